Context: an optimization exercise on an open-source flow, tuned for small area. The choices shown serve that exercise and are no tape-out recipe.
The RTL was checked by simulation tests, not by an equivalence proof against the original design.
The runs stand in the order in which they began. Some may have run side by side, so a run need not build on the results above it, and the first need not be the original design.
Some runs may be left out. An edit can pass the tests and still lose a function that they never use.
Power figures rest on the tool's default switching activity, not on a simulated workload.

==> design/flow/design.v <==
module cic5_f32 (
    input  wire        clk,
    input  wire        rst,
    input  wire        start,
    input  wire [47:0] s_in,       
    input  wire [40:0] d_in,       
    output reg         done,       
    output reg  [31:0] result
);
    localparam ST_IDLE  = 2'd0;
    localparam ST_NORM  = 2'd1;
    localparam ST_DIV   = 2'd2;
    localparam ST_ROUND = 2'd3;
    reg [1:0]  state;
    reg        sign;
    reg [7:0]  expo;
    reg [41:0] rem;
    reg [24:0] quo;
    reg [4:0]  cnt;
    wire [47:0] s_abs = s_in[47] ? (~s_in + 48'd1) : s_in;
    wire        rem_ge_d  = rem >= {1'b0, d_in};
    wire        guard     = quo[0];
    wire [23:0] mant      = quo[24:1];
    wire        sticky    = rem != 42'd0;
    wire        round_up  = guard & (sticky | mant[0]);
    wire [24:0] mant_rnd  = {1'b0, mant} + {24'd0, round_up};
    always @(posedge clk) begin
        if (rst) begin
            state  <= ST_IDLE;
            done   <= 1'b0;
            result <= 32'd0;
            sign   <= 1'b0;
            expo   <= 8'd0;
            rem    <= 42'd0;
            quo    <= 25'd0;
            cnt    <= 5'd0;
        end else begin
            done <= 1'b0;
            case (state)
                ST_IDLE: begin
                    if (start) begin
                        if (s_in == 48'd0) begin
                            result <= 32'd0;
                            done   <= 1'b1;
                        end else begin
                            sign  <= s_in[47];
                            expo  <= 8'd127;
                            rem   <= s_abs[41:0];
                            quo   <= 25'd0;
                            cnt   <= 5'd0;
                            state <= ST_NORM;
                        end
                    end
                end
                ST_NORM: begin
                    if (rem_ge_d) begin
                        state <= ST_DIV;
                    end else begin
                        rem  <= rem << 1;
                        expo <= expo - 8'd1;
                    end
                end
                ST_DIV: begin
                    quo <= {quo[23:0], rem_ge_d};
                    rem <= (rem_ge_d ? rem - {1'b0, d_in} : rem) << 1;
                    cnt <= cnt + 5'd1;
                    if (cnt == 5'd24)
                        state <= ST_ROUND;
                end
                ST_ROUND: begin
                    if (mant_rnd[24])
                        result <= {sign, expo + 8'd1, 23'd0};
                    else
                        result <= {sign, expo, mant_rnd[22:0]};
                    done  <= 1'b1;
                    state <= ST_IDLE;
                end
            endcase
        end
    end
endmodule
module cic5_lane (
    input  wire        clk,
    input  wire        rst,
    input  wire        bit_valid,    
    input  wire        bit_in,       
    input  wire        dec,          
    input  wire [8:0]  cfg_r,        
    input  wire [40:0] r_pow5,       
    output wire        done,
    output wire [31:0] result,
    output reg         ovr           
);
    reg  [47:0] integ1, integ2, integ3, integ4, integ5;
    wire [47:0] x  = bit_in ? 48'd1 : {48{1'b1}};
    wire [47:0] n1 = integ1 + x;
    wire [47:0] n2 = integ2 + n1;
    wire [47:0] n3 = integ3 + n2;
    wire [47:0] n4 = integ4 + n3;
    wire [47:0] n5 = integ5 + n4;
    reg  [47:0] comb_in;
    reg         comb_go;
    reg  [47:0] dly1, dly2, dly3, dly4, dly5;
    wire [47:0] c1 = comb_in - dly1;
    wire [47:0] c2 = c1 - dly2;
    wire [47:0] c3 = c2 - dly3;
    wire [47:0] c4 = c3 - dly4;
    wire [47:0] c5 = c4 - dly5;
    reg  [47:0] cic_out;
    reg         conv_start;
    reg  [8:0]  ones;
    wire [8:0]  ones_new = ones + {8'd0, bit_in};
    wire [13:0] ones_x25 = ones_new * 5'd25;
    wire [13:0] r_x2     = {4'd0, cfg_r, 1'b0};
    wire [13:0] r_x23    = cfg_r * 5'd23;
    always @(posedge clk) begin
        if (rst) begin
            integ1 <= 48'd0; integ2 <= 48'd0; integ3 <= 48'd0;
            integ4 <= 48'd0; integ5 <= 48'd0;
            dly1 <= 48'd0; dly2 <= 48'd0; dly3 <= 48'd0;
            dly4 <= 48'd0; dly5 <= 48'd0;
            comb_in    <= 48'd0;
            comb_go    <= 1'b0;
            cic_out    <= 48'd0;
            conv_start <= 1'b0;
            ones       <= 9'd0;
            ovr        <= 1'b0;
        end else begin
            conv_start <= 1'b0;
            comb_go    <= 1'b0;
            if (comb_go) begin
                dly1 <= comb_in; dly2 <= c1; dly3 <= c2;
                dly4 <= c3; dly5 <= c4;
                cic_out    <= c5;
                conv_start <= 1'b1;
            end
            if (bit_valid) begin
                integ1 <= n1; integ2 <= n2; integ3 <= n3;
                integ4 <= n4; integ5 <= n5;
                if (dec) begin
                    comb_in    <= n5;
                    comb_go    <= 1'b1;
                    ones       <= 9'd0;
                    ovr        <= (ones_x25 < r_x2) || (ones_x25 > r_x23);
                end else begin
                    ones <= ones_new;
                end
            end
        end
    end
    cic5_f32 u_f32 (
        .clk    (clk),
        .rst    (rst),
        .start  (conv_start),
        .s_in   (cic_out),
        .d_in   (r_pow5),
        .done   (done),
        .result (result)
    );
endmodule
module cic5_group #(
    parameter LANES = 4
) (
    input  wire                clk,
    input  wire                rst,         
    input  wire [8:0]          cfg_r,       
    input  wire                bit_valid,
    input  wire [LANES-1:0]    bit_in,
    output reg                 out_valid,
    output reg  [32*LANES-1:0] out_data,
    output reg  [LANES-1:0]    out_ovr
);
    reg  [17:0] r_pow2;
    reg  [35:0] r_pow4;
    reg  [40:0] r_pow5;
    always @(posedge clk) begin
        r_pow2 <= cfg_r * cfg_r;
        r_pow4 <= r_pow2 * r_pow2;
        r_pow5 <= r_pow4 * cfg_r;
    end
    reg  [8:0]  phase;
    wire        dec = (phase == cfg_r - 9'd1);
    reg  [LANES-1:0]    got;       
    wire [LANES-1:0]    lane_done;
    wire [32*LANES-1:0] lane_result;
    wire [LANES-1:0]    lane_ovr;
    always @(posedge clk) begin
        if (rst) begin
            phase     <= 9'd0;
            got       <= {LANES{1'b0}};
            out_valid <= 1'b0;
            out_data  <= {32*LANES{1'b0}};
            out_ovr   <= {LANES{1'b0}};
        end else begin
            out_valid <= 1'b0;
            if (bit_valid) begin
                if (dec)
                    phase <= 9'd0;
                else
                    phase <= phase + 9'd1;
            end
            if (&(got | lane_done)) begin
                got       <= {LANES{1'b0}};
                out_valid <= 1'b1;
                out_data  <= lane_result;
                out_ovr   <= lane_ovr;
            end else begin
                got <= got | lane_done;
            end
        end
    end
    genvar i;
    generate
        for (i = 0; i < LANES; i = i + 1) begin : g_lane
            cic5_lane u_lane (
                .clk       (clk),
                .rst       (rst),
                .bit_valid (bit_valid),
                .bit_in    (bit_in[i]),
                .dec       (dec),
                .cfg_r     (cfg_r),
                .r_pow5    (r_pow5),
                .done      (lane_done[i]),
                .result    (lane_result[32*i +: 32]),
                .ovr       (lane_ovr[i])
            );
        end
    endgenerate
endmodule
==> design/flow/run.sh <==
#!/bin/bash
# synth_recipe.tcl (not shown) runs the flow's synth.tcl, then flattens the netlist and writes it again
# the make line also repeats each setting of config.mk as NAME=value (left out here)
make -C /OpenROAD-flow-scripts/flow DESIGN_CONFIG=/design/flow/config.mk WORK_HOME=/design/flow/orfs CLKGATE_MAP_FILE= SYNTH_SCRIPT=/design/flow/synth_recipe.tcl finish
==> design/flow/config.mk <==
export PLATFORM = sky130hd
export DESIGN_NAME = cic5_group
export DESIGN_NICKNAME = cic5_group
export VERILOG_FILES = /design/flow/design.v
export SDC_FILE = /design/flow/constraint.sdc
export NUM_CORES = 4
export LEC_CHECK = 0
export CAP_MARGIN = 20
export CORE_MARGIN = 2
export CORE_UTILIZATION = 40
export PLACE_DENSITY = 0.6
export SLEW_MARGIN = 20
==> design/flow/constraint.sdc <==
create_clock -name core_clock -period 15.0 [get_ports {clk}]
set_input_delay 3.0000 -clock core_clock [delete_from_list [all_inputs] [get_ports {clk}]]
set_output_delay 3.0000 -clock core_clock [all_outputs]
set_load 0.01 [all_outputs]
==> run summary, run 1 <==
- Status: finished clean
- Fin worst setup slack: 1.154 ns
- Top cell type's share of synthesized area: 25.58%
- Clock buffer count from CTS: 369
- Final std cell area, no fill: 260800 sq um
- Max-slew violation count: 0
- Ys Warns: 3
- Clk sink count: 3049
- Tot GR Track Use: 19.29%
- Critical Path Start: bit_in[0]
- Number of setup buffers added after CTS: 0
- First-pass DRT Iterations: 8
- Worst path most repeated cell: o21ai_0
- # resized after CTS: 0
- H-tree levels: 5
- Crit start category: primary input
- Pin count of the biggest net entering global routing: 230
- Detailed Route WL: 601.7 mm
- Drt via density: 5.323
- First-pass GRT wire length: 990.0 mm
- Netlist Area Pre-Place: 238600 sq um
- Clock slew at reported path FFs: 0.06 ns
- Synth-to-layout area growth: 9.308%
- Critical path class: primary input to register
- GRT overflow: 0
- Synth area leader: dfxtp_1
- DR WL/cell: 16.29 um
- Synth top cells by count: 3499 x nor2_1, 3049 x dfxtp_1, 2584 x ha_1, 2442 x a21oi_1, 2388 x inv_1
- Layout fillers: 59000
- Actual slew at the worst max-slew pin: 1.202 ns
- Combinational family with the most area after synthesis: compound AO/OA/AOI/OAI gates
- Clk_skew: 0.06931 ns
- Core box area: 594200 sq um
- Antenna-violating nets left: 0
- Cell Area, Placed: 247900 sq um
- CP required: 15.86 ns
- Drt drc: 0
- Via count: 196700
- Pre-CTS WS: 0.1901 ns
- Post-synthesis xor/xnor area fraction: 8.756%
- Worst-skew pair later-pin latency: 1.00 ns
- Io pins: 149
- FF+latch area: 61040 sq um
- Syn Inst Count: 29110
- Unrepaired setup endpoints after global routing: false
- Starting density of the core: 40.16%
- Top cells by area, synth: dfxtp_1 26%, ha_1 14%, mux2i_1 7.2%
- Die H: 776.4 um
- Worst setup EP type: register
- Die area: 602700 sq um
- Initial antenna violation count: 13
- Num rows: 283
- # hold bufs at CTS: 0
- Synth Register Bits: 3049
- Critical Path AT: 14.70 ns
- Final Setup Violations: 0
- Fmax: 72.23 MHz
- HP Start: g_lane[1].u_lane.u_f32.result[23]
- Share of post-route cells with drive strength above 1: 3.628%
- Initial drt markers: 10380
- CTS tree: built
- Adder-cell share of the synthesized area: 17.97%
- Syn Area/Cell: 8.199 sq um
- Post-synth cell types: 96
- Count leader, synth: nor2_1
- Critical-path maximum fanout: 5
- DP HPWL: 450.9 mm
- Die X: 776.4 um
- Worst hold path type: register to register
- Slowest stage cell, crit path: o311ai_0
- Final RePlAce weighted congestion: 0.8821
- Clock Tree Root: clkbuf_16
- R2r startpoint: g_lane[3].u_lane.comb_in[0]
- Final Hold Fails: 0
- Top_reg_cell synth: dfxtp_1
- Slew HR: 19.84%
- Clock buffer depth: 4
- Number of synthesized flops with an enable pin: 0
- Setup_tns: 0 ns
- Crit-path max cell delay: 0.51 ns
- Share of synthesized flip-flops with an asynchronous set or reset: 0%
- Sequential area share after synthesis: 25.58%
- PortBufs: 148
- Multiplexer area fraction after synthesis: 7.286%
- Nets: 31920
- Compound-Gate Fraction of Synth Area: 19.57%
- Simple-gate portion of the synthesized area: 15.42%
- Vias in the first global route: 189600
- Multi-input logic area: 164900 sq um
- Max-cap violations: 0
- Minimum clock period: 13.85 ns
- Final Cycle Share: 92.30%
## metrics by stage
step	instances	hold slack (ns)	utilization, %
floorplan	29110	0.3848	-
global placement	36260	0.4383	41.72
detailed placement	36260	0.4446	41.72
CTS	36940	0.4519	43.89
global route	36950	0.4683	43.90
finish	36950	0.4460	43.90
## cell usage in the layout (no fill, tap or decap), drive strengths merged, types with 365 or more instances in the layout
| cell type | instances |
|---|---|
| inv | 2409 |
| nand2 | 2029 |
| nor2 | 3499 |
| o21bai | 365 |
| nor3 | 367 |
| xor2 | 730 |
| xnor2 | 1619 |
| dfxtp | 3049 |
| nand3 | 426 |
| ha | 2584 |
| mux2i | 1728 |
| a21oi | 2443 |
| fa | 527 |
| o21ai | 1075 |
| a21o | 1146 |
| clkbuf | 497 |
## kinds of logic after synthesis
logic type,after synthesis
AO/OA/AOI/OAI,7233
XOR/XNOR,2363
adder cells (fa/ha/maj),3111
buffers and inverters,3432
flip-flops,3049
multiplexers,1736
other,2
AND/OR/NAND/NOR,8179
## cell type report
| class | count | area share (%) |
|---|---|---|
| multi-input combinational | 22630 | 63.21 |
| timing repair buffer | 348 | 1.213 |
| clock buffer | 497 | 4.018 |
| antenna | 6 | 0.005756 |
| clock inverter | 186 | 0.9349 |
| sequential | 3049 | 23.40 |
| tap | 7837 | 3.759 |
| inverter | 2396 | 3.456 |
## worst max-delay path: cells and delay by family
kind	cells	cell delay, ns
simple gates	12	1.52
compound gates	25	5.96
buf+inv	5	1.24
fa+ha+maj	5	1.82
xor+xnor	6	1.13
## per-layer routing
layer / vias up / global-route usage [%] / wire length (um)
met5: - / 0 / 0
met4: 0 / 4.998 / 16750
met3: 736 / 2.023 / 21450
met2: 2956 / 31.51 / 262700
met1: 92150 / 27.07 / 300800
li1: 100800 / - / -
## worst paths after layout
| kind | to | slack (ns) | depth (start not counted) |
|---|---|---|---|
| worst max-delay path | g_lane[0].u_lane.integ5[47] | 1.15 | 53 |
| worst min-delay path | out_data[55] | 0.45 | 2 |
| worst min register to register | out_data[55] | 0.45 | 2 |
| worst max register to register | g_lane[3].u_lane.cic_out[47] | 2.57 | 55 |
Power of run 1 is not shown: default switching activity piles up to over one toggle a cycle in this logic, so the estimate is an artifact.
==> inputs of run 2 (changes only) <==
==> design/flow/design.v (replaced) <==
module cic5_f32 (
    input  wire        clk,
    input  wire        rst,
    input  wire        ph0,
    input  wire        ld,
    input  wire        yld,        
    input  wire [5:0]  ldig,
    input  wire [40:0] dval,
    input  wire        ini_step,
    input  wire        ini_bit,
    output reg         busy,
    output reg  [41:0] rem,
    output wire [31:0] result
);
    reg  [23:0] f;         
    reg  [5:0]  e6;        
    reg         sgn;
    reg         fnd;       
    reg         zacc;      
    wire        sg   = ini_step | sgn;
    wire [41:0] x    = {rem[40:0], 1'b0};
    wire [41:0] bop  = sg ? {1'b0, dval} : ~{1'b0, dval};
    wire [41:0] sum  = x + bop + {41'd0, ~sg};
    wire        sz   = (sum == 42'd0);
    wire        c    = ini_step ? ini_bit : (sg ? (sum[41] | sz) : ~sum[41]);
    wire        ru   = c & (~sz | f[0]);
    wire [23:0] finc = {1'b0, f[22:0]} + {23'd0, ru};
    wire        yz   = (ph0 | zacc) & (ldig == 6'd0);
    always @(posedge clk) begin
        rem <= ld ? {ldig, rem[41:6]} : (c ? sum : x);
    end
    always @(posedge clk) begin
        if (rst) begin
            busy <= 1'b0;
        end else if (yld) begin
            zacc <= yz;
            sgn  <= ldig[5];
            busy <= ~yz;
            e6   <= yz ? 6'd0 : 6'd62;
            f    <= 24'd0;
            fnd  <= 1'b0;
        end else if (busy) begin
            if (!f[23]) begin
                f   <= {f[22:0], c};
                fnd <= fnd | c;
                if (!fnd && !c) e6 <= e6 - 6'd1;
            end else begin
                f[22:0] <= finc[22:0];
                e6      <= e6 + {5'd0, finc[23]};
                busy    <= 1'b0;
            end
        end
    end
    assign result = {sgn, 1'b0, f[23], e6, f[22:0]};
endmodule
module cic5_lane (
    input  wire        clk,
    input  wire        rst,
    input  wire        ph0,        
    input  wire        fresh,      
    input  wire        act,        
    input  wire        cact,       
    input  wire        xb,         
    input  wire [40:0] dval,       
    input  wire        ini_clr,    
    input  wire        ini_step,   
    input  wire        ini_bit,
    input  wire        bv,         
    input  wire        bin,        
    input  wire        dec,        
    input  wire [4:0]  thr,        
    output wire        busy,
    output wire [41:0] rem,
    output wire [31:0] result,
    output reg         ovr
);
    wire [5:0] m = {6{~fresh}};
    reg  [41:0] i1, i2, i3, i4, i5;
    reg         k1, k2, k3, k4, k5;
    wire [6:0]  t1 = {1'b0, i1[5:0] & m} + {1'b0, {6{act & ~xb}}} + {6'd0, ph0 ? (act & xb) : k1};
    wire [6:0]  t2 = {1'b0, i2[5:0] & m} + {1'b0, {6{act}} & t1[5:0]} + {6'd0, ~ph0 & k2};
    wire [6:0]  t3 = {1'b0, i3[5:0] & m} + {1'b0, {6{act}} & t2[5:0]} + {6'd0, ~ph0 & k3};
    wire [6:0]  t4 = {1'b0, i4[5:0] & m} + {1'b0, {6{act}} & t3[5:0]} + {6'd0, ~ph0 & k4};
    wire [6:0]  t5 = {1'b0, i5[5:0] & m} + {1'b0, {6{act}} & t4[5:0]} + {6'd0, ~ph0 & k5};
    reg  [41:0] d1, d2, d3, d4, d5;
    reg         b1, b2, b3, b4, b5;
    wire [5:0]  e1 = d1[5:0] & m, e2 = d2[5:0] & m, e3 = d3[5:0] & m,
                e4 = d4[5:0] & m, e5 = d5[5:0] & m;
    wire [6:0]  u1 = {1'b0, t5[5:0]} + {1'b0, ~e1} + {6'd0, ph0 | b1};
    wire [6:0]  u2 = {1'b0, u1[5:0]} + {1'b0, ~e2} + {6'd0, ph0 | b2};
    wire [6:0]  u3 = {1'b0, u2[5:0]} + {1'b0, ~e3} + {6'd0, ph0 | b3};
    wire [6:0]  u4 = {1'b0, u3[5:0]} + {1'b0, ~e4} + {6'd0, ph0 | b4};
    wire [6:0]  u5 = {1'b0, u4[5:0]} + {1'b0, ~e5} + {6'd0, ph0 | b5};
    always @(posedge clk) begin
        i1 <= {t1[5:0], i1[41:6]}; k1 <= t1[6];
        i2 <= {t2[5:0], i2[41:6]}; k2 <= t2[6];
        i3 <= {t3[5:0], i3[41:6]}; k3 <= t3[6];
        i4 <= {t4[5:0], i4[41:6]}; k4 <= t4[6];
        i5 <= {t5[5:0], i5[41:6]}; k5 <= t5[6];
        d1 <= {cact ? t5[5:0] : e1, d1[41:6]}; b1 <= u1[6];
        d2 <= {cact ? u1[5:0] : e2, d2[41:6]}; b2 <= u2[6];
        d3 <= {cact ? u2[5:0] : e3, d3[41:6]}; b3 <= u3[6];
        d4 <= {cact ? u3[5:0] : e4, d4[41:6]}; b4 <= u4[6];
        d5 <= {cact ? u4[5:0] : e5, d5[41:6]}; b5 <= u5[6];
    end
    reg  [4:0] co, cz;
    wire [4:0] co_n = co + {4'd0, bin & (co != thr)};
    wire [4:0] cz_n = cz + {4'd0, ~bin & (cz != thr)};
    always @(posedge clk) begin
        if (rst) begin
            co <= 5'd0;
            cz <= 5'd0;
        end else if (bv) begin
            if (dec) begin
                co  <= 5'd0;
                cz  <= 5'd0;
                ovr <= (co_n != thr) | (cz_n != thr);
            end else begin
                co <= co_n;
                cz <= cz_n;
            end
        end
    end
    cic5_f32 u_f32 (
        .clk      (clk),
        .rst      (rst),
        .ph0      (ph0),
        .ld       (cact | ini_clr),
        .yld      (cact),
        .ldig     (ini_clr ? 6'd0 : u5[5:0]),
        .dval     (dval),
        .ini_step (ini_step),
        .ini_bit  (ini_bit),
        .busy     (busy),
        .rem      (rem),
        .result   (result)
    );
endmodule
module cic5_group #(
    parameter LANES = 4
) (
    input  wire                clk,
    input  wire                rst,         
    input  wire [8:0]          cfg_r,       
    input  wire                bit_valid,
    input  wire [LANES-1:0]    bit_in,
    output reg                 out_valid,
    output wire [32*LANES-1:0] out_data,
    output wire [LANES-1:0]    out_ovr
);
    reg  [2:0] ph;
    reg        fresh;
    wire       ph0 = (ph == 3'd0);
    wire       ph6 = (ph == 3'd6);
    always @(posedge clk) begin
        if (rst) begin
            ph    <= 3'd0;
            fresh <= 1'b1;
        end else begin
            ph <= ph6 ? 3'd0 : ph + 3'd1;
            if (ph6) fresh <= 1'b0;
        end
    end
    wire       bv   = bit_valid & ~rst;
    reg  [8:0] phase;
    wire [8:0] pinc = phase + 9'd1;
    wire       dec  = (pinc == cfg_r);
    reg                 pv, pdec, act, cact;
    reg  [LANES-1:0]    pb, xb;
    always @(posedge clk) begin
        if (rst) begin
            phase <= 9'd0;
            pv    <= 1'b0;
            act   <= 1'b0;
            cact  <= 1'b0;
        end else begin
            if (bv) phase <= dec ? 9'd0 : pinc;
            if (ph6) begin
                act  <= pv | bv;
                cact <= bv ? dec : (pv & pdec);
                xb   <= bv ? bit_in : pb;
                pv   <= 1'b0;
            end else if (bv) begin
                pv   <= 1'b1;
                pdec <= dec;
                pb   <= bit_in;
            end
        end
    end
    reg  [6:0]  ic;
    reg  [40:0] dval;
    wire [41:0] rem0;
    wire        ini_clr  = ~ic[6] & (ic[3:0] < 4'd7);
    wire        ini_step = ~ic[6] & (ic[3:0] >= 4'd7);
    wire        ini_bit  = cfg_r[~ic[3:0]];
    always @(posedge clk) begin
        if (rst) begin
            ic   <= 7'd0;
            dval <= {32'd0, cfg_r};
        end else begin
            if (ic != 7'd65) ic <= ic + 7'd1;
            if (ic[3:0] == 4'd0 && ic != 7'd0 && ic != 7'd65)
                dval <= rem0[40:0];
        end
    end
    wire [9:0] tnum = {cfg_r, 1'b0} + 10'd24;
    wire [4:0] thr  = tnum / 10'd25;
    wire [LANES-1:0] busy;
    reg              pend;
    always @(posedge clk) begin
        if (rst) begin
            pend      <= 1'b0;
            out_valid <= 1'b0;
        end else begin
            out_valid <= 1'b0;
            if (cact && ph6)
                pend <= 1'b1;
            else if (pend && busy == {LANES{1'b0}}) begin
                pend      <= 1'b0;
                out_valid <= 1'b1;
            end
        end
    end
    genvar i;
    generate
        for (i = 0; i < LANES; i = i + 1) begin : g_lane
            wire [41:0] rem;
            cic5_lane u_lane (
                .clk      (clk),
                .rst      (rst),
                .ph0      (ph0),
                .fresh    (fresh),
                .act      (act),
                .cact     (cact),
                .xb       (xb[i]),
                .dval     (dval),
                .ini_clr  (i == 0 ? ini_clr  : 1'b0),
                .ini_step (i == 0 ? ini_step : 1'b0),
                .ini_bit  (ini_bit),
                .bv       (bv),
                .bin      (bit_in[i]),
                .dec      (dec),
                .thr      (thr),
                .busy     (busy[i]),
                .rem      (rem),
                .result   (out_data[32*i +: 32]),
                .ovr      (out_ovr[i])
            );
        end
    endgenerate
    assign rem0 = g_lane[0].rem;
endmodule
==> run 2 against run 1 <==
  * Largest cell class is now registers
  * Via count shrank 74%
  * Core utilization grew 2.0 points
  * Synthesized cell count shrank 74%
  * Non-clock buffer count shrank 154
  * Register-to-register slack gained 1.8 ns
  * Sequential share of layout area grew 25 points
  * First-iteration DRC count shrank 72%
  * Fmax grew 19%
  * Critical path type unchanged
  * Synthesized area shrank 66%
  * Cell count shrank 72%
  * Die area shrank 66%
  * Critical path depth shrank 25
==> run summary, run 2 <==
- Synth-to-layout area growth: 14.19%
- Critical Path AT: 12.18 ns (-2.52 ns)
- # resized after CTS: 0 (unchanged)
- Worst-skew pair later-pin latency: 0.86 ns (-0.14 ns)
- Critical path class: primary input to register
- Top cells by area, synth: dfxtp_1 50%, ha_1 6.5%, edfxtp_1 5.8%
- Worst vdd ir: 116.8 uV
- Drt via density: 4.972 (-6.6%)
- Sequential area share after synthesis: 55.36% (+30 points)
- Netlist Area Pre-Place: 80280 sq um (-66%)
- Minimum clock period: 11.62 ns (-2.227 ns)
- Slowest stage cell, crit path: clkdlybuf4s50_1
- Max-slew violation count: 0 (unchanged)
- Via count: 51440 (-74%)
- Number of setup buffers added after CTS: 0 (unchanged)
- Number of synthesized flops with an enable pin: 154 (+154)
- CP required: 15.56 ns (-0.30 ns)
- Internal power: 10.49 mW
- Leak pwr: 37.44 nW
- Clk_skew: 0.06795 ns (-0.001356 ns)
- Share of synthesized flip-flops with an asynchronous set or reset: 0% (unchanged)
- Slew HR: 32.96% (+13 points)
- Crit start category: primary input
- Status: finished clean
- Initial antenna violation count: 4 (-9)
- Die area: 204300 sq um (-66%)
- HP Start: g_lane[3].u_lane.i2[38]
- Syn Inst Count: 7424 (-74%)
- CTS tree: built
- Worst setup EP type: register
- Top cell type's share of synthesized area: 49.60% (+24 points)
- Synth area leader: dfxtp_1
- Die H: 452.0 um (-42%)
- Critical Path Start: cfg_r[2]
- Share of post-route cells with drive strength above 1: 6.582% (+3.0 points)
- Num rows: 164 (-42%)
- Switching Fraction: 29.12%
- Final Cycle Share: 77.46% (-15 points)
- R2r startpoint: ic[0]
- Drt drc: 0 (unchanged)
- Synth Register Bits: 2143 (-30%)
- Pin count of the biggest net entering global routing: 180 (-22%)
- Clock buffer depth: 3 (-1)
- DR WL/cell: 16.39 um (+0.67%)
- Final Setup Violations: 0 (unchanged)
- Io pins: 149 (unchanged)
- Setup_tns: 0 ns (unchanged)
- Unrepaired setup endpoints after global routing: false
- Clock power frac: 36.9%
- Starting density of the core: 40.21% (+0.046 points)
- Synth top cells by count: 1989 x dfxtp_1, 498 x nand2_1, 464 x xnor2_1, 420 x ha_1, 407 x a21oi_1
- Clock Tree Root: clkbuf_16
- Critical-path maximum fanout: 19 (+14)
- Initial drt markers: 2908 (-72%)
- Worst hold path type: register to register
- Final Hold Fails: 0 (unchanged)
- Power Density: 161.5 nW/um^2
- DP HPWL: 114.1 mm (-75%)
- Max-cap violations: 0 (unchanged)
- Seq pwr share: 41.9%
- Worst path most repeated cell: ha_1
- PortBufs: 144 (-2.7%)
- Util after Layout: 45.91% (+2.0 points)
- Tot GR Track Use: 16.47% (-2.8 points)
- Ys Warns: 3 (unchanged)
- Syn Area/Cell: 10.81 sq um (+32%)
- Clock buffer count from CTS: 210 (-43%)
- Post-synth cell types: 109 (+14%)
- Clock slew at reported path FFs: 0.06 ns (about the same)
- Switch Pwr: 4.310 mW
- Actual slew at the worst max-slew pin: 0.9963 ns (-0.2061 ns)
- # hold bufs at CTS: 0 (unchanged)
- Die X: 452.0 um (-42%)
- Final RePlAce weighted congestion: 0.8780 (-0.46%)
- Clk sink count: 2143 (-30%)
- Crit-path max cell delay: 1.00 ns (+0.49 ns)
- Gate power share: 21.1%
- H-tree levels: 4 (-1)
- Most frequent cells in the layout: 1986 x dfxtp_1, 497 x nand2_1, 461 x xnor2_1
- First-pass DRT Iterations: 5 (-3)
- First-pass GRT wire length: 274.2 mm (-72%)
- Top_reg_cell synth: dfxtp_1
- Count leader, synth: dfxtp_1
- Nets: 8030 (-75%)
- Fmax: 86.07 MHz (+19%)
- Core box area: 199700 sq um (-66%)
- Detailed Route WL: 169.6 mm (-72%)
- GRT overflow: 0 (unchanged)
- Antenna-violating nets left: 0 (unchanged)
- Most common cell after layout, fill and taps aside: dfxtp_1
- Vias in the first global route: 50900 (-73%)
==> run 2: metrics by stage <==
step	hold WS, ns	worst slack [ns]	cells	total power, mW	cell area (sq um)
floorplan	0.3096	5.328	7427	8.656	80290
global placement	0.3095	2.397	9949	9.358	84200
detailed placement	0.3121	2.304	9949	9.400	84200
CTS	0.2698	3.214	10340	14.92	91650
global route	0.2864	2.688	10350	15.55	91660
finish	0.2752	3.381	10350	14.80	91660
==> run 2: layer usage <==
| layer | share of wire [%] | wire [um] | vias up | GRT usage [%] |
|---|---|---|---|---|
| li1 | - | - | 25630 | - |
| met1 | 49 | 82910 | 24600 | 22.98 |
| met2 | 44 | 73890 | 915 | 25.61 |
| met3 | 4.7 | 7909 | 290 | 2.996 |
| met4 | 2.9 | 4856 | 4 | 5.597 |
| met5 | 0.017 | 28 | - | 0 |
==> run 2: worst paths after layout <==
kind,endpoint,slack (ns),cells past startpoint
max,g_lane[1].u_lane.ovr,3.38,28
min,g_lane[3].u_lane.i2[32],0.28,0
max reg2reg,g_lane[0].u_lane.u_f32.e6[5],4.34,37
min reg2reg,g_lane[3].u_lane.i2[32],0.28,0
==> run 2: critical path: cells and delay by family <==
family	cells	cell delay, ns
AOI/OAI and AO/OA	12	3.88
xor gates and xnor gates	2	0.22
adders and majority gates	4	1.20
buffers and inverters	3	1.76
muxes	1	0.23
and+or+nand+nor	6	1.90
==> run 2: power by group through the flow <==
stage                     registers [mW]  logic, mW  clock network, mW
final                               6.21       3.13               5.47
after global routing                6.22       3.47               5.86
after CTS                           6.20       3.10               5.62
after detailed placement            6.32       3.08                  0
after global placement              6.33       3.03                  0
after floorplan                     6.22       2.43                  0
==> run 2: logic make-up after synthesis <==
group / Yosys count / share of synthesized area (%)
AO/OA/AOI/OAI: 1552 / 12.67
other: 1 / 0.004671
buffers and inverters: 628 / 3.063
XOR/XNOR: 612 / 6.687
adder cells (fa/ha/maj): 509 / 8.753
flip-flops: 2143 / 55.36
AND/OR/NAND/NOR: 1840 / 11.63
multiplexers: 139 / 1.827
==> run 2: final cells by class <==
| cell class | count | area (sq um) |
|---|---|---|
| diodes | 1 | 2.502 |
| clock inverters | 104 | 1454 |
| repair buffers | 194 | 1826 |
| inverters | 301 | 1132 |
| multi-input cells | 4656 | 33480 |
| well taps | 2656 | 3323 |
| flip-flops and latches | 2143 | 44450 |
| clock buffers | 290 | 5988 |
| fillers | 18320 | 108000 |
==> inputs of run 3 (changes only) <==
--- a/design/flow/design.v
+++ b/design/flow/design.v
@@ -1,4 +1,6 @@
-module cic5_f32 (
+module cic5_f32 #(
+    parameter INI = 0
+) (
     input  wire        clk,
     input  wire        rst,
     input  wire        ph0,
@@ -12,22 +14,53 @@
     output reg  [41:0] rem,
     output wire [31:0] result
 );
+    function automatic [21:0] add21(input [20:0] a, input [20:0] b, input ci);
+        integer n;
+        reg cc;
+        begin
+            cc = ci;
+            for (n = 0; n < 21; n = n + 1) begin
+                add21[n] = a[n] ^ b[n] ^ cc;
+                cc = (a[n] & b[n]) | (a[n] & cc) | (b[n] & cc);
+            end
+            add21[21] = cc;
+        end
+    endfunction
     reg  [23:0] f;         
     reg  [5:0]  e6;        
     reg         sgn;
     reg         fnd;       
     reg         zacc;      
-    wire        sg   = ini_step | sgn;
+    reg         rz;        
+    reg         rnd, rq;   
+    wire        add  = (INI != 0 && ini_step) | rem[41] | (sgn & rz);
     wire [41:0] x    = {rem[40:0], 1'b0};
-    wire [41:0] bop  = sg ? {1'b0, dval} : ~{1'b0, dval};
-    wire [41:0] sum  = x + bop + {41'd0, ~sg};
+    wire [41:0] bop  = add ? {1'b0, dval} : ~{1'b0, dval};
+    wire [21:0] lo = add21(x[20:0], bop[20:0], ~add);
+    wire [21:0] h0 = add21(x[41:21], bop[41:21], 1'b0);
+    wire [20:0] pre;
+    assign pre[0] = lo[21];
+    genvar g;
+    generate for (g = 1; g < 21; g = g + 1) begin : g_pre
+        assign pre[g] = lo[21] & (&h0[g-1:0]);
+    end endgenerate
+    wire [41:0] sum  = {h0[20:0] ^ pre, lo[20:0]};
     wire        sz   = (sum == 42'd0);
-    wire        c    = ini_step ? ini_bit : (sg ? (sum[41] | sz) : ~sum[41]);
+    wire        c    = sgn ? (sum[41] | sz) : ~sum[41];
     wire        ru   = c & (~sz | f[0]);
-    wire [23:0] finc = {1'b0, f[22:0]} + {23'd0, ru};
+    wire [23:0] finc = {1'b0, f[22:0]} + {23'd0, rq};
     wire        yz   = (ph0 | zacc) & (ldig == 6'd0);
-    always @(posedge clk) begin
-        rem <= ld ? {ldig, rem[41:6]} : (c ? sum : x);
+    generate
+        if (INI != 0) begin : g_ini
+            always @(posedge clk)
+                rem <= ld ? {ldig, rem[41:6]} : ((ini_step & ~ini_bit) ? x : sum);
+        end else begin : g_noini
+            always @(posedge clk)
+                rem <= ld ? {ldig, rem[41:6]} : sum;
+        end
+    endgenerate
+    always @(posedge clk) begin
+        rz <= ~ld & sz;
     end
     always @(posedge clk) begin
         if (rst) begin
@@ -39,11 +72,15 @@
             e6   <= yz ? 6'd0 : 6'd62;
             f    <= 24'd0;
             fnd  <= 1'b0;
+            rnd  <= 1'b0;
         end else if (busy) begin
             if (!f[23]) begin
                 f   <= {f[22:0], c};
                 fnd <= fnd | c;
                 if (!fnd && !c) e6 <= e6 - 6'd1;
+            end else if (!rnd) begin
+                rnd <= 1'b1;
+                rq  <= ru;
             end else begin
                 f[22:0] <= finc[22:0];
                 e6      <= e6 + {5'd0, finc[23]};
@@ -53,7 +90,9 @@
     end
     assign result = {sgn, 1'b0, f[23], e6, f[22:0]};
 endmodule
-module cic5_lane (
+module cic5_lane #(
+    parameter INI = 0
+) (
     input  wire        clk,
     input  wire        rst,
     input  wire        ph0,        
@@ -65,32 +104,39 @@
     input  wire        ini_clr,    
     input  wire        ini_step,   
     input  wire        ini_bit,
-    input  wire        bv,         
-    input  wire        bin,        
-    input  wire        dec,        
-    input  wire [4:0]  thr,        
     output wire        busy,
     output wire [41:0] rem,
-    output wire [31:0] result,
-    output reg         ovr
+    output wire [31:0] result
 );
     wire [5:0] m = {6{~fresh}};
+    function automatic [6:0] add6(input [5:0] a, input [5:0] b, input ci);
+        integer n;
+        reg cc;
+        begin
+            cc = ci;
+            for (n = 0; n < 6; n = n + 1) begin
+                add6[n] = a[n] ^ b[n] ^ cc;
+                cc = (a[n] & b[n]) | (a[n] & cc) | (b[n] & cc);
+            end
+            add6[6] = cc;
+        end
+    endfunction
     reg  [41:0] i1, i2, i3, i4, i5;
     reg         k1, k2, k3, k4, k5;
-    wire [6:0]  t1 = {1'b0, i1[5:0] & m} + {1'b0, {6{act & ~xb}}} + {6'd0, ph0 ? (act & xb) : k1};
-    wire [6:0]  t2 = {1'b0, i2[5:0] & m} + {1'b0, {6{act}} & t1[5:0]} + {6'd0, ~ph0 & k2};
-    wire [6:0]  t3 = {1'b0, i3[5:0] & m} + {1'b0, {6{act}} & t2[5:0]} + {6'd0, ~ph0 & k3};
-    wire [6:0]  t4 = {1'b0, i4[5:0] & m} + {1'b0, {6{act}} & t3[5:0]} + {6'd0, ~ph0 & k4};
-    wire [6:0]  t5 = {1'b0, i5[5:0] & m} + {1'b0, {6{act}} & t4[5:0]} + {6'd0, ~ph0 & k5};
+    wire [6:0]  t1 = add6(i1[5:0] & m, {6{act & ~xb}}, ph0 ? (act & xb) : k1);
+    wire [6:0]  t2 = add6(i2[5:0] & m, {6{act}} & t1[5:0], ~ph0 & k2);
+    wire [6:0]  t3 = add6(i3[5:0] & m, {6{act}} & t2[5:0], ~ph0 & k3);
+    wire [6:0]  t4 = add6(i4[5:0] & m, {6{act}} & t3[5:0], ~ph0 & k4);
+    wire [6:0]  t5 = add6(i5[5:0] & m, {6{act}} & t4[5:0], ~ph0 & k5);
     reg  [41:0] d1, d2, d3, d4, d5;
     reg         b1, b2, b3, b4, b5;
     wire [5:0]  e1 = d1[5:0] & m, e2 = d2[5:0] & m, e3 = d3[5:0] & m,
                 e4 = d4[5:0] & m, e5 = d5[5:0] & m;
-    wire [6:0]  u1 = {1'b0, t5[5:0]} + {1'b0, ~e1} + {6'd0, ph0 | b1};
-    wire [6:0]  u2 = {1'b0, u1[5:0]} + {1'b0, ~e2} + {6'd0, ph0 | b2};
-    wire [6:0]  u3 = {1'b0, u2[5:0]} + {1'b0, ~e3} + {6'd0, ph0 | b3};
-    wire [6:0]  u4 = {1'b0, u3[5:0]} + {1'b0, ~e4} + {6'd0, ph0 | b4};
-    wire [6:0]  u5 = {1'b0, u4[5:0]} + {1'b0, ~e5} + {6'd0, ph0 | b5};
+    wire [6:0]  u1 = add6(t5[5:0], ~e1, ph0 | b1);
+    wire [6:0]  u2 = add6(u1[5:0], ~e2, ph0 | b2);
+    wire [6:0]  u3 = add6(u2[5:0], ~e3, ph0 | b3);
+    wire [6:0]  u4 = add6(u3[5:0], ~e4, ph0 | b4);
+    wire [6:0]  u5 = add6(u4[5:0], ~e5, ph0 | b5);
     always @(posedge clk) begin
         i1 <= {t1[5:0], i1[41:6]}; k1 <= t1[6];
         i2 <= {t2[5:0], i2[41:6]}; k2 <= t2[6];
@@ -103,25 +149,7 @@
         d4 <= {cact ? u3[5:0] : e4, d4[41:6]}; b4 <= u4[6];
         d5 <= {cact ? u4[5:0] : e5, d5[41:6]}; b5 <= u5[6];
     end
-    reg  [4:0] co, cz;
-    wire [4:0] co_n = co + {4'd0, bin & (co != thr)};
-    wire [4:0] cz_n = cz + {4'd0, ~bin & (cz != thr)};
-    always @(posedge clk) begin
-        if (rst) begin
-            co <= 5'd0;
-            cz <= 5'd0;
-        end else if (bv) begin
-            if (dec) begin
-                co  <= 5'd0;
-                cz  <= 5'd0;
-                ovr <= (co_n != thr) | (cz_n != thr);
-            end else begin
-                co <= co_n;
-                cz <= cz_n;
-            end
-        end
-    end
-    cic5_f32 u_f32 (
+    cic5_f32 #(.INI(INI)) u_f32 (
         .clk      (clk),
         .rst      (rst),
         .ph0      (ph0),
@@ -146,7 +174,7 @@
     input  wire [LANES-1:0]    bit_in,
     output reg                 out_valid,
     output wire [32*LANES-1:0] out_data,
-    output wire [LANES-1:0]    out_ovr
+    output reg  [LANES-1:0]    out_ovr
 );
     reg  [2:0] ph;
     reg        fresh;
@@ -183,9 +211,9 @@
             end else if (bv) begin
                 pv   <= 1'b1;
                 pdec <= dec;
-                pb   <= bit_in;
-            end
-        end
+            end
+        end
+        if (bv) pb <= bit_in;
     end
     reg  [6:0]  ic;
     reg  [40:0] dval;
@@ -203,8 +231,37 @@
                 dval <= rem0[40:0];
         end
     end
-    wire [9:0] tnum = {cfg_r, 1'b0} + 10'd24;
-    wire [4:0] thr  = tnum / 10'd25;
+    reg  [4:0] thr;
+    integer k;
+    always @(*) begin
+        thr = 5'd0;
+        for (k = 0; k < 21; k = k + 1)
+            if (cfg_r >= (25 * k) / 2 + 1) thr = k + 1;
+    end
+    reg  [10*LANES-1:0] cnt;        
+    reg  [1:0]          sl;
+    reg  [2:0]          win;
+    reg                 wdec;
+    wire                wact  = (win != 3'd0);
+    wire                clr   = fresh & ~ph[2];       
+    wire [4:0]          co    = cnt[4:0] & {5{~clr}};
+    wire [4:0]          cz    = cnt[9:5] & {5{~clr}};
+    wire                cb    = pb[sl];
+    wire [4:0]          co_n  = co + {4'd0, cb & (co != thr)};
+    wire [4:0]          cz_n  = cz + {4'd0, ~cb & (cz != thr)};
+    wire [9:0]          slot  = ~wact ? {cz, co} : (wdec ? 10'd0 : {cz_n, co_n});
+    always @(posedge clk) begin
+        cnt <= {slot, cnt[10*LANES-1:10]};
+        sl  <= sl + 2'd1;
+        if (wact && wdec) out_ovr[sl] <= (co_n != thr) | (cz_n != thr);
+        if (rst)
+            win <= 3'd0;
+        else if (bv) begin
+            win  <= 3'd4;
+            wdec <= dec;
+        end else if (wact)
+            win <= win - 3'd1;
+    end
     wire [LANES-1:0] busy;
     reg              pend;
     always @(posedge clk) begin
@@ -225,7 +282,7 @@
     generate
         for (i = 0; i < LANES; i = i + 1) begin : g_lane
             wire [41:0] rem;
-            cic5_lane u_lane (
+            cic5_lane #(.INI(i == 0)) u_lane (
                 .clk      (clk),
                 .rst      (rst),
                 .ph0      (ph0),
@@ -237,14 +294,9 @@
                 .ini_clr  (i == 0 ? ini_clr  : 1'b0),
                 .ini_step (i == 0 ? ini_step : 1'b0),
                 .ini_bit  (ini_bit),
-                .bv       (bv),
-                .bin      (bit_in[i]),
-                .dec      (dec),
-                .thr      (thr),
                 .busy     (busy[i]),
                 .rem      (rem),
-                .result   (out_data[32*i +: 32]),
-                .ovr      (out_ovr[i])
+                .result   (out_data[32*i +: 32])
             );
         end
     endgenerate
--- a/design/flow/config.mk
+++ b/design/flow/config.mk
@@ -8,5 +8,7 @@
 export CAP_MARGIN = 20
 export CORE_MARGIN = 2
 export CORE_UTILIZATION = 40
+export CTS_CLUSTER_DIAMETER = 150
+export CTS_CLUSTER_SIZE = 20
 export PLACE_DENSITY = 0.6
 export SLEW_MARGIN = 20
==> run 3 against run 2 <==
  * Worst hold slack gained 0.023 ns
  * Final area shrank 15%
  * Combinational power up 7.3%
  * Die area shrank 12%
  * Via count is 27% lower
  * Global-route usage shrank 2.4 points
  * Flip-flop and latch count up 18
  * Power fell by 14%
  * Sequential share of layout area rose by 9.3 points
  * Core utilization fell by 1.8 points
  * First-iteration DRC count is 23% lower
  * Largest cell class unchanged
==> run summary, run 3 <==
- Antenna-violating nets left: 0 (unchanged)
- H-tree levels: 3 (-1)
- GRT overflow: 0 (unchanged)
- Via count: 37390 (-27%)
- Crit-path max cell delay: 0.59 ns (-0.41 ns)
- Clock slew at reported path FFs: 0.10 ns (+0.04 ns)
- Top cell type's share of synthesized area: 56.67% (+7.1 points)
- Layout fillers: 15990 (-13%)
- Worst path most repeated cell: fa_1
- M2 GR Usage: 22.64% (-3.0 points)
- Worst setup EP type: register
- Critical Path AT: 12.75 ns (+0.57 ns)
- # resized after CTS: 0 (unchanged)
- Core box area: 175900 sq um (-12%)
- Setup_tns: 0 ns (unchanged)
- Power Total: 12.79 mW (-14%)
- Slew HR: 32.38% (-0.58 points)
- PortBufs: 144 (unchanged)
- Post-synth cell types: 84 (-23%)
- Synth-to-layout area growth: 9.814%
- WP depth: 33 (+18%)
- Number of synthesized flops with an enable pin: 159 (+3.2%)
- Family with the most delay on the worst path: adder cells
- First-pass GRT wire length: 205.7 mm (-25%)
- DP HPWL: 84.89 mm (-26%)
- Count leader, synth: dfxtp_1
- Unrepaired setup endpoints after global routing: false
- Worst Reg-to-Reg Cells: 33 (-11%)
- Worst-skew pair later-pin latency: 0.76 ns (-0.10 ns)
- Leak pwr: 29.89 nW (-20%)
- Max-slew violation count: 0 (unchanged)
- Most frequent cells in the layout: 1999 x dfxtp_1, 467 x nand2_1, 400 x fa_1
- Switching Fraction: 29.47% (+0.35 points)
- Share of post-route cells with drive strength above 1: 4.327% (-2.3 points)
- Initial drt markers: 2247 (-23%)
- Worst vdd ir: 108.0 uV (-7.6%)
- Status: finished clean
- Die area: 180200 sq um (-12%)
- Clk_skew: 0.03037 ns (-0.03759 ns)
- Synth Register Bits: 2161 (+0.84%)
- First-pass DRT Iterations: 8 (+3)
- Final cell count without fillers: 8095 (-22%)
- Switch Pwr: 3.770 mW (-13%)
- # hold bufs at CTS: 0 (unchanged)
- Synth area leader: dfxtp_1
- Synth top cells by count: 2002 x dfxtp_1, 467 x nand2_1, 400 x fa_1, 332 x inv_1, 271 x nor2_1
- Crit start category: register
- Top_reg_cell synth: dfxtp_1
- Power Density: 164.7 nW/um^2 (+2.0%)
- Pin count of the biggest net entering global routing: 109 (-39%)
- CP required: 15.49 ns (-0.07 ns)
- Gate power share: 26.3% (+5.2 points)
- Internal power: 9.020 mW (-14%)
- Most common cell after layout, fill and taps aside: dfxtp_1
- Clock buffer count from CTS: 118 (-44%)
- Ys Warns: 5 (+2)
- Share of synthesized flip-flops with an asynchronous set or reset: 0% (unchanged)
- Num rows: 154 (-6.1%)
- Max-cap violations: 0 (unchanged)
- Critical path class: register to register
- Final Setup Violations: 0 (unchanged)
- Inst Count DP: 7949 (-20%)
- Sequential area share after synthesis: 63.42% (+8.1 points)
- Minimum clock period: 12.26 ns (+0.6415 ns)
- Tot GR Track Use: 14.06% (-2.4 points)
- Nets: 6202 (-23%)
- Hold depth: 0 (unchanged)
- Clock buffer depth: 3 (unchanged)
- M3 GR Usage: 1.824% (-1.2 points)
- Final RePlAce weighted congestion: 0.8489 (-3.3%)
- Top cells by area, synth: dfxtp_1 57%, fa_1 11%, edfxtp_1 6.8%
- Number of setup buffers added after CTS: 0 (unchanged)
- Multi-input logic area: 23660 sq um (-29%)
- Worst hold path type: register to register
- Io pins: 149 (unchanged)
- Clock Tree Root: clkbuf_16
- Vias in the first global route: 37820 (-26%)
- Drt via density: 4.619 (-7.1%)
- Syn Area/Cell: 12.44 sq um (+15%)
- Seq pwr share: 48.5% (+6.6 points)
- Buffers and inverters on the worst path: 3 (unchanged)
- Syn Inst Count: 5683 (-23%)
- Die H: 424.5 um (-6.1%)
- Clock power frac: 25.2% (-12 points)
- Final Cycle Share: 81.73% (+4.3 points)
- Die X: 424.5 um (-6.1%)
- Fmax: 81.56 MHz (-5.2%)
- Clk sink count: 2161 (+0.84%)
- Netlist Area Pre-Place: 70720 sq um (-12%)
- CTS tree: built
- Slowest stage cell, crit path: a2111oi_2
- Drt drc: 0 (unchanged)
- Final Hold Fails: 0 (unchanged)
- Critical-path maximum fanout: 36 (+17)
- Initial antenna violation count: 1 (-3)
- Actual slew at the worst max-slew pin: 1.005 ns (+0.008677 ns)
- Detailed Route WL: 125.8 mm (-26%)
- Starting density of the core: 40.20% (about the same)
- GR Util met1: 19.94% (-3.0 points)
- DR WL/cell: 15.54 um (-5.2%)
- FF+latch area: 44860 sq um (+0.92%)
- Busiest grt layer: met2
[run 3: changes by cell type in the layout (fill, tap and decap cells not counted), sizes merged, moves of 70 or more]
cell | previous run | this run
ha | 420 | 57
fa | 88 | 400
xnor2 | 464 | 173
a21oi | 408 | 164
a21o | 240 | 7
clkbuf | 290 | 140
nand2b | 250 | 140
o21bai | 91 | 6
o21ai | 344 | 261
o31ai | 81 | 11
[run 3: worst paths after layout]
check	start	to	slack (ns)
worst min-delay path	g_lane[1].u_lane.d2[21]	g_lane[1].u_lane.d2[15]	0.30
worst max-delay path	g_lane[3].u_lane.u_f32.sgn	g_lane[3].u_lane.u_f32.e6[4]	2.74
worst max register to register	g_lane[3].u_lane.u_f32.sgn	g_lane[3].u_lane.u_f32.e6[4]	2.74
worst min register to register	g_lane[1].u_lane.d2[21]	g_lane[1].u_lane.d2[15]	0.30
[run 3: cell families (layout without fill, tap and decap cells)]
kind of cell,count (synthesis),in the layout,share of synthesized area (%)
other,1,5,0.005302
DFF,2161,2161,63.42
buffers and inverters,596,664,3.273
muxes,126,126,1.898
adders and majority gates,457,457,12.33
xor gates and xnor gates,321,321,3.975
and+or+nand+nor,1413,1413,9.846
AOI/OAI and AO/OA,608,608,5.249
[run 3: area by class of cell]
cell class	count	share of cell area [%]
timing repair buffer	184	2.252
multi-input combinational	2929	30.46
tap	2340	3.770
clock inverter	5	0.1498
antenna	1	0.003222
clock buffer	140	3.963
inverter	335	1.629
sequential	2161	57.77
[run 3: stage by stage]
stage	hold WS [ns]	worst slack, ns	utilization [%]	cell area [sq um]
2_1_floorplan	0.3096	2.993	-	70730
3_3_place_gp	0.3096	2.708	42.33	74470
3_5_place_dp	0.3121	2.668	42.33	74470
4_1_cts	0.3030	2.610	44.14	77660
5_1_grt	0.3053	2.080	44.14	77660
6_report	0.2984	2.740	44.15	77660
[run 3: power by group through the flow]
stage	combinational [mW]	sequential [mW]	clock [mW]
after global placement	3.33	6.34	0
after global routing	3.83	6.23	3.56
after floorplan	2.65	6.29	0
after detailed placement	3.38	6.35	0
final	3.36	6.21	3.22
after CTS	3.39	6.21	3.35
[run 3: metal layers]
metal / share of wire, % / vias up
li1: - / 18340
met1: 48 / 18330
met2: 46 / 545
met3: 3.9 / 169
met4: 2.1 / 0
met5: 0 / -
==> inputs of run 4 (changes only) <==
--- a/design/flow/design.v
+++ b/design/flow/design.v
@@ -10,6 +10,7 @@
     input  wire [40:0] dval,
     input  wire        ini_step,
     input  wire        ini_bit,
+    input  wire [5:0]  sc,         
     output reg         busy,
     output reg  [41:0] rem,
     output wire [31:0] result
@@ -69,7 +70,7 @@
             zacc <= yz;
             sgn  <= ldig[5];
             busy <= ~yz;
-            e6   <= yz ? 6'd0 : 6'd62;
+            e6   <= 6'd0;
             f    <= 24'd0;
             fnd  <= 1'b0;
             rnd  <= 1'b0;
@@ -77,7 +78,7 @@
             if (!f[23]) begin
                 f   <= {f[22:0], c};
                 fnd <= fnd | c;
-                if (!fnd && !c) e6 <= e6 - 6'd1;
+                if (!fnd && c) e6 <= ~sc;
             end else if (!rnd) begin
                 rnd <= 1'b1;
                 rq  <= ru;
@@ -104,6 +105,7 @@
     input  wire        ini_clr,    
     input  wire        ini_step,   
     input  wire        ini_bit,
+    input  wire [5:0]  sc,
     output wire        busy,
     output wire [41:0] rem,
     output wire [31:0] result
@@ -121,19 +123,18 @@
             add6[6] = cc;
         end
     endfunction
-    reg  [41:0] i1, i2, i3, i4, i5;
+    reg  [41:0] i1, i2, i3, i4, a5;
     reg         k1, k2, k3, k4, k5;
     wire [6:0]  t1 = add6(i1[5:0] & m, {6{act & ~xb}}, ph0 ? (act & xb) : k1);
     wire [6:0]  t2 = add6(i2[5:0] & m, {6{act}} & t1[5:0], ~ph0 & k2);
     wire [6:0]  t3 = add6(i3[5:0] & m, {6{act}} & t2[5:0], ~ph0 & k3);
     wire [6:0]  t4 = add6(i4[5:0] & m, {6{act}} & t3[5:0], ~ph0 & k4);
-    wire [6:0]  t5 = add6(i5[5:0] & m, {6{act}} & t4[5:0], ~ph0 & k5);
-    reg  [41:0] d1, d2, d3, d4, d5;
-    reg         b1, b2, b3, b4, b5;
-    wire [5:0]  e1 = d1[5:0] & m, e2 = d2[5:0] & m, e3 = d3[5:0] & m,
+    wire [6:0]  t5 = add6(a5[5:0] & m, {6{act}} & t4[5:0], ~ph0 & k5);
+    reg  [41:0] d2, d3, d4, d5;
+    reg         b2, b3, b4, b5;
+    wire [5:0]  e2 = d2[5:0] & m, e3 = d3[5:0] & m,
                 e4 = d4[5:0] & m, e5 = d5[5:0] & m;
-    wire [6:0]  u1 = add6(t5[5:0], ~e1, ph0 | b1);
-    wire [6:0]  u2 = add6(u1[5:0], ~e2, ph0 | b2);
+    wire [6:0]  u2 = add6(t5[5:0], ~e2, ph0 | b2);
     wire [6:0]  u3 = add6(u2[5:0], ~e3, ph0 | b3);
     wire [6:0]  u4 = add6(u3[5:0], ~e4, ph0 | b4);
     wire [6:0]  u5 = add6(u4[5:0], ~e5, ph0 | b5);
@@ -142,9 +143,8 @@
         i2 <= {t2[5:0], i2[41:6]}; k2 <= t2[6];
         i3 <= {t3[5:0], i3[41:6]}; k3 <= t3[6];
         i4 <= {t4[5:0], i4[41:6]}; k4 <= t4[6];
-        i5 <= {t5[5:0], i5[41:6]}; k5 <= t5[6];
-        d1 <= {cact ? t5[5:0] : e1, d1[41:6]}; b1 <= u1[6];
-        d2 <= {cact ? u1[5:0] : e2, d2[41:6]}; b2 <= u2[6];
+        a5 <= {t5[5:0] & {6{~cact}}, a5[41:6]}; k5 <= t5[6];
+        d2 <= {cact ? t5[5:0] : e2, d2[41:6]}; b2 <= u2[6];
         d3 <= {cact ? u2[5:0] : e3, d3[41:6]}; b3 <= u3[6];
         d4 <= {cact ? u3[5:0] : e4, d4[41:6]}; b4 <= u4[6];
         d5 <= {cact ? u4[5:0] : e5, d5[41:6]}; b5 <= u5[6];
@@ -159,6 +159,7 @@
         .dval     (dval),
         .ini_step (ini_step),
         .ini_bit  (ini_bit),
+        .sc       (sc),
         .busy     (busy),
         .rem      (rem),
         .result   (result)
@@ -262,6 +263,8 @@
         end else if (wact)
             win <= win - 3'd1;
     end
+    reg  [5:0]       sc;
+    always @(posedge clk) sc <= (cact & ph6) ? 6'd1 : sc + 6'd1;
     wire [LANES-1:0] busy;
     reg              pend;
     always @(posedge clk) begin
@@ -294,6 +297,7 @@
                 .ini_clr  (i == 0 ? ini_clr  : 1'b0),
                 .ini_step (i == 0 ? ini_step : 1'b0),
                 .ini_bit  (ini_bit),
+                .sc       (sc),
                 .busy     (busy[i]),
                 .rem      (rem),
                 .result   (out_data[32*i +: 32])
==> run 4 against run 3 <==
  * Synthesized cell count down 4.0%
  * Wire length decreased by 2.0%
  * Clock power is 7.1% lower
  * Critical path type unchanged
  * Non-clock buffer count is 5 lower
  * Power shrank 4.0%
  * Still clean
  * Combinational power up 4%
==> run summary, run 4 <==
- Detailed Route WL: 123.3 mm (-2.0%)
- Minimum clock period: 12.58 ns (+0.3199 ns)
- Top_reg_cell synth: dfxtp_1
- # resized after CTS: 0 (unchanged)
- Post-synth cell types: 74 (-12%)
- R2r setup slk: 2.42 ns (-0.32 ns)
- FF+latch area: 41540 sq um (-7.4%)
- Clk_skew: 0.05892 ns (+0.02855 ns)
- Worst-skew pair later-pin latency: 0.74 ns (-0.02 ns)
- Final cell count without fillers: 7706 (-4.8%)
- Worst Reg-to-Reg Cells: 32 (-3.0%)
- Clock buffer count from CTS: 109 (-7.6%)
- Final Setup Violations: 0 (unchanged)
- Power Density: 168.4 nW/um^2 (+2.2%)
- Critical path class: register to register
- Drt drc: 0 (unchanged)
- Setup_tns: 0 ns (unchanged)
- Critical Path Start: g_lane[3].u_lane.u_f32.sgn
- Hold slack final: 0.2841 ns (-0.01424 ns)
- Crit-path max cell delay: 0.76 ns (+0.17 ns)
- Slowest stage cell, crit path: o21ai_0
- Worst path most repeated cell: fa_1
- Top cell type's share of synthesized area: 55.36% (-1.3 points)
- Multi-input logic area: 22780 sq um (-3.7%)
- Tot GR Track Use: 14.69% (+0.63 points)
- Most frequent cells in the layout: 1833 x dfxtp_1, 459 x nand2_1, 372 x fa_1
- Most common cell after layout, fill and taps aside: dfxtp_1
- Crit start category: register
- Core box area: 164800 sq um (-6.3%)
- H-tree levels: 3 (unchanged)
- Util after Layout: 44.26% (+0.12 points)
- Clock slew at reported path FFs: 0.09 ns (about the same)
- Die area: 169200 sq um (-6.1%)
- Die H: 411.4 um (-3.1%)
- Fmax: 79.49 MHz (-2.5%)
- GRT overflow: 0 (unchanged)
- Max-slew violation count: 0 (unchanged)
- Worst vdd ir: 122.4 uV (+13%)
- Number of synthesized flops with an enable pin: 159 (unchanged)
- Fin worst setup slack: 2.420 ns (-0.3199 ns)
- Starting density of the core: 40.28% (+0.082 points)
- Unrepaired setup endpoints after global routing: false
- Synth Register Bits: 1995 (-7.7%)
- Leak pwr: 28.16 nW (-5.8%)
- Critical Path Sink: g_lane[3].u_lane.u_f32.e6[5]
- Ys Warns: 5 (unchanged)
- Initial drt markers: 2445 (+8.8%)
- First-pass GRT wire length: 200.5 mm (-2.6%)
- First-pass DRT Iterations: 5 (-3)
- Vias in the first global route: 36470 (-3.6%)
- Syn Inst Count: 5456 (-4.0%)
- Pre-CTS WS: 2.383 ns (-0.2851 ns)
- Final RePlAce weighted congestion: 0.8672 (+2.2%)
- Sequential area share after synthesis: 62.56% (-0.87 points)
- Clock Tree Root: clkbuf_16
- Synth-to-layout area growth: 9.878% (about the same)
- Num rows: 149 (-3.2%)
- CP required: 15.37 ns (-0.12 ns)
- Io pins: 149 (unchanged)
- Critical Path AT: 12.95 ns (+0.20 ns)
- # hold bufs at CTS: 0 (unchanged)
- Synth area leader: dfxtp_1
- Final Cycle Share: 83.87% (+2.1 points)
- Syn Area/Cell: 12.17 sq um (-2.2%)
- Nets: 5922 (-4.5%)
- Final Hold Fails: 0 (unchanged)
- R2r startpoint: g_lane[3].u_lane.u_f32.sgn
- Worst r2r dst: g_lane[3].u_lane.u_f32.e6[5]
- DR WL/cell: 15.99 um (+2.9%)
- DP HPWL: 85.83 mm (+1.1%)
- Pin count of the biggest net entering global routing: 105 (-3.7%)
- Critical-path maximum fanout: 6 (-83%)
- Worst hold path type: register to register
- Top cells by area, synth: dfxtp_1 55%, fa_1 11%, edfxtp_1 7.2%
- Clock buffer depth: 3 (unchanged)
- Share of post-route cells with drive strength above 1: 3.971% (-0.36 points)
- Initial antenna violation count: 1 (unchanged)
- Status: finished clean
- Antenna-violating nets left: 0 (unchanged)
- Clk sink count: 1995 (-7.7%)
- Inst Count DP: 7566 (-4.8%)
- Number of setup buffers added after CTS: 0 (unchanged)
- Layout fillers: 15140 (-5.3%)
- CTS tree: built
- Max-cap violations: 0 (unchanged)
- Synth top cells by count: 1836 x dfxtp_1, 459 x nand2_1, 372 x fa_1, 313 x inv_1, 301 x nor2_1
- PortBufs: 144 (unchanged)
- Die X: 411.4 um (-3.1%)
- Actual slew at the worst max-slew pin: 1.002 ns (-0.002884 ns)
- Slew HR: 32.64% (+0.25 points)
- Count leader, synth: dfxtp_1
- Worst setup EP type: register
- Drt via density: 4.672 (+1.2%)
- Via count: 36010 (-3.7%)
- Share of synthesized flip-flops with an asynchronous set or reset: 0% (unchanged)
- Netlist Area Pre-Place: 66390 sq um (-6.1%)
-- run 4: cell types whose count changed in the layout (fill, tap and decap cells not counted), sizes merged, moves of 9 or more --
| cell | change |
|---|---|
| dfxtp | -166 |
| and2 | +14 |
| nand2b | -22 |
| fa | -28 |
| and3 | +20 |
| a211oi | +11 |
| nor2 | +30 |
| a21oi | +12 |
| or2 | -9 |
| o21ai | -25 |
| a32oi | -14 |
| ha | -11 |
| inv | -21 |
-- run 4: where the power goes --
part	internal [mW]	switching [mW]
Combinational	1.56	1.93
Clock	1.34	1.65
Sequential	5.64	0.160
Total	8.54	3.74
-- run 4: cell families (layout without fill, tap and decap cells) --
kind of cell             Yosys count  count (layout)  synth area share (%)
adder cells (fa/ha/maj)          418             418                 12.08
buffers and inverters            574             630                 3.311
XOR/XNOR                         324             324                 4.274
AO/OA/AOI/OAI                    587             587                 5.230
multiplexers                     112             112                 1.800
AND/OR/NAND/NOR                 1445            1445                 10.74
other                              1               6              0.005649
flip-flops                      1995            1995                 62.56
-- run 4: cell type report --
class	instances	share of cell area, %
flip-flops and latches	1995	56.95
multi-input cells	2890	31.23
clock buffers	132	3.887
well taps	2189	3.755
repair buffers	179	2.346
inverters	313	1.621
clock inverters	6	0.2024
diodes	2	0.006861
-- run 4: critical path: cells and delay by family (launching register included) --
kind,cells,cell delay (ns)
AO/OA/AOI/OAI,4,1.62
adder cells (fa/ha/maj),21,8.54
buffers and inverters,2,0.15
flip-flops,1,0.51
AND/OR/NAND/NOR,5,1.37
-- run 4: per-layer routing --
layer	vias up	track usage, %	part of all wire (%)
li1	17610	-	-
met3	184	2.054	4.0
met4	0	4.105	2.3
met2	596	23.47	46
met1	17610	20.83	48
met5	-	0	0
-- run 4: worst min path at each step --
stage                             from                 endpoint  slack, ns  cells past startpoint
4_1_cts        g_lane[3].u_lane.d4[25]  g_lane[3].u_lane.d4[19]       0.28                      0
6_report       g_lane[1].u_lane.d5[41]  g_lane[1].u_lane.d5[35]       0.28                      0
3_3_place_gp    g_lane[0].u_lane.i1[9]   g_lane[0].u_lane.i1[3]       0.31                      0
5_1_grt        g_lane[1].u_lane.d4[18]  g_lane[1].u_lane.d4[12]       0.29                      0
3_5_place_dp   g_lane[1].u_lane.i2[32]  g_lane[1].u_lane.i2[26]       0.31                      0
2_1_floorplan                  cnt[10]                   cnt[0]       0.31                      0
-- run 4: stage by stage --
step | total power, mW | instance area (sq um)
after global routing | 13.07 | 72940
after global placement | 9.352 | 69950
after CTS | 12.42 | 72930
final | 12.28 | 72950
after floorplan | 8.583 | 66400
after detailed placement | 9.406 | 69950
==> inputs of run 5 (changes only) <==
==> design/flow/flow/run.sh (new file) <==
#!/bin/bash
# Layout flow: the standard flow (standard.sh, all steps), with two
# changes to how the layout is made:
#  - the input and output port buffers use the smallest buffer cell
#    (sky130_fd_sc_hd__buf_1) instead of the default delay buffer;
#  - clock tree synthesis inserts no dummy loads and clusters up to 22
#    flip-flops within 140 um per leaf buffer.
# The make output goes to standard.log; ORFS keeps each step's full log
# under orfs/logs/.
set -euo pipefail
cat >> config.mk <<'EOC'
export BUFFER_PORTS_ARGS = -buffer_cell sky130_fd_sc_hd__buf_1
export CTS_ARGS = -sink_clustering_enable -repair_clock_nets -sink_clustering_size 22 -sink_clustering_max_diameter 140 -dont_use_dummy_load
EOC
bash standard.sh > standard.log 2>&1
==> design/flow/standard.sh (new file) <==
#!/bin/bash
# synth_recipe.tcl (not shown) runs the flow's synth.tcl, then flattens the netlist and writes it again
# the make line also repeats each setting of config.mk as NAME=value (left out here)
make -C /OpenROAD-flow-scripts/flow DESIGN_CONFIG=/design/flow/config.mk WORK_HOME=/design/flow/orfs CLKGATE_MAP_FILE= SYNTH_SCRIPT=/design/flow/synth_recipe.tcl "${@:-finish}"
--- a/design/flow/config.mk
+++ b/design/flow/config.mk
@@ -8,7 +8,9 @@
 export CAP_MARGIN = 20
 export CORE_MARGIN = 2
 export CORE_UTILIZATION = 40
-export CTS_CLUSTER_DIAMETER = 150
-export CTS_CLUSTER_SIZE = 20
+export CTS_CLUSTER_DIAMETER = 140
+export CTS_CLUSTER_SIZE = 22
 export PLACE_DENSITY = 0.6
 export SLEW_MARGIN = 20
+export BUFFER_PORTS_ARGS = -buffer_cell sky130_fd_sc_hd__buf_1
+export CTS_ARGS = -sink_clustering_enable -repair_clock_nets -sink_clustering_size 22 -sink_clustering_max_diameter 140 -dont_use_dummy_load
removed: design/flow/run.sh
==> run 5 against run 4 <==
  * Synthesized cell count stayed put
  * Critical path depth shrank 1
  * Clock skew rose by 0.026 ns
  * Cell count shrank 0.47%
  * Largest power group unchanged
  * Die area unchanged
  * Wire length is 0.78% higher
  * First-iteration DRC count fell by 7.2%
  * Via count down 0.50%
==> run summary, run 5 <==
- Cell Area, Placed: 69070 sq um (-1.3%)
- Synth-to-layout area growth: 7.816%
- Clock buffer depth: 3 (unchanged)
- Clock slew at reported path FFs: 0.10 ns (about the same)
- Unrepaired setup endpoints after global routing: false
- Final Setup Violations: 0 (unchanged)
- Final cell count without fillers: 7670 (-0.47%)
- Pin count of the biggest net entering global routing: 80 (-24%)
- Power Density: 168.5 nW/um^2 (about the same)
- Minimum clock period: 12.72 ns (+0.1377 ns)
- Drt via density: 4.671 (about the same)
- Top_reg_cell synth: dfxtp_1
- Final std cell area, no fill: 71580 sq um (-1.9%)
- Nets: 5917 (-0.084%)
- Vias in the first global route: 35810 (-1.8%)
- DP HPWL: 85.01 mm (-0.95%)
- Synth top cells by count: 1836 x dfxtp_1, 459 x nand2_1, 372 x fa_1, 313 x inv_1, 301 x nor2_1
- Number of setup buffers added after CTS: 0 (unchanged)
- Tot GR Track Use: 14.69% (about the same)
- Top cells by area, synth: dfxtp_1 55%, fa_1 11%, edfxtp_1 7.2%
- Layout fillers: 15290 (+0.98%)
- CP required: 15.32 ns (-0.05 ns)
- DR WL/cell: 16.19 um (+1.3%)
- Switch Pwr: 3.675 mW (-1.8%)
- Die X: 411.4 um (unchanged)
- Hold slack final: 0.2841 ns (-0.00001900 ns)
- Critical path class: register to register
- Power Total: 12.06 mW (-1.8%)
- Fmax: 78.63 MHz (-1.1%)
- Via count: 35830 (-0.50%)
- Antenna-violating nets left: 0 (unchanged)
- Max-slew violation count: 0 (unchanged)
- H-tree levels: 3 (unchanged)
- Share of synthesized flip-flops with an asynchronous set or reset: 0% (unchanged)
- Antenna Diode Count: 0 (-2)
- CTS tree: built
- Syn Inst Count: 5456 (unchanged)
- Initial antenna violation count: 5 (+4)
- Num rows: 149 (unchanged)
- Ys Warns: 5 (unchanged)
- Most frequent cells in the layout: 1833 x dfxtp_1, 459 x nand2_1, 372 x fa_1
- Netlist Area Pre-Place: 66390 sq um (unchanged)
- Sequential area share after synthesis: 62.56% (unchanged)
- Final RePlAce weighted congestion: 0.8713 (+0.47%)
- Clock buffer count from CTS: 100 (-8.3%)
- Io pins: 149 (unchanged)
- Drt drc: 0 (unchanged)
- Worst-skew pair later-pin latency: 0.74 ns (about the same)
- Status: finished clean
- First-pass DRT Iterations: 8 (+3)
- Die area: 169200 sq um (unchanged)
- Share of post-route cells with drive strength above 1: 3.758% (-0.21 points)
- Gate power share: 29.1% (+0.6 points)
- Clk_skew: 0.08506 ns (+0.02614 ns)
- First-pass GRT wire length: 199.7 mm (-0.39%)
- Synth area leader: dfxtp_1
- Count leader, synth: dfxtp_1
- Fin worst setup slack: 2.282 ns (-0.1377 ns)
- Syn Area/Cell: 12.17 sq um (unchanged)
- Actual slew at the worst max-slew pin: 1.338 ns (+0.3358 ns)
- Seq pwr share: 48.1% (+0.9 points)
- Crit-path max cell delay: 0.89 ns (+0.13 ns)
- Slowest stage cell, crit path: o21ai_0
- Final Cycle Share: 84.79% (+0.92 points)
- Synth Register Bits: 1995 (unchanged)
- Util after Layout: 43.43% (-0.83 points)
- Initial drt markers: 2269 (-7.2%)
- Final Hold Fails: 0 (unchanged)
- Clock Tree Root: clkbuf_16
- Worst path most repeated cell: fa_1
- Worst setup EP type: register
- # hold bufs at CTS: 0 (unchanged)
- # resized after CTS: 0 (unchanged)
- Max-cap violations: 0 (unchanged)
- Die H: 411.4 um (unchanged)
- Top cell type's share of synthesized area: 55.36% (unchanged)
- Critical-path maximum fanout: 6 (unchanged)
- Worst vdd ir: 105.0 uV (-14%)
- Clock power frac: 22.8% (-1.5 points)
- Detailed Route WL: 124.2 mm (+0.78%)
- Setup_tns: 0 ns (unchanged)
- Leak pwr: 27.57 nW (-2.1%)
- Clk sink count: 1995 (unchanged)
- Worst hold path type: register to register
- Switching Fraction: 30.47% (about the same)
- Starting density of the core: 40.28% (unchanged)
- Inst Count DP: 7570 (+0.053%)
- Post-synth cell types: 74 (unchanged)
- Number of synthesized flops with an enable pin: 159 (unchanged)
- PortBufs: 144 (unchanged)
- Slew HR: 9.985% (-23 points)
- Crit start category: register
- Critical Path AT: 13.04 ns (+0.09 ns)
- Core box area: 164800 sq um (unchanged)
- Pre-CTS WS: 2.283 ns (-0.1003 ns)
- Most common cell after layout, fill and taps aside: dfxtp_1
- GRT overflow: 0 (unchanged)
- Internal power: 8.386 mW (-1.8%)
run 5: cell counts after synthesis:
No cell type changed its count.
run 5: worst paths after layout:
| kind | from | slack [ns] | cells past startpoint | endpoint |
|---|---|---|---|---|
| worst max-delay path | g_lane[3].u_lane.u_f32.sgn | 2.28 | 31 | g_lane[3].u_lane.u_f32.e6[2] |
| worst min register to register | g_lane[2].u_lane.i3[27] | 0.28 | 0 | g_lane[2].u_lane.i3[21] |
| worst min-delay path | g_lane[2].u_lane.i3[27] | 0.28 | 0 | g_lane[2].u_lane.i3[21] |
| worst max register to register | g_lane[3].u_lane.u_f32.sgn | 2.28 | 31 | g_lane[3].u_lane.u_f32.e6[2] |
run 5: cell families after synthesis:
| kind of cell | synth area share (%) |
|---|---|
| buffers and inverters | 3.311 |
| DFF | 62.56 |
| and+or+nand+nor | 10.74 |
| muxes | 1.800 |
| xor gates and xnor gates | 4.274 |
| other | 0.005649 |
| AOI/OAI and AO/OA | 5.230 |
| adders and majority gates | 12.08 |
run 5: routing by layer:
metal  wire length (um)  vias up  track usage [%]
met5                  0        -                0
met4               3425        0            4.263
met3               6033      181            2.658
met2              55910      642            23.29
met1              58840    17430            20.55
li1                   -    17570                -
run 5: critical path, delay by kind of cell (launching register included):
kind / cells / cell delay, ns
simple gates: 4 / 1.22
fa+ha+maj: 21 / 8.57
buf+inv: 2 / 0.14
compound gates: 3 / 1.77
xor+xnor: 1 / 0.15
flops: 1 / 0.49
run 5: area by class of cell:
type                    instances  area [sq um]  share of cell area, %
multi-input cells            2890         22780                  31.82
repair buffers                183         834.6                  1.166
flip-flops and latches       1995         41540                  58.04
inverters                     313          1182                  1.652
well taps                    2189          2739                  3.827
clock buffers                 100          2502                  3.496
run 5: power by group through the flow:
stage	Combinational, mW	Sequential, mW	Clock, mW
finish	3.51	5.80	2.75
floorplan	2.72	5.86	0
global route	3.96	5.83	3.05
global placement	3.43	5.93	0
detailed placement	3.48	5.93	0
CTS	3.51	5.81	2.87
==> inputs of run 6 (changes only) <==
--- a/design/flow/design.v
+++ b/design/flow/design.v
@@ -29,8 +29,8 @@
     endfunction
     reg  [23:0] f;         
     reg  [5:0]  e6;        
+    wire        fnd = |e6;   
     reg         sgn;
-    reg         fnd;       
     reg         zacc;      
     reg         rz;        
     reg         rnd, rq;   
@@ -72,12 +72,10 @@
             busy <= ~yz;
             e6   <= 6'd0;
             f    <= 24'd0;
-            fnd  <= 1'b0;
             rnd  <= 1'b0;
         end else if (busy) begin
             if (!f[23]) begin
                 f   <= {f[22:0], c};
-                fnd <= fnd | c;
                 if (!fnd && c) e6 <= ~sc;
             end else if (!rnd) begin
                 rnd <= 1'b1;
@@ -253,15 +251,18 @@
     wire [9:0]          slot  = ~wact ? {cz, co} : (wdec ? 10'd0 : {cz_n, co_n});
     always @(posedge clk) begin
         cnt <= {slot, cnt[10*LANES-1:10]};
-        sl  <= sl + 2'd1;
         if (wact && wdec) out_ovr[sl] <= (co_n != thr) | (cz_n != thr);
-        if (rst)
+        if (rst) begin
+            sl  <= 2'd0;
             win <= 3'd0;
-        else if (bv) begin
-            win  <= 3'd4;
-            wdec <= dec;
-        end else if (wact)
-            win <= win - 3'd1;
+        end else begin
+            sl <= sl + 2'd1;
+            if (bv) begin
+                win  <= 3'd4;
+                wdec <= dec;
+            end else if (wact)
+                win <= win - 3'd1;
+        end
     end
     reg  [5:0]       sc;
     always @(posedge clk) sc <= (cact & ph6) ? 6'd1 : sc + 6'd1;
==> design/flow/flow/run.sh (replaced) <==
#!/bin/bash
# Layout flow: the standard flow (standard.sh, all steps), with two
# changes to how the layout is made:
#  - the input and output port buffers use the smallest buffer cell
#    (sky130_fd_sc_hd__buf_1) instead of the default delay buffer;
#  - clock tree synthesis inserts no dummy loads and clusters up to 25
#    flip-flops within 120 um per leaf buffer.
# The make output goes to standard.log; ORFS keeps each step's full log
# under orfs/logs/.
set -euo pipefail
cat >> config.mk <<'EOC'
export BUFFER_PORTS_ARGS = -buffer_cell sky130_fd_sc_hd__buf_1
export CTS_ARGS = -sink_clustering_enable -repair_clock_nets -sink_clustering_size 25 -sink_clustering_max_diameter 120 -dont_use_dummy_load
EOC
bash standard.sh > standard.log 2>&1
==> design/flow/config.mk (replaced) <==
export PLATFORM = sky130hd
export DESIGN_NAME = cic5_group
export DESIGN_NICKNAME = cic5_group
export VERILOG_FILES = /design/flow/design.v
export SDC_FILE = /design/flow/constraint.sdc
export NUM_CORES = 4
export LEC_CHECK = 0
export CAP_MARGIN = 20
export CORE_MARGIN = 2
export CORE_UTILIZATION = 40
export CTS_CLUSTER_DIAMETER = 120
export CTS_CLUSTER_SIZE = 25
export PLACE_DENSITY = 0.6
export SLEW_MARGIN = 20
export BUFFER_PORTS_ARGS = -buffer_cell sky130_fd_sc_hd__buf_1
export CTS_ARGS = -sink_clustering_enable -repair_clock_nets -sink_clustering_size 25 -sink_clustering_max_diameter 120 -dont_use_dummy_load
==> run 6 against run 5 <==
  * Synthesized cell count down 0.11%
  * Sequential power about the same
  * Clock power down 5%
  * Critical path depth down 1
  * Flip-flop and latch count down 4
  * First-iteration DRC count up 3.0%
  * Critical path type unchanged
  * Highest routed layer unchanged
==> run summary, run 6 <==
- Status: finished clean
- Netlist Area Pre-Place: 66490 sq um (+0.15%)
- Hold slack final: 0.2869 ns (+0.002787 ns)
- Num rows: 149 (unchanged)
- Most frequent cells in the layout: 1833 x dfxtp_1, 441 x nand2_1, 372 x fa_1
- Final Setup Violations: 0 (unchanged)
- Drt via density: 4.713 (+0.90%)
- Syn Area/Cell: 12.20 sq um (+0.26%)
- Final Cycle Share: 81.41% (-3.4 points)
- Minimum clock period: 12.21 ns (-0.5065 ns)
- Drt drc: 0 (unchanged)
- DP HPWL: 86.12 mm (+1.3%)
- Slew HR: 27.22% (+17 points)
- Final Hold Fails: 0 (unchanged)
- DR WL/cell: 16.19 um (about the same)
- Core box area: 165000 sq um (+0.11%)
- CTS tree: built
- Actual slew at the worst max-slew pin: 1.084 ns (-0.2536 ns)
- Worst setup EP type: register
- Most common cell after layout, fill and taps aside: dfxtp_1
- Final RePlAce weighted congestion: 0.8826 (+1.3%)
- Unrepaired setup endpoints after global routing: false
- Synth-to-layout area growth: 7.373%
- Io pins: 149 (unchanged)
- Nets: 5905 (-0.20%)
- Detailed Route WL: 124.0 mm (-0.16%)
- Slowest stage cell, crit path: o31ai_1
- Util after Layout: 43.27% (-0.16 points)
- Clock slew at reported path FFs: 0.10 ns (about the same)
- Number of setup buffers added after CTS: 0 (unchanged)
- Pin count of the biggest net entering global routing: 204 (+160%)
- Worst-skew pair later-pin latency: 0.72 ns (-0.02 ns)
- Antenna-violating nets left: 0 (unchanged)
- Max-slew violation count: 0 (unchanged)
- Leak pwr: 27.36 nW (-0.76%)
- First-pass DRT Iterations: 6 (-2)
- First-pass GRT wire length: 200.3 mm (+0.28%)
- Count leader, synth: dfxtp_1
- Top cells by area, synth: dfxtp_1 55%, fa_1 11%, edfxtp_1 7.0%
- Sequential area share after synthesis: 62.28% (-0.27 points)
- Setup_tns: 0 ns (unchanged)
- Die H: 411.7 um (about the same)
- Fmax: 81.89 MHz (+4.1%)
- Top cell type's share of synthesized area: 55.28% (-0.081 points)
- Critical-path maximum fanout: 41 (+35)
- Vias in the first global route: 35870 (+0.15%)
- Via count: 36090 (+0.75%)
- Initial drt markers: 2337 (+3.0%)
- Synth area leader: dfxtp_1
- Synth Register Bits: 1991 (-0.20%)
- Ys Warns: 5 (unchanged)
- Number of synthesized flops with an enable pin: 155 (-2.5%)
- Layout fillers: 15220 (-0.49%)
- Worst path most repeated cell: fa_1
- Clk_skew: 0.08367 ns (-0.001389 ns)
- Post-synth cell types: 95 (+28%)
- H-tree levels: 3 (unchanged)
- PortBufs: 144 (unchanged)
- Die X: 411.7 um (about the same)
- Power Density: 165.8 nW/um^2 (-1.6%)
- Worst hold path type: register to register
- Share of post-route cells with drive strength above 1: 3.657% (-0.10 points)
- Crit start category: register
- # hold bufs at CTS: 0 (unchanged)
- Clock buffer depth: 3 (unchanged)
- Max-cap violations: 0 (unchanged)
- Clock buffer count from CTS: 90 (-10%)
- Synth top cells by count: 1836 x dfxtp_1, 441 x nand2_1, 372 x fa_1, 315 x inv_1, 294 x nor2_1
- Crit-path max cell delay: 0.77 ns (-0.12 ns)
- # resized after CTS: 0 (unchanged)
- Share of synthesized flip-flops with an asynchronous set or reset: 0% (unchanged)
- Clk sink count: 1991 (-0.20%)
- Tot GR Track Use: 14.70% (about the same)
- Syn Inst Count: 5450 (-0.11%)
- Clock Tree Root: clkbuf_16
- Top_reg_cell synth: dfxtp_1
- CP required: 15.30 ns (-0.02 ns)
- Worst vdd ir: 94.49 uV (-10%)
- Die area: 169500 sq um (+0.15%)
- Critical Path AT: 12.52 ns (-0.52 ns)
- Initial antenna violation count: 1 (-4)
- Starting density of the core: 40.30% (about the same)
- GRT overflow: 0 (unchanged)
- Critical path class: register to register
[run 6: cell types whose count changed in the layout (fill, tap and decap cells not counted), sizes merged, moves of 8 or more]
cell	previous run	this run
a21oi	176	162
clkbuf	101	90
o2111ai	2	10
xor2	148	140
nand3	116	128
a211oi	40	48
nand2	459	441
nor4	23	32
[run 6: path summary, 6_finish.rpt]
kind | to | depth (start not counted) | start | slack (ns)
setup / recovery | g_lane[3].u_lane.u_f32.e6[0] | 30 | g_lane[3].u_lane.u_f32.sgn | 2.79
hold / removal | g_lane[1].u_lane.d4[4] | 0 | g_lane[1].u_lane.d4[10] | 0.29
setup reg to reg | g_lane[3].u_lane.u_f32.e6[0] | 30 | g_lane[3].u_lane.u_f32.sgn | 2.79
hold reg to reg | g_lane[1].u_lane.d4[4] | 0 | g_lane[1].u_lane.d4[10] | 0.29
[run 6: power breakdown]
group          switching (mW)  internal, mW
clock network            1.53          1.07
logic                    1.91          1.53
registers               0.158          5.63
[run 6: cell type report]
class                   count  area, sq um  area share (%)
flip-flops and latches   1991        41420           58.02
multi-input cells        2888        22930           32.12
well taps                2189         2739           3.837
clock buffers              90         2252           3.155
inverters                 317         1197           1.677
repair buffers            183        847.1           1.187
diodes                      1        2.502        0.003505
[run 6: cells by family (layout without fill, tap and decap cells)]
group / count (synthesis) / after routing / synth area share (%)
compound gates: 617 / 617 / 5.732
xor+xnor: 319 / 319 / 4.223
fa+ha+maj: 418 / 418 / 12.07
buf+inv: 574 / 590 / 3.401
flops: 1991 / 1991 / 62.28
mux: 106 / 106 / 1.699
other cells: 1 / 5 / 0.005640
simple gates: 1424 / 1424 / 10.59
[run 6: worst max-delay path, delay by kind of cell (launching register included)]
kind	cells	cell delay [ns]
AO/OA/AOI/OAI	3	1.25
XOR/XNOR	1	0.17
adder cells (fa/ha/maj)	19	7.90
buffers and inverters	2	0.64
flip-flops	1	0.49
AND/OR/NAND/NOR	5	1.33
[run 6: routing by layer]
| layer | track usage [%] | wire length, um |
|---|---|---|
| met3 | 2.077 | 5334 |
| met4 | 4.522 | 3220 |
| met5 | 0 | 0 |
| met2 | 23.15 | 56220 |
| met1 | 20.94 | 59240 |
[run 6: per-stage QoR]
step	cells	total power [mW]	worst slack [ns]	instance area (sq um)
finish	7659	11.84	2.789	71390
global placement	7568	9.265	3.001	69120
detailed placement	7568	9.318	2.748	69130
CTS	7658	11.95	2.728	71380
floorplan	5453	8.514	2.986	66500
global route	7659	12.60	2.168	71390
==> inputs of run 7 (changes only) <==
--- a/design/flow/design.v
+++ b/design/flow/design.v
@@ -15,42 +15,40 @@
     output reg  [41:0] rem,
     output wire [31:0] result
 );
-    function automatic [21:0] add21(input [20:0] a, input [20:0] b, input ci);
+    function automatic [24:0] add24(input [23:0] a, input [23:0] b, input ci);
         integer n;
         reg cc;
         begin
             cc = ci;
-            for (n = 0; n < 21; n = n + 1) begin
-                add21[n] = a[n] ^ b[n] ^ cc;
+            for (n = 0; n < 24; n = n + 1) begin
+                add24[n] = a[n] ^ b[n] ^ cc;
                 cc = (a[n] & b[n]) | (a[n] & cc) | (b[n] & cc);
             end
-            add21[21] = cc;
+            add24[24] = cc;
         end
     endfunction
     reg  [23:0] f;         
     reg  [5:0]  e6;        
     wire        fnd = |e6;   
     reg         sgn;
-    reg         zacc;      
     reg         rz;        
     reg         rnd, rq;   
     wire        add  = (INI != 0 && ini_step) | rem[41] | (sgn & rz);
     wire [41:0] x    = {rem[40:0], 1'b0};
     wire [41:0] bop  = add ? {1'b0, dval} : ~{1'b0, dval};
-    wire [21:0] lo = add21(x[20:0], bop[20:0], ~add);
-    wire [21:0] h0 = add21(x[41:21], bop[41:21], 1'b0);
-    wire [20:0] pre;
-    assign pre[0] = lo[21];
+    wire [24:0] lo = add24(x[23:0], bop[23:0], ~add);
+    wire [24:0] h0 = add24({6'd0, x[41:24]}, {6'd0, bop[41:24]}, 1'b0);
+    wire [17:0] pre;
+    assign pre[0] = lo[24];
     genvar g;
-    generate for (g = 1; g < 21; g = g + 1) begin : g_pre
-        assign pre[g] = lo[21] & (&h0[g-1:0]);
+    generate for (g = 1; g < 18; g = g + 1) begin : g_pre
+        assign pre[g] = lo[24] & (&h0[g-1:0]);
     end endgenerate
-    wire [41:0] sum  = {h0[20:0] ^ pre, lo[20:0]};
+    wire [41:0] sum  = {h0[17:0] ^ pre, lo[23:0]};
     wire        sz   = (sum == 42'd0);
     wire        c    = sgn ? (sum[41] | sz) : ~sum[41];
     wire        ru   = c & (~sz | f[0]);
     wire [23:0] finc = {1'b0, f[22:0]} + {23'd0, rq};
-    wire        yz   = (ph0 | zacc) & (ldig == 6'd0);
     generate
         if (INI != 0) begin : g_ini
             always @(posedge clk)
@@ -67,9 +65,8 @@
         if (rst) begin
             busy <= 1'b0;
         end else if (yld) begin
-            zacc <= yz;
             sgn  <= ldig[5];
-            busy <= ~yz;
+            busy <= 1'b1;
             e6   <= 6'd0;
             f    <= 24'd0;
             rnd  <= 1'b0;
@@ -77,6 +74,7 @@
             if (!f[23]) begin
                 f   <= {f[22:0], c};
                 if (!fnd && c) e6 <= ~sc;
+                if (!fnd && !c && sc == 6'd41) busy <= 1'b0;
             end else if (!rnd) begin
                 rnd <= 1'b1;
                 rq  <= ru;
==> run 7 against run 6 <==
  * Still clean on timing, DRC and antenna
  * Sequential share of layout area rose by 0.33 points
  * Synthesized area fell by 0.88%
  * Via count fell by 0.65%
  * Synthesized cell count fell by 0.79%
  * Non-clock buffer count fell by 4
  * Global-route usage rose by 0.13 points
  * Critical path depth rose by 6
  * Fmax fell by 13%
  * Combinational power fell by 2%
  * Core utilization rose by 0.12 points
  * Flip-flop and latch count fell by 4
  * Die area fell by 0.87%
==> run summary, run 7 <==
- Status: finished clean
- Die H: 409.9 um (-0.43%)
- CP required: 15.36 ns (+0.06 ns)
- PortBufs: 144 (unchanged)
- Final Hold Fails: 0 (unchanged)
- Number of synthesized flops with an enable pin: 151 (-2.6%)
- Count leader, synth: dfxtp_1
- Endpoint with the worst hold slack: g_lane[0].u_lane.a5[13]
- Synth top cells by count: 1836 x dfxtp_1, 448 x nand2_1, 372 x fa_1, 331 x inv_1, 300 x nor2_1
- Hold slack final: 0.2928 ns (+0.005923 ns)
- Critical path class: register to register
- Cell Area, Placed: 68560 sq um (-0.83%)
- Final Cycle Share: 93.61% (+12 points)
- HP Start: g_lane[0].u_lane.a5[19]
- Synth-to-layout area growth: 7.404% (about the same)
- Top_reg_cell synth: dfxtp_1
- Clock Tree Root: clkbuf_16
- Power Density: 165.5 nW/um^2 (-0.16%)
- GRT overflow: 0 (unchanged)
- Clock buffer count from CTS: 89 (-1.1%)
- Fmax: 71.22 MHz (-13%)
- Via count: 35860 (-0.65%)
- Slew HR: 26.48% (-0.74 points)
- Clock slew at reported path FFs: 0.10 ns (about the same)
- Detailed Route WL: 125.2 mm (+0.96%)
- Max-slew violation count: 0 (unchanged)
- Synth area leader: dfxtp_1
- GR Util met1: 21.55% (+0.60 points)
- Busiest grt layer: met2
- Clk_skew: 0.07601 ns (-0.007657 ns)
- CTS tree: built
- # hold bufs at CTS: 0 (unchanged)
- Final std cell area, no fill: 70780 sq um (-0.85%)
- Die X: 409.9 um (-0.43%)
- Worst setup EP type: register
- Crit-path max cell delay: 0.56 ns (-0.21 ns)
- Top cells by area, synth: dfxtp_1 56%, fa_1 11%, edfxtp_1 6.9%
- Post-synth cell types: 79 (-17%)
- Antenna Diode Count: 0 (-1)
- Minimum clock period: 14.04 ns (+1.831 ns)
- Most frequent cells in the layout: 1833 x dfxtp_1, 448 x nand2_1, 372 x fa_1
- Unrepaired setup endpoints after global routing: false
- Max-cap violations: 0 (unchanged)
- M2 GR Usage: 23.03% (-0.11 points)
- Syn Area/Cell: 12.19 sq um (about the same)
- Layout fillers: 15100 (-0.77%)
- Hold depth: 0 (unchanged)
- Die area: 168000 sq um (-0.87%)
- Vias in the first global route: 35430 (-1.2%)
- Critical Path AT: 14.41 ns (+1.89 ns)
- Nets: 5862 (-0.73%)
- Antenna-violating nets left: 0 (unchanged)
- Tot GR Track Use: 14.83% (+0.13 points)
- DP HPWL: 85.32 mm (-0.93%)
- Worst vdd ir: 94.40 uV (about the same)
- Drt drc: 0 (unchanged)
- First-pass DRT Iterations: 5 (-1)
- Share of synthesized flip-flops with an asynchronous set or reset: 0% (unchanged)
- Critical-path maximum fanout: 11 (-73%)
- H-tree levels: 3 (unchanged)
- Family with the most delay on the worst path: adder cells
- DR WL/cell: 16.47 um (+1.7%)
- R2r setup slk: 0.96 ns (-1.83 ns)
- Io pins: 149 (unchanged)
- Pin count of the biggest net entering global routing: 147 (-28%)
- Slowest stage cell, crit path: or4_1
- Core box area: 163100 sq um (-1.1%)
- Number of setup buffers added after CTS: 0 (unchanged)
- Setup_tns: 0 ns (unchanged)
- Synth Register Bits: 1987 (-0.20%)
- Num rows: 148 (-0.67%)
- Actual slew at the worst max-slew pin: 1.103 ns (+0.01848 ns)
- Crit start category: register
- Clk sink count: 1987 (-0.20%)
- M3 GR Usage: 2.444% (+0.37 points)
- R2r startpoint: g_lane[3].u_lane.u_f32.sgn
- Ys Warns: 5 (unchanged)
- Sequential area share after synthesis: 62.65% (+0.37 points)
- Drt via density: 4.719 (+0.13%)
- Top cell type's share of synthesized area: 55.77% (+0.49 points)
- Worst path most repeated cell: fa_1
- Worst hold path type: register to register
- FF+latch area: 41300 sq um (-0.29%)
- Final RePlAce weighted congestion: 0.8698 (-1.5%)
- Netlist Area Pre-Place: 65900 sq um (-0.88%)
- Starting density of the core: 40.40% (+0.10 points)
- Util after Layout: 43.39% (+0.12 points)
- Worst r2r dst: g_lane[3].u_lane.u_f32.e6[0]
- Buffers and inverters on the worst path: 2 (unchanged)
- Worst-skew pair later-pin latency: 0.73 ns (about the same)
- Leak pwr: 27.27 nW (-0.34%)
- Initial antenna violation count: 1 (unchanged)
- Final Setup Violations: 0 (unchanged)
- Most common cell after layout, fill and taps aside: dfxtp_1
- Worst Reg-to-Reg Cells: 36 (+20%)
- First-pass GRT wire length: 199.5 mm (-0.41%)
- Multi-input logic area: 22460 sq um (-2.0%)
- Share of post-route cells with drive strength above 1: 3.539% (-0.12 points)
- Initial drt markers: 2503 (+7.1%)
- # resized after CTS: 0 (unchanged)
- WP depth: 36 (+20%)
- Clock buffer depth: 3 (unchanged)
- Syn Inst Count: 5407 (-0.79%)
run 7: changes by cell type after synthesis, sizes merged, moves of 14 or more:
cell,before,now
buf,71,55
inv,316,331
nand3,128,113
and3,37,23
a21oi,162,183
run 7: power by group:
part           switching, mW  internal (mW)  leakage, nW  total (mW)
Sequential             0.149           5.62         16.2        5.77
Combinational           1.84           1.52         9.96        3.36
Clock                   1.53           1.06         1.10        2.59
run 7: per-layer routing:
| metal | routed length (um) | vias up |
|---|---|---|
| met3 | 6299 | 149 |
| li1 | - | 17330 |
| met1 | 60470 | 17700 |
| met2 | 55410 | 681 |
| met5 | 0 | - |
| met4 | 3032 | 0 |
run 7: worst max path at each step:
stage	startpoint	end	slack [ns]
floorplan	g_lane[3].u_lane.u_f32.sgn	g_lane[3].u_lane.u_f32.e6[0]	1.25
CTS	g_lane[3].u_lane.u_f32.sgn	g_lane[3].u_lane.u_f32.e6[0]	0.90
global route	g_lane[3].u_lane.u_f32.sgn	g_lane[3].u_lane.u_f32.e6[0]	0.41
finish	g_lane[3].u_lane.u_f32.sgn	g_lane[3].u_lane.u_f32.e6[0]	0.96
detailed placement	g_lane[3].u_lane.u_f32.sgn	g_lane[3].u_lane.u_f32.e6[0]	0.92
global placement	g_lane[3].u_lane.u_f32.sgn	g_lane[3].u_lane.u_f32.e6[0]	1.11
run 7: cell families after synthesis:
kind of cell	Yosys count	synth area share, %
compound gates	580	5.198
xor+xnor	310	4.148
fa+ha+maj	419	12.19
buf+inv	585	3.408
flops	1987	62.65
mux	117	1.893
other cells	1	0.005690
simple gates	1408	10.50
run 7: layout make-up:
| cell class | count | share of cell area (%) |
|---|---|---|
| Multi-Input combinational cell | 2838 | 31.73 |
| Inverter | 332 | 1.771 |
| Sequential cell | 1987 | 58.35 |
| Tap cell | 2175 | 3.845 |
| Timing Repair Buffer | 179 | 1.154 |
| Clock buffer | 89 | 3.146 |
run 7: stage by stage:
step	std cells	power [mW]	setup WS (ns)
floorplan	5410	8.450	1.245
global placement	7511	9.182	1.108
detailed placement	7511	9.243	0.9235
CTS	7600	11.83	0.9042
global route	7600	12.46	0.4113
finish	7600	11.72	0.9581
==> inputs of run 8 (changes only) <==
--- a/design/flow/design.v
+++ b/design/flow/design.v
@@ -212,20 +212,27 @@
         end
         if (bv) pb <= bit_in;
     end
-    reg  [6:0]  ic;
+    reg  [5:0]  sc;
+    always @(posedge clk)
+        sc <= rst ? 6'd0 : (cact & ph6) ? 6'd1 : sc + 6'd1;
+    reg         ini, wrap;
     reg  [40:0] dval;
     wire [41:0] rem0;
-    wire        ini_clr  = ~ic[6] & (ic[3:0] < 4'd7);
-    wire        ini_step = ~ic[6] & (ic[3:0] >= 4'd7);
-    wire        ini_bit  = cfg_r[~ic[3:0]];
+    wire        ini_clr  = ini & ~wrap & (sc[3:0] < 4'd7);
+    wire        ini_step = ini & ~wrap & (sc[3:0] >= 4'd7);
+    wire        ini_bit  = cfg_r[~sc[3:0]];
+    wire        ini_cp   = ini & (sc[3:0] == 4'd0) & (wrap | (sc[5:4] != 2'd0));
     always @(posedge clk) begin
         if (rst) begin
-            ic   <= 7'd0;
+            ini  <= 1'b1;
+            wrap <= 1'b0;
             dval <= {32'd0, cfg_r};
         end else begin
-            if (ic != 7'd65) ic <= ic + 7'd1;
-            if (ic[3:0] == 4'd0 && ic != 7'd0 && ic != 7'd65)
+            if (ini && sc == 6'd63) wrap <= 1'b1;
+            if (ini_cp) begin
                 dval <= rem0[40:0];
+                if (wrap) ini <= 1'b0;
+            end
         end
     end
     reg  [4:0] thr;
@@ -237,33 +244,19 @@
     end
     reg  [10*LANES-1:0] cnt;        
     reg  [1:0]          sl;
-    reg  [2:0]          win;
-    reg                 wdec;
-    wire                wact  = (win != 3'd0);
+    wire                wact  = act & ~ph[2];
     wire                clr   = fresh & ~ph[2];       
     wire [4:0]          co    = cnt[4:0] & {5{~clr}};
     wire [4:0]          cz    = cnt[9:5] & {5{~clr}};
-    wire                cb    = pb[sl];
+    wire                cb    = xb[sl];
     wire [4:0]          co_n  = co + {4'd0, cb & (co != thr)};
     wire [4:0]          cz_n  = cz + {4'd0, ~cb & (cz != thr)};
-    wire [9:0]          slot  = ~wact ? {cz, co} : (wdec ? 10'd0 : {cz_n, co_n});
+    wire [9:0]          slot  = ~wact ? {cz, co} : (cact ? 10'd0 : {cz_n, co_n});
     always @(posedge clk) begin
         cnt <= {slot, cnt[10*LANES-1:10]};
-        if (wact && wdec) out_ovr[sl] <= (co_n != thr) | (cz_n != thr);
-        if (rst) begin
-            sl  <= 2'd0;
-            win <= 3'd0;
-        end else begin
-            sl <= sl + 2'd1;
-            if (bv) begin
-                win  <= 3'd4;
-                wdec <= dec;
-            end else if (wact)
-                win <= win - 3'd1;
-        end
+        if (wact && cact) out_ovr[sl] <= (co_n != thr) | (cz_n != thr);
+        sl <= rst ? 2'd0 : sl + 2'd1;
     end
-    reg  [5:0]       sc;
-    always @(posedge clk) sc <= (cact & ph6) ? 6'd1 : sc + 6'd1;
     wire [LANES-1:0] busy;
     reg              pend;
     always @(posedge clk) begin
==> run 8 against run 7 <==
  * Clock skew grew 0.0025 ns
  * Cell count shrank 0.46%
  * Critical path depth shrank 2
  * Sequential share of layout area grew 0.10 points
  * Count of clock-buffer cells in the layout is the same
  * Fmax shrank 1.3%
  * Flip-flop and latch count shrank 9
  * Worst setup slack lost 0.19 ns
  * Critical path type unchanged
  * Highest routed layer unchanged
==> run summary, run 8 <==
- Simple-gate portion of the synthesized area: 10.09% (-0.41 points)
- Ys Warns: 5 (unchanged)
- Sequential area share after synthesis: 62.80% (+0.15 points)
- Synth area leader: dfxtp_1
- Status: finished clean
- Top_reg_cell synth: dfxtp_1
- Share of synthesized flip-flops with an asynchronous set or reset: 0% (unchanged)
- Max-slew violation count: 0 (unchanged)
- Clock buffer count from CTS: 89 (unchanged)
- Core box area: 162600 sq um (-0.34%)
- # resized after CTS: 0 (unchanged)
- Hold slack final: 0.2707 ns (-0.02206 ns)
- Initial drt markers: 2234 (-11%)
- DR WL/cell: 16.21 um (-1.6%)
- Leak pwr: 27.23 nW (-0.15%)
- Layout fillers: 15120 (+0.15%)
- Clock Tree Root: clkbuf_16
- Setup_tns: 0 ns (unchanged)
- Critical path class: register to register
- Die X: 408.5 um (-0.35%)
- Die area: 166900 sq um (-0.69%)
- Count leader, synth: dfxtp_1
- Worst setup EP type: register
- Drt drc: 0 (unchanged)
- Syn Area/Cell: 12.19 sq um (about the same)
- Combinational family with the most area after synthesis: adder cells
- Power Density: 164.0 nW/um^2 (-0.92%)
- Initial antenna violation count: 3 (+2)
- CP required: 15.34 ns (-0.02 ns)
- Tot GR Track Use: 14.65% (-0.17 points)
- Worst path most repeated cell: fa_1
- Post-synth cell types: 91 (+15%)
- Crit start category: register
- Clk sink count: 1978 (-0.45%)
- Unrepaired setup endpoints after global routing: false
- Final Setup Violations: 0 (unchanged)
- Nets: 5822 (-0.68%)
- GRT overflow: 0 (unchanged)
- Slowest stage cell, crit path: o31ai_1
- DP HPWL: 84.98 mm (-0.40%)
- FF+latch area: 41110 sq um (-0.46%)
- Post-synthesis xor/xnor area fraction: 4.122% (-0.026 points)
- Final RePlAce weighted congestion: 0.8846 (+1.7%)
- First-pass DRT Iterations: 6 (+1)
- Endpoint with the worst hold slack: g_lane[2].u_lane.d4[18]
- Worst hold path type: register to register
- Io pins: 149 (unchanged)
- H-tree levels: 3 (unchanged)
- Slew HR: 27.82% (+1.3 points)
- Netlist Area Pre-Place: 65440 sq um (-0.70%)
- Adder-cell share of the synthesized area: 12.20% (about the same)
- Max-cap violations: 0 (unchanged)
- PortBufs: 144 (unchanged)
- Multiplexer area fraction after synthesis: 2.069% (+0.18 points)
- Fmax: 70.26 MHz (-1.3%)
- Worst Reg-to-Reg Cells: 34 (-5.6%)
- Most common cell after layout, fill and taps aside: dfxtp_1
- Final Cycle Share: 94.89% (+1.3 points)
- Final Hold Fails: 0 (unchanged)
- Via count: 35340 (-1.5%)
- Clock buffer depth: 3 (unchanged)
- Compound-Gate Fraction of Synth Area: 5.258% (+0.060 points)
- Hold depth: 0 (unchanged)
- Drt via density: 4.671 (-1.0%)
- Clk_skew: 0.07854 ns (+0.002534 ns)
- Synth-to-layout area growth: 7.472% (about the same)
- R2r setup slk: 0.77 ns (-0.19 ns)
- CTS tree: built
- # hold bufs at CTS: 0 (unchanged)
- Critical Path AT: 14.57 ns (+0.16 ns)
- Num rows: 148 (unchanged)
- Pin count of the biggest net entering global routing: 170 (+16%)
- Worst-skew pair later-pin latency: 0.73 ns (about the same)
- Detailed Route WL: 122.6 mm (-2.0%)
- First-pass GRT wire length: 197.0 mm (-1.2%)
- Actual slew at the worst max-slew pin: 1.083 ns (-0.02012 ns)
- Syn Inst Count: 5369 (-0.70%)
- Top cell type's share of synthesized area: 55.92% (+0.15 points)
- R2r startpoint: g_lane[3].u_lane.u_f32.sgn
- Critical-path maximum fanout: 6 (-5)
- Number of synthesized flops with an enable pin: 150 (-0.66%)
- Worst r2r dst: g_lane[3].u_lane.u_f32.e6[0]
- Synth top cells by count: 1828 x dfxtp_1, 555 x nand2_1, 372 x fa_1, 323 x inv_1, 263 x o21ai_0
- Synth Register Bits: 1978 (-0.45%)
- Most frequent cells in the layout: 1825 x dfxtp_1, 555 x nand2_1, 372 x fa_1
- Vias in the first global route: 35170 (-0.72%)
- Minimum clock period: 14.23 ns (+0.1917 ns)
- Number of setup buffers added after CTS: 0 (unchanged)
- Worst vdd ir: 112.9 uV (+20%)
- Pre-CTS WS: 0.6715 ns (-0.2520 ns)
- Crit-path max cell delay: 0.77 ns (+0.21 ns)
- Antenna-violating nets left: 0 (unchanged)
- Share of post-route cells with drive strength above 1: 3.841% (+0.30 points)
- HP Start: g_lane[2].u_lane.d4[24]
- Clock slew at reported path FFs: 0.11 ns (about the same)
- Fin worst setup slack: 0.7664 ns (-0.1917 ns)
- Top cells by area, synth: dfxtp_1 56%, fa_1 11%, edfxtp_1 6.9%
- Multi-input logic area: 22170 sq um (-1.3%)
- Die H: 408.5 um (-0.35%)
- Starting density of the core: 40.25% (-0.15 points)
-- run 8: worst max path at each step --
stage / from / to / slack [ns] / cells past startpoint
after floorplan: g_lane[3].u_lane.u_f32.sgn / g_lane[3].u_lane.u_f32.e6[0] / 0.89 / 37
after global placement: g_lane[3].u_lane.u_f32.sgn / g_lane[3].u_lane.u_f32.e6[0] / 1.00 / 34
after detailed placement: g_lane[3].u_lane.u_f32.sgn / g_lane[3].u_lane.u_f32.e6[0] / 0.67 / 34
after CTS: g_lane[3].u_lane.u_f32.sgn / g_lane[3].u_lane.u_f32.e6[0] / 0.75 / 34
after global routing: g_lane[3].u_lane.u_f32.sgn / g_lane[3].u_lane.u_f32.e6[4] / 0.20 / 34
final: g_lane[3].u_lane.u_f32.sgn / g_lane[3].u_lane.u_f32.e6[0] / 0.77 / 34
-- run 8: per-layer routing --
metal / GRT usage [%] / routed length, um / up-vias
met3: 2.030 / 4560 / 193
li1: - / - / 17280
met1: 20.59 / 58480 / 17280
met5: 0 / 0 / -
met2: 23.52 / 56040 / 586
met4: 4.384 / 3575 / 0
-- run 8: logic make-up after synthesis --
group                      count (synthesis)
AOI/OAI and AO/OA                        585
xor gates and xnor gates                 304
adders and majority gates                415
buffers and inverters                    581
DFF                                     1978
muxes                                    127
other                                      1
and+or+nand+nor                         1378
-- run 8: final cells by class --
type	instances	area share, %
Multi-Input combinational cell	2813	31.52
Clock buffer	89	3.167
Timing Repair Buffer	185	1.244
Sequential cell	1978	58.45
Tap cell	2175	3.869
Antenna cell	1	0.003558
Inverter	324	1.743
-- run 8: worst max-delay path: cells and delay by family (launching register included) --
kind / cells / cell delay [ns]
compound gates: 2 / 1.08
flops: 1 / 0.51
xor+xnor: 1 / 0.24
fa+ha+maj: 24 / 10.55
simple gates: 5 / 1.38
buf+inv: 2 / 0.14
-- run 8: per-stage QoR --
step	cell area, sq um	util, %	instances	power [mW]
final	70330	43.26	7565	11.53
after global routing	70330	43.26	7564	12.26
after CTS	70330	43.26	7564	11.65
after detailed placement	68100	41.89	7475	9.049
after global placement	68100	41.89	7475	8.978
after floorplan	65450	-	5372	8.276
-- run 8: report_power, final --
part | switching, mW | internal [mW]
clock network | 1.53 | 1.06
registers | 0.129 | 5.57
logic | 1.79 | 1.45

[separate check: timing with driven ports]
The results above use ideal ports. As a check the final layouts listed here were re-extracted and re-timed, cells and wires unchanged. Step 1: set_driving_cell puts a clkbuf_16 on clk and a buf_2 on each other input, an assumption about the parent block. Step 2, shift: input delay + t, output delay - t, t = (earliest + latest rising clock arrival at the registers) / 2. This alone moves slack from input paths to output paths. Slacks: no drivers / after step 1 / after step 2; pairs: no drivers / after step 1.
| run | shift t [ns] | setup slack, ns | hold WS [ns] | worst register clock-pin slew, ns | pins driven straight from the clock port |
|---|---|---|---|---|---|
| run 1 | 1.096 | 1.154 / 1.211 / 0.114 | 0.446 / 0.446 / 0.446 | 0.07 / 0.07 | 1 |
| run 2 | 0.909 | 3.381 / 3.438 / 2.529 | 0.275 / 0.275 / 0.275 | 0.07 / 0.07 | 1 |
| run 3 | 0.815 | 2.740 / 2.740 / 2.740 | 0.298 / 0.298 / 0.298 | 0.10 / 0.10 | 1 |
| run 4 | 0.792 | 2.420 / 2.420 / 2.420 | 0.284 / 0.284 / 0.284 | 0.10 / 0.10 | 1 |
| run 5 | 0.771 | 2.282 / 2.282 / 2.282 | 0.284 / 0.284 / 0.284 | 0.10 / 0.10 | 1 |
| run 6 | 0.748 | 2.789 / 2.789 / 2.789 | 0.287 / 0.287 / 0.287 | 0.11 / 0.11 | 1 |
| run 7 | 0.758 | 0.958 / 0.958 / 0.958 | 0.293 / 0.293 / 0.293 | 0.12 / 0.12 | 1 |
| run 8 | 0.751 | 0.766 / 0.766 / 0.766 | 0.271 / 0.271 / 0.271 | 0.11 / 0.11 | 1 |
After both steps every run listed still meets setup and hold. For run 1, which loses most, drivers alone change the setup slack by +0.057 ns; drivers and shift together by -1.040 ns.
